From an optimization exercise on the open Yosys and OpenROAD flow, aimed at small area; shortcuts taken in it are not production practice. In this exercise RTL edits were held to simulation tests only and were not proved equivalent to the original. Order is by start time. A run may have started before the one above it ended, and the first run may already hold edits. Some runs may be left out. An edit can pass the tests and still lose a function that they never use. Power figures rest on the tool's default switching activity, not on a simulated workload.

===== design/flow/run.sh =====
#!/bin/bash
# synth_recipe.tcl (not shown) runs the flow's synth.tcl, then flattens the netlist and writes it again
# the make line also repeats each setting of config.mk as NAME=value (left out here)
make -C /OpenROAD-flow-scripts/flow DESIGN_CONFIG=/design/flow/config.mk WORK_HOME=/design/flow/orfs CLKGATE_MAP_FILE= SYNTH_SCRIPT=/design/flow/synth_recipe.tcl finish

===== design/flow/design.v =====
module sastrugi_unit (
    input  wire        clk,
    input  wire        rst,
    input  wire        cfg_we,
    input  wire [4:0]  cfg_shift,
    input  wire        smp_valid,
    input  wire [63:0] smp_value,
    input  wire        cap_req,
    input  wire        cap_clear,
    output wire        cap_busy,
    input  wire [4:0]  rd_sel,
    output reg  [63:0] rd_data
);
    integer i;
    reg [4:0]  shift;
    reg [3:0]  phase;        
    reg [3:0]  cap_cnt;      
    reg        cap_valid;    
    assign cap_busy = (cap_cnt != 4'd0);
    wire take     = cap_req && !cap_busy;
    wire count_it = smp_valid && !cfg_we;
    wire restart  = cfg_we || (take && cap_clear);
    wire cap_act  = take || cap_busy;
    function [4:0] bin_of;
        input [63:0] v;
        input [4:0]  s;
        integer      n;
        reg   [6:0]  top;      
        reg   [6:0]  b;
        begin
            top = 7'd0;
            for (n = 0; n < 64; n = n + 1)
                if (v[n])
                    top = n + 1;
            if (top <= {2'b00, s})
                b = 7'd0;
            else
                b = top - {2'b00, s};
            bin_of = (b > 7'd31) ? 5'd31 : b[4:0];
        end
    endfunction
    wire [4:0] smp_bin = bin_of(smp_value, shift);
    always @(posedge clk) begin
        phase <= phase + 4'd1;
        if (rst) begin
            shift     <= 5'd0;
            cap_cnt   <= 4'd0;
            cap_valid <= 1'b0;
        end else begin
            if (cfg_we)
                shift <= cfg_shift;
            if (take) begin
                cap_cnt   <= 4'd1;
                cap_valid <= 1'b1;
            end else if (cap_busy)
                cap_cnt <= cap_cnt + 4'd1;
        end
    end
    reg        h_v [1:16];
    reg        h_r [1:16];
    reg        h_l [1:16];
    reg [3:0]  h_d [1:16];
    always @(posedge clk) begin
        h_v[1] <= !rst && count_it;
        h_r[1] <= rst || restart;
        h_l[1] <= smp_bin[0];
        h_d[1] <= smp_bin[4:1] - phase;
        for (i = 2; i <= 16; i = i + 1) begin
            h_v[i] <= h_v[i-1];
            h_r[i] <= h_r[i-1];
            h_l[i] <= h_l[i-1];
            h_d[i] <= h_d[i-1];
        end
    end
    reg [4:0] n_all0, n_all1, n_pre0, n_pre1;
    reg       st_all, st_pre, hit, pre;
    always @(*) begin
        n_all0 = 5'd0; n_all1 = 5'd0; n_pre0 = 5'd0; n_pre1 = 5'd0;
        st_all = 1'b0; st_pre = 1'b0;
        for (i = 1; i <= 16; i = i + 1) begin
            hit = h_v[i] && (h_d[i] == i[3:0]);
            pre = (i > cap_cnt);
            if (hit && !st_all) begin
                if (h_l[i]) n_all1 = n_all1 + 5'd1;
                else        n_all0 = n_all0 + 5'd1;
            end
            if (hit && pre && !st_pre) begin
                if (h_l[i]) n_pre1 = n_pre1 + 5'd1;
                else        n_pre0 = n_pre0 + 5'd1;
            end
            st_all = st_all || h_r[i];
            st_pre = st_pre || (h_r[i] && pre);
        end
    end
    function [31:0] sat_add;
        input [31:0] a;
        input [4:0]  n;
        reg   [32:0] s;
        begin
            s = {1'b0, a} + {28'd0, n};
            sat_add = s[32] ? 32'hFFFF_FFFF : s[31:0];
        end
    endfunction
    reg [63:0] ring [0:15];      
    reg [63:0] cring [0:15];     
    wire [31:0] h0 = st_all ? 32'd0 : ring[0][31:0];
    wire [31:0] h1 = st_all ? 32'd0 : ring[0][63:32];
    wire [31:0] c0 = st_pre ? 32'd0 : ring[0][31:0];
    wire [31:0] c1 = st_pre ? 32'd0 : ring[0][63:32];
    always @(posedge clk) begin
        for (i = 0; i < 15; i = i + 1) begin
            ring[i]  <= ring[i+1];
            cring[i] <= cring[i+1];
        end
        ring[15]  <= {sat_add(h1, n_all1), sat_add(h0, n_all0)};
        cring[15] <= cap_act ? {sat_add(c1, n_pre1), sat_add(c0, n_pre0)}
                             : cring[0];
    end
    reg [47:0] count;
    reg [63:0] sum;
    reg [63:0] vmin;
    reg [63:0] vmax;
    reg [47:0] cap_count;
    reg [63:0] cap_sum;
    reg [63:0] cap_min;
    reg [63:0] cap_max;
    wire [64:0] sum_add = {1'b0, sum} + {1'b0, smp_value};
    always @(posedge clk) begin
        if (rst) begin
            count <= 48'd0;
            sum   <= 64'd0;
            vmin  <= {64{1'b1}};
            vmax  <= 64'd0;
        end else if (restart) begin
            count <= count_it ? 48'd1 : 48'd0;
            sum   <= count_it ? smp_value : 64'd0;
            vmin  <= count_it ? smp_value : {64{1'b1}};
            vmax  <= count_it ? smp_value : 64'd0;
        end else if (count_it) begin
            if (count != 48'hFFFF_FFFF_FFFF)
                count <= count + 48'd1;
            sum <= sum_add[64] ? {64{1'b1}} : sum_add[63:0];
            if (smp_value < vmin)
                vmin <= smp_value;
            if (smp_value > vmax)
                vmax <= smp_value;
        end
    end
    always @(posedge clk) begin
        if (take) begin
            cap_count <= count;
            cap_sum   <= sum;
            cap_min   <= vmin;
            cap_max   <= vmax;
        end
    end
    wire [3:0] slot = rd_sel[3:0] - phase;
    always @(*) begin
        if (!cap_valid)
            rd_data = 64'd0;
        else if (!rd_sel[4])
            rd_data = cring[slot];
        else case (rd_sel[3:0])
            4'd0:    rd_data = cap_min;
            4'd1:    rd_data = cap_max;
            4'd2:    rd_data = {16'd0, cap_count};
            4'd3:    rd_data = cap_sum;
            default: rd_data = 64'd0;
        endcase
    end
endmodule

===== design/flow/config.mk =====
export PLATFORM = sky130hd
export DESIGN_NAME = sastrugi_unit
export DESIGN_NICKNAME = sastrugi_unit
export VERILOG_FILES = /design/flow/design.v
export SDC_FILE = /design/flow/constraint.sdc
export NUM_CORES = 4
export LEC_CHECK = 0
export CAP_MARGIN = 20
export CORE_MARGIN = 2
export CORE_UTILIZATION = 40
export SLEW_MARGIN = 20

===== design/flow/constraint.sdc =====
create_clock -name core_clock -period 14.0 [get_ports {clk}]
set_input_delay 2.8000 -clock core_clock [delete_from_list [all_inputs] [get_ports {clk}]]
set_output_delay 2.8000 -clock core_clock [all_outputs]
set_load 0.01 [all_outputs]

==> results.cfg, run 1 <==
[critical_path]
cpMaxStageDelayCell = or4_4
max_stage_delay_ns = 0.48
r2r_slack_ns = 0.65
worstPathRequired_ns = 14.84
reg2reg_depth = 54
worstSetupEndpointType = register
cp_num_buf_inv = 3
path_depth = 54
critPathArrivalTime_ns = 14.19
critPathKind = reg -> reg
crit_fanout = 12
critical_path.top_delay_family = adder cells
cp-start-kind = register
timing.rr.start = cap_cnt[0]
r2r-end = cring[15][29]
crit_top_cell = ha_1

[place]
dpl_cell_area_sq_mm = 0.0911
hpwl_um = 158000
io_buffers = 144
gp_congestion = 0.886

[cells_and_area]
final_area_sq_mm = 0.100
syn2layout_area_growth_pct = 16.0
fin_nets = 8049
drive_gt1_share_pct = 8.46
utilization_pct = 46.6
nFillCells = 19200

[sta]
final.period_utilization_pct = 95.4
finClkSkew_ns = 0.0982
relSlewSlack_pct = 14.9
min_period_ns = 13.35
maxSlewViolCount = 0
fmax_ghz = 0.0749
setup_viol = 0
tightest_slew_ns = 1.27
finalHoldViolations = 0

[route]
wl_per_cell_um = 22.0
vias = 57200
totalWireLength_um = 236000
drt_iter0_markers = 5462
vias_per_cell = 5.35
drtPass1Iterations = 9
drc = 0
ant_nets = 0

[yosys]
synth_area_leaders = dfxtp_1 56%, edfxtp_1 8.4%, ha_1 4.2%
yosys-mux-area-fraction_pct = 1.51
synth_area_per_cell_sq_um = 11.6
synth_comb_area_leader = compound AO/OA/AOI/OAI gates
postSynthCellCount = 7451
synthFlopType = dfxtp_1
synthAdderAreaFrac_pct = 4.41
yosys.area_share.simple_pct = 10.9
synth_compound_area_share_pct = 11.8
syn_nets = 7827
synthArstFlopShare_pct = 0
synth_area_sq_mm = 0.0863
yosysWarnings = 7
ys_seq_area_share_pct = 64.4
synth-edff-count = 240
synth-seq-cells = 2654
yosysTopAreaCell = dfxtp_1
synth_xor_area_share_pct = 4.65
synth_top_cell_area_share_pct = 56.0
ys_types = 101

[global_route]
globalRouteTotalUtil_pct = 21.0
grt_max_degree = 97
first_global_vias = 55600
antenna_found_initial = 7
grt_pass1_wl_um = 350000
grt_overflow = 0

[cts]
clockRootBuffer = clkbuf_16
cts_tree = built
clock_latency_ns = 0.93
clk_pin_slew_worst_paths_ns = 0.07
numCtsBuffers = 280
cts_buffer_depth = 4
cts_sinks = 2654
htree_levels = 5

[power_and_ir_drop]
ir_drop_mv = 0.0973
p_leak_uw = 0.0400
p_per_area_mw_per_mm2 = 168

[hold_path]
holdPathStages = 0
min_from = ring[7][50]
hold_path_class = reg -> reg
min_to = ring[6][50]

[die]
start_util_pct = 40.2
die_h_um = 468
io-pin-count = 145
row_count = 170
die_width_um = 468
core_sq_mm = 0.215
die-area_sq_mm = 0.219

[run]
cap_violations = 0

[run_status]
status = finished clean
[cell families (layout without fill, tap and decap cells)]
kind of cell    Yosys count  in the layout
xor+xnor                403            403
mux                     126            126
buf+inv                 557            969
fa+ha+maj               300            300
compound gates         1458           1459
other cells               0              3
flops                  2654           2654
simple gates           1953           1953
[cell type report]
cell class,count,area [sq um],share of cell area [%]
tap,2838,3550,3.55
inverter,249,935,0.934
antenna,3,7.51,0.00750
sequential,2654,55500,55.5
clock inverter,66,663,0.663
timing repair buffer,247,2230,2.23
multi-input combinational,4241,29000,28.9
clock buffer,407,8180,8.18
[cell usage in the layout (no fill, tap or decap), drive strengths merged, types with 33 or more instances in the layout]
cell type      instances
dfxtp               2414
nor2                 667
nand2                412
a22oi                408
clkbuf               407
a21oi                343
ha                   288
inv                  263
nand3                254
edfxtp               240
xnor2                229
o21ai                178
xor2                 155
clkdlybuf4s50        142
nand4                130
a222oi               111
nor3                 108
buf                  104
mux2i                102
a21o                  83
nand2b                65
a2111oi               58
nor2b                 54
and2                  46
a221oi                42
and3                  42
nor4                  37
clkinv                35
or3                   33
[flip-flops by register name (all words and copies together), names as in the netlist]
name	cells
cring	1024
cap_valid	1
cap_sum	64
h_r	16
count	48
cap_cnt	4
ring	1024
vmax	64
cap_count	48
cap_min	64
cap_max	64
h_v	16
phase	4
h_d	64
vmin	64
sum	64
shift	5
h_l	16
[per-stage QoR]
stage	TNS [ns]	std cells	setup WS (ns)	total power [uW]	hold slack, ns
2_1_floorplan	0	7451	0.383	9270	0.310
3_3_place_gp	0	10200	0.249	9770	0.310
3_5_place_dp	-1.17	10200	-0.129	9790	0.312
4_1_cts	0	10700	0.104	16900	0.287
5_1_grt	-0.0127	10700	-0.0127	17400	0.291
6_report	0	10700	0.650	16800	0.283
[cell usage after synthesis (all sizes together) (37+ instances only)]
library cell / instances
dfxtp: 2414
nor2: 667
nand2: 412
a22oi: 408
a21oi: 343
ha: 288
clkbuf: 281
nand3: 254
inv: 249
edfxtp: 240
xnor2: 229
o21ai: 177
xor2: 155
nand4: 130
a222oi: 111
nor3: 108
mux2i: 102
a21o: 83
nand2b: 65
a2111oi: 58
nor2b: 54
and2: 46
a221oi: 42
and3: 42
nor4: 37
[report_power, final]
group	switching, uW	internal (uW)
logic	645	337
registers	376	8310
clock network	2890	4250
[worst reg2reg max path: cells and delay by family, from the launching register on]
family,cells,cell delay [ns]
fa+ha+maj,16,4.90
simple gates,15,3.49
mux,9,2.70
compound gates,10,1.40
flops,1,0.45
buf+inv,3,0.25
xor+xnor,1,0.17
[per-layer routing]
layer / GRT usage [%] / vias to the layer above / part of all wire (%)
met5: 0 / - / 0.0059
met4: 8.93 / 2 / 4.3
met3: 3.17 / 416 / 6.6
met2: 33.2 / 2085 / 45
met1: 28.5 / 27800 / 44
li1: - / 27000 / -
[how the worst max path moves through the flow]
stage,endpoint,start,slack [ns]
floorplan,count[41],cap_req,0.38
global placement,cring[15][6],cap_cnt[0],0.25
detailed placement,cring[15][6],cap_cnt[0],-0.13
CTS,cring[15][29],cap_cnt[0],0.10
global route,cring[15][31],cap_cnt[0],-0.01
finish,cring[15][29],cap_cnt[0],0.65
[repair_timing]
action | CTS | global route
hold buffers | 0 | 0
setup buffers | 0 | 2
gates resized for setup | 1 | 18
endpoints found under the setup margin | 13 | 93
gates cloned | 0 | 1
pin swaps | 0 | 3
==> run 2: changes to the inputs <==
==> design/flow/design.v (replaced) <==
module m_bin(input [63:0] v, input [4:0] s, output [4:0] b);
    function [4:0] bin_of;
        input [63:0] v;
        input [4:0]  s;
        integer      n;
        reg   [6:0]  top;
        reg   [6:0]  b;
        begin
            top = 7'd0;
            for (n = 0; n < 64; n = n + 1)
                if (v[n])
                    top = n + 1;
            if (top <= {2'b00, s})
                b = 7'd0;
            else
                b = top - {2'b00, s};
            bin_of = (b > 7'd31) ? 5'd31 : b[4:0];
        end
    endfunction
    assign b = bin_of(v, s);
endmodule
module m_hist(input clk, input rst, input count_it, input restart, input [4:0] smp_bin, input [3:0] phase, input [3:0] cap_cnt,
  output [4:0] n_all0, n_all1, n_pre0, n_pre1, output st_all, st_pre);
    integer i;
    reg [16:1] h_v, h_r, h_l;
    reg [3:0]  h_d [1:16];
    always @(posedge clk) begin
        h_v <= {h_v[15:1], !rst && count_it};
        h_r <= {h_r[15:1], rst || restart};
        h_l <= {h_l[15:1], smp_bin[0]};
        h_d[1] <= smp_bin[4:1] - phase;
        for (i = 2; i <= 16; i = i + 1)
            h_d[i] <= h_d[i-1];
    end
    reg [16:1] hit, pre, m_all, m_pre, z;
    always @(*) begin
        for (i = 1; i <= 16; i = i + 1) begin
            hit[i] = h_v[i] && (h_d[i] == i[3:0]);
            pre[i] = (i > cap_cnt);
        end
        m_all[1] = 1'b1; z[1] = 1'b1;
        for (i = 2; i <= 16; i = i + 1) begin
            m_all[i] = m_all[i-1] & ~h_r[i-1];
            z[i] = z[i-1] & ~(h_r[i-1] & pre[i-1]);
        end
        m_pre = pre & z;
    end
    function [4:0] pop16;
        input [15:0] x;
        integer k;
        begin
            pop16 = 5'd0;
            for (k = 0; k < 16; k = k + 1)
                pop16 = pop16 + {4'd0, x[k]};
        end
    endfunction
    assign n_all0 = pop16(hit & ~h_l & m_all);
    assign n_all1 = pop16(hit &  h_l & m_all);
    assign n_pre0 = pop16(hit & ~h_l & m_pre);
    assign n_pre1 = pop16(hit &  h_l & m_pre);
    assign st_all = |h_r;
    assign st_pre = |(h_r & pre);
endmodule
module m_head(input [63:0] r0, input [4:0] n_all0, n_all1, n_pre0, n_pre1, input st_all, st_pre, output [63:0] rn, output [63:0] sn);
    function [31:0] sat_add;
        input [31:0] a;
        input [4:0]  n;
        reg   [32:0] s;
        begin
            s = {1'b0, a} + {28'd0, n};
            sat_add = s[32] ? 32'hFFFF_FFFF : s[31:0];
        end
    endfunction
    wire [31:0] h0 = st_all ? 32'd0 : r0[31:0];
    wire [31:0] h1 = st_all ? 32'd0 : r0[63:32];
    wire [31:0] c0 = st_pre ? 32'd0 : r0[31:0];
    wire [31:0] c1 = st_pre ? 32'd0 : r0[63:32];
    assign rn = {sat_add(h1, n_all1), sat_add(h0, n_all0)};
    assign sn = {sat_add(c1, n_pre1), sat_add(c0, n_pre0)};
endmodule
module m_rings(input clk, input cap_act, input [63:0] rn, input [63:0] sn, output [63:0] r0, output [1023:0] cflat);
    integer i;
    reg [63:0] ring [0:15];
    reg [63:0] cring [0:15];
    always @(posedge clk) begin
        for (i = 0; i < 15; i = i + 1) begin
            ring[i]  <= ring[i+1];
            cring[i] <= cring[i+1];
        end
        ring[15]  <= rn;
        cring[15] <= cap_act ? sn : cring[0];
    end
    assign r0 = ring[0];
    genvar g;
    generate for (g = 0; g < 16; g = g + 1) begin : gf
        assign cflat[g*64 +: 64] = cring[g];
    end endgenerate
endmodule
module m_rd(input [1023:0] cflat, input [3:0] phase, input [4:0] rd_sel, input cap_valid, input cap_empty,
   input [63:0] cap_min, cap_max, cap_sum, input [47:0] cap_count, output reg [63:0] rd_data);
    wire [3:0] slot = rd_sel[3:0] - phase;
    integer k;
    always @(*) begin
        rd_data = 64'd0;
        for (k = 0; k < 16; k = k + 1)
            if (cap_valid && !rd_sel[4] && slot == k)
                rd_data = rd_data | cflat[k*64 +: 64];
        if (cap_valid && rd_sel == 5'd16) rd_data = rd_data | cap_min | {64{cap_empty}};
        if (cap_valid && !cap_empty && rd_sel == 5'd17) rd_data = rd_data | cap_max;
        if (cap_valid && !cap_empty && rd_sel == 5'd18) rd_data = rd_data | {16'd0, cap_count};
        if (cap_valid && !cap_empty && rd_sel == 5'd19) rd_data = rd_data | cap_sum;
    end
endmodule
module m_mmcs(input clk, input rst, input restart, input count_it, input take, input [63:0] smp_value,
   output reg [63:0] cap_min, cap_max, cap_sum, output reg [47:0] cap_count, output reg cap_empty);
    reg [47:0] count;
    reg [63:0] sum;
    reg [63:0] vmin;
    reg [63:0] vmax;
    reg        empty;
    wire       e = empty || restart;
    wire [63:0] addend = count_it ? smp_value : 64'd0;
    wire [64:0] sum_add = {1'b0, e ? 64'd0 : sum} + {1'b0, addend};
    wire [48:0] cnt_add = {1'b0, e ? 48'd0 : count} + {48'd0, count_it};
    always @(posedge clk) begin
        if (rst)
            empty <= 1'b1;
        else if (restart || count_it)
            empty <= !count_it;
        count <= cnt_add[48] ? count : cnt_add[47:0];
        sum   <= sum_add[64] ? {64{1'b1}} : sum_add[63:0];
        if (count_it) begin
            if (e || smp_value < vmin)
                vmin <= smp_value;
            if (e || smp_value > vmax)
                vmax <= smp_value;
        end
    end
    always @(posedge clk) begin
        if (take) begin
            cap_count <= count;
            cap_sum   <= sum;
            cap_min   <= vmin;
            cap_max   <= vmax;
            cap_empty <= empty;
        end
    end
endmodule
module sastrugi_unit (
    input  wire        clk, input  wire        rst,
    input  wire        cfg_we, input  wire [4:0]  cfg_shift,
    input  wire        smp_valid, input  wire [63:0] smp_value,
    input  wire        cap_req, input  wire        cap_clear, output wire        cap_busy,
    input  wire [4:0]  rd_sel, output wire [63:0] rd_data);
    reg [4:0]  shift;
    reg [3:0]  phase;
    reg [3:0]  cap_cnt;
    reg        cap_valid;
    assign cap_busy = (cap_cnt != 4'd0);
    wire take     = cap_req && !cap_busy;
    wire count_it = smp_valid && !cfg_we;
    wire restart  = cfg_we || (take && cap_clear);
    wire cap_act  = take || cap_busy;
    wire [4:0] smp_bin;
    m_bin ub(.v(smp_value), .s(shift), .b(smp_bin));
    always @(posedge clk) begin
        phase <= phase + 4'd1;
        if (rst) begin
            shift     <= 5'd0;
            cap_cnt   <= 4'd0;
            cap_valid <= 1'b0;
        end else begin
            if (cfg_we)
                shift <= cfg_shift;
            if (take) begin
                cap_cnt   <= 4'd1;
                cap_valid <= 1'b1;
            end else if (cap_busy)
                cap_cnt <= cap_cnt + 4'd1;
        end
    end
    wire [4:0] n_all0, n_all1, n_pre0, n_pre1; wire st_all, st_pre;
    m_hist uh(.clk(clk), .rst(rst), .count_it(count_it), .restart(restart), .smp_bin(smp_bin), .phase(phase), .cap_cnt(cap_cnt),
       .n_all0(n_all0), .n_all1(n_all1), .n_pre0(n_pre0), .n_pre1(n_pre1), .st_all(st_all), .st_pre(st_pre));
    wire [63:0] r0, rn, sn; wire [1023:0] cflat;
    m_head uhd(.r0(r0), .n_all0(n_all0), .n_all1(n_all1), .n_pre0(n_pre0), .n_pre1(n_pre1), .st_all(st_all), .st_pre(st_pre), .rn(rn), .sn(sn));
    m_rings ur(.clk(clk), .cap_act(cap_act), .rn(rn), .sn(sn), .r0(r0), .cflat(cflat));
    wire [63:0] cap_min, cap_max, cap_sum; wire [47:0] cap_count; wire cap_empty;
    m_mmcs um(.clk(clk), .rst(rst), .restart(restart), .count_it(count_it), .take(take), .smp_value(smp_value),
      .cap_min(cap_min), .cap_max(cap_max), .cap_sum(cap_sum), .cap_count(cap_count), .cap_empty(cap_empty));
    m_rd urd(.cflat(cflat), .phase(phase), .rd_sel(rd_sel), .cap_valid(cap_valid), .cap_empty(cap_empty), .cap_min(cap_min), .cap_max(cap_max), .cap_sum(cap_sum), .cap_count(cap_count), .rd_data(rd_data));
endmodule
--- a/design/flow/config.mk
+++ b/design/flow/config.mk
@@ -7,5 +7,9 @@
 export LEC_CHECK = 0
 export CAP_MARGIN = 20
 export CORE_MARGIN = 2
-export CORE_UTILIZATION = 40
+export CORE_UTILIZATION = 60
+export CTS_BUF_LIST = sky130_fd_sc_hd__clkbuf_8
+export CTS_CLUSTER_DIAMETER = 50
+export CTS_CLUSTER_SIZE = 16
+export PLACE_DENSITY = 0.75
 export SLEW_MARGIN = 20
==> run 2 against run 1 <==
Combinational power decreased by 54%. Global-route usage increased by 4.9 points. Still clean on timing, DRC and antenna. Clock skew decreased by 0.055 ns. Worst setup slack improved by 2.8 ns.
==> results.cfg, run 2 <==
[cells_and_area]
utilization_pct = 65.8
layout_common_cells = 2239 x dfxtp_1, 431 x nand2_1, 417 x edfxtp_1
drive_gt1_share_pct = 6.05
nFillCells = 9721
syn2layout_area_growth_pct = 8.60
fin_nets = 6765
final_common_cell = dfxtp_1
top_regs = ur.cring (1024), ur.ring (1024)

[hold_path]
holdPathStages = 0
min_to = ur.ring[0][56]
min_from = ur.ring[1][56]
hold_path_class = reg -> reg

[route]
drc = 0
drt_iter0_markers = 4761
drtPass1Iterations = 8
totalWireLength_um = 179000
vias = 47700
ant_nets = 0
wl_per_cell_um = 21.8
vias_per_cell = 5.80

[critical_path]
crit_fanout = 38
cp-start-kind = input pin
critPathKind = in -> out
r2r_slack_ns = 3.99
worstSetupEndpointType = primary output
critPathArrivalTime_ns = 7.70
worstPathRequired_ns = 11.20
r2r-end = ur.cring[15][45]
reg2reg_depth = 25
timing.rr.start = cap_cnt[1]

[cts]
htree_levels = 4
numCtsBuffers = 200
cts_buffer_depth = 3
clock_latency_ns = 0.97
cts_sinks = 2656
clockRootBuffer = clkbuf_8
cts_tree = built
ctsHoldBuffers = 0
cts.repair.resized = 0
cts_setup_buffers = 0
clk_pin_slew_worst_paths_ns = 0.09

[sta]
maxSlewViolCount = 0
setup_viol = 0
final.period_utilization_pct = 75.0
tns_ns = 0
whs_ns = 0.299
relSlewSlack_pct = 18.6
rsz0062_at_grt = false
finalHoldViolations = 0
min_period_ns = 10.50
worst_slack_ns = 3.50
finClkSkew_ns = 0.0436
fmax_ghz = 0.0952
tightest_slew_ns = 1.22

[die]
core_sq_mm = 0.134
start_util_pct = 60.6
die-area_sq_mm = 0.138
row_count = 134
die_width_um = 372
io-pin-count = 145
die_h_um = 372

[power_and_ir_drop]
ir_drop_mv = 0.108
p_per_area_mw_per_mm2 = 147
p_leak_uw = 0.0359
power_uw = 12900

[place]
gp_congestion = 0.943
hpwl_um = 119000
post-place-ws_ns = 3.68
io_buffers = 144

[yosys]
synth_commonest_cells = 2239 x dfxtp_1, 431 x nand2_1, 417 x edfxtp_1
postSynthCellCount = 6205
ys_types = 97
yosysWarnings = 10
syn_nets = 6582
synth_area_per_cell_sq_um = 13.1
synthFlopType = dfxtp_1
synthArstFlopShare_pct = 0
synth-seq-cells = 2656
ys_seq_area_share_pct = 70.8
yosysMostFrequentCell = dfxtp_1
yosysTopAreaCell = dfxtp_1
synth-edff-count = 417
synth_area_sq_mm = 0.0810
synth_area_leaders = dfxtp_1 55%, edfxtp_1 15%, ha_1 3.8%
synth_top_cell_area_share_pct = 55.3

[run_status]
status = finished clean

[global_route]
antenna_found_initial = 5
first_global_vias = 47400
grt_pass1_wl_um = 274000
globalRouteTotalUtil_pct = 25.9
grt_overflow = 0
grt_max_degree = 78

[run]
cap_violations = 0
==> run 2: cell types whose count changed after synthesis, moves of 98 or more <==
cell      previous run  this run
xnor2_1            209       107
a21oi_1            343       200
a22o_1              31       146
clkbuf_1           280       182
dfxtp_1           2414      2239
edfxtp_1           240       417
and2_1              46       159
nand3_1            254        92
a22oi_1            408        98
nor2_1             666       265
a221oi_1            42       148
==> run 2: report_power, final <==
| part | switching, uW | internal, uW |
|---|---|---|
| Clock | 2350 | 1550 |
| Combinational | 294 | 160 |
| Sequential | 272 | 8280 |
==> run 2: metrics by stage <==
stage,instance area (sq um),cells
2_1_floorplan,81000,6205
3_3_place_gp,84400,7953
3_5_place_dp,84400,7954
4_1_cts,88000,8230
5_1_grt,88000,8232
6_report,88000,8235
==> run 2: worst max-delay path, cell delays in order <==
cell             delay [ns]
clkdlybuf4s50_1        0.51
inv_1                  0.10
ha_1                   0.20
inv_1                  0.09
fa_1                   0.43
nor3b_1                0.29
nand2_1                0.29
nor2_4                 0.89
buf_4                  0.70
a22o_1                 0.23
a221oi_1               0.05
nand4_1                0.16
a211o_1                0.29
clkdlybuf4s50_1        0.60
==> run 2: cell families after synthesis <==
group	synth area share [%]
AOI/OAI and AO/OA	11.1
and+or+nand+nor	8.49
buffers and inverters	2.15
DFF	70.8
adders and majority gates	5.03
xor gates and xnor gates	2.39
muxes	0.102
==> run 2: area by class of cell <==
cell class              count  area [sq um]  area share (%)
repair buffers            187          1760            2.00
multi-input cells        3097         22200            25.2
diodes                      5          12.5          0.0142
clock inverters            66           707           0.803
clock buffers             210          2890            3.28
inverters                 246           923            1.05
flip-flops and latches   2656         57300            65.2
well taps                1768          2210            2.51
==> run 2: worst max-delay path by stage <==
stage	from	to	slack [ns]	cells past startpoint
final	rd_sel[0]	rd_data[42]	3.50	14
after floorplan	cap_req	um.vmax[0]	5.71	8
after global routing	rd_sel[0]	rd_data[31]	3.42	14
after detailed placement	rd_sel[0]	rd_data[42]	3.68	14
after CTS	rd_sel[0]	rd_data[42]	3.66	14
after global placement	rd_sel[0]	rd_data[42]	3.71	14
==> run 2: routing by layer <==
| metal | GRT usage [%] | part of all wire (%) |
|---|---|---|
| met2 | 39.0 | 43 |
| met3 | 5.02 | 7.8 |
| met1 | 37.0 | 45 |
| met5 | 0 | 0.023 |
| met4 | 10.4 | 3.8 |
==> run 3: changes to the inputs <==
--- a/design/flow/config.mk
+++ b/design/flow/config.mk
@@ -8,8 +8,8 @@
 export CAP_MARGIN = 20
 export CORE_MARGIN = 2
 export CORE_UTILIZATION = 60
-export CTS_BUF_LIST = sky130_fd_sc_hd__clkbuf_8
-export CTS_CLUSTER_DIAMETER = 50
-export CTS_CLUSTER_SIZE = 16
+export CTS_BUF_LIST = sky130_fd_sc_hd__clkbuf_16
+export CTS_CLUSTER_DIAMETER = 80
+export CTS_CLUSTER_SIZE = 30
 export PLACE_DENSITY = 0.75
 export SLEW_MARGIN = 20
==> run 3 against run 2 <==
Power is 1.5% lower. Register-to-register slack worse by 0.02 ns. Sequential power hardly changed. Synthesized cell count stayed put. Clock skew is 0.0041 ns lower. Global-route usage is 0.28 points lower. Via count is 1.1% lower. Die area stayed put. Highest routed layer unchanged. Synthesized area stayed put. Combinational power hardly changed. Wire length is 0.52% lower. Clock power is 5% lower.
==> results.cfg, run 3 <==
[run_status]
status = finished clean

[yosys]
synth_area_leaders = dfxtp_1 55%, edfxtp_1 15%, ha_1 3.8%
ys_types = 97
synth_compound_area_share_pct = 11.1
syn_nets = 6582
yosys-mux-area-fraction_pct = 0.102
synth_area_sq_mm = 0.0810
yosysWarnings = 10
synth_area_per_cell_sq_um = 13.1
synthAdderAreaFrac_pct = 5.03
synthFlopType = dfxtp_1
synth-seq-cells = 2656
ys_seq_area_share_pct = 70.8
synthArstFlopShare_pct = 0
synth_top_cell_area_share_pct = 55.3
yosysTopAreaCell = dfxtp_1
postSynthCellCount = 6205
yosys.area_share.simple_pct = 8.49
synth-edff-count = 417
yosysMostFrequentCell = dfxtp_1
synth_comb_area_leader = compound AO/OA/AOI/OAI gates
synth_xor_area_share_pct = 2.39
synth_commonest_cells = 2239 x dfxtp_1, 431 x nand2_1, 417 x edfxtp_1

[global_route]
grt_pass1_wl_um = 271000
antenna_found_initial = 9
grt_overflow = 0
first_global_vias = 46600
grt_max_degree = 78
globalRouteTotalUtil_pct = 25.6

[critical_path]
cp-start-kind = input pin
critPathArrivalTime_ns = 7.66
cpMaxStageDelayCell = nor2_4
worstPathRequired_ns = 11.20
crit_fanout = 38
max_stage_delay_ns = 0.86
critPathKind = in -> out
crit_chain = clkdlybuf4s50_1 > inv_1 > ha_1 > inv_1 > fa_1 > nor3b_1 > nand2_1 > nor2_4 > buf_4 > a222oi_1 > nand4_1 > a211o_1 > clkdlybuf4s50_1
worstSetupEndpointType = primary output

[sta]
maxSlewViolCount = 0
finClkSkew_ns = 0.0395
fmax_ghz = 0.0956
relSlewSlack_pct = 20.4
tns_ns = 0
final.period_utilization_pct = 74.7
rsz0062_at_grt = false
tightest_slew_ns = 1.19
min_period_ns = 10.46
finalHoldViolations = 0
setup_viol = 0
whs_ns = 0.315

[cts]
clock_latency_ns = 0.78
numCtsBuffers = 104
cts.repair.resized = 0
htree_levels = 3
cts_buffer_depth = 3
cts_setup_buffers = 0
cts_sinks = 2656
ctsHoldBuffers = 0
cts_tree = built
clockRootBuffer = clkbuf_16
clk_pin_slew_worst_paths_ns = 0.11

[power_and_ir_drop]
p_leak_uw = 0.0355
ir_drop_mv = 0.105
p_per_area_mw_per_mm2 = 145

[hold_path]
hold_path_class = reg -> reg

[cells_and_area]
multiInputGateArea_sq_mm = 0.0222
fin_nets = 6669
drive_gt1_share_pct = 4.25
top_regs = ur.cring (1024), ur.ring (1024)
utilization_pct = 65.4
syn2layout_area_growth_pct = 7.99
nFillCells = 9739
layout_common_cells = 2239 x dfxtp_1, 431 x nand2_1, 417 x edfxtp_1
final_common_cell = dfxtp_1
seq_area_sq_mm = 0.0573

[run]
cap_violations = 0

[route]
wl_per_cell_um = 22.0
drtPass1Iterations = 9
drc = 0
totalWireLength_um = 178000
vias = 47200
ant_nets = 0
drt_iter0_markers = 4694
vias_per_cell = 5.82

[die]
die_h_um = 372
row_count = 134
die-area_sq_mm = 0.138
io-pin-count = 145
core_sq_mm = 0.134
start_util_pct = 60.6
die_width_um = 372

[place]
io_buffers = 144
gp_congestion = 0.943
hpwl_um = 119000
-- run 3: cell count changes in the layout (fill, tap and decap cells not counted), sizes merged --
cell / before / now
bufinv: 8 / 1
clkbuf: 210 / 108
clkinv: 17 / 14
clkinvlp: 4 / 1
diode: 5 / 3
inv: 283 / 267
-- run 3: critical path, delay by kind of cell --
kind                       cells  cell delay (ns)
and+or+nand+nor                4             1.61
buffers and inverters          5             2.01
AOI/OAI and AO/OA              2             0.53
adders and majority gates      2             0.63
-- run 3: final timing paths --
path,from,slack (ns),cells after the start,to
min reg2reg,ur.ring[6][34],0.31,0,ur.ring[5][34]
max,rd_sel[0],3.54,13,rd_data[42]
max reg2reg,cap_cnt[1],3.97,25,ur.cring[15][45]
min,ur.ring[6][34],0.31,0,ur.ring[5][34]
-- run 3: per-layer routing --
metal	routed length [um]	part of all wire, %	up-vias	track usage, %
li1	-	-	22100	-
met1	79900	45	22900	37.2
met2	77500	43	1859	38.9
met3	14100	7.9	359	3.81
met4	6670	3.7	6	9.78
met5	31	0.017	-	0
-- run 3: final cells by class --
cell class | count | share of cell area, %
Antenna cell | 3 | 0.00858
Sequential cell | 2656 | 65.5
Tap cell | 1768 | 2.53
Inverter | 246 | 1.06
Multi-Input combinational cell | 3097 | 25.3
Timing Repair Buffer | 187 | 2.01
Clock buffer | 108 | 3.09
Clock inverter | 37 | 0.469
-- run 3: logic make-up after synthesis --
kind of cell	after synthesis
adders and majority gates	297
xor gates and xnor gates	221
and+or+nand+nor	1363
DFF	2656
muxes	8
buffers and inverters	452
AOI/OAI and AO/OA	1208
-- run 3: where the power goes --
group | total [uW] | internal [uW] | switching [uW]
combinational | 455 | 160 | 295
clock | 3700 | 1450 | 2250
sequential | 8560 | 8280 | 272
-- run 3: metrics by stage --
stage	setup WS (ns)	instance area (sq um)	instances	power (uW)
global placement	3.71	84400	7953	9140
CTS	3.66	87500	8099	12800
finish	3.54	87500	8102	12700
floorplan	5.71	81000	6205	8880
detailed placement	3.68	84400	7954	9170
global route	3.43	87500	8099	13100
==> run 4: changes to the inputs <==
==> design/flow/design.v (replaced) <==
module sastrugi_unit (
    input  wire        clk,
    input  wire        rst,
    input  wire        cfg_we,
    input  wire [4:0]  cfg_shift,
    input  wire        smp_valid,
    input  wire [63:0] smp_value,
    input  wire        cap_req,
    input  wire        cap_clear,
    output wire        cap_busy,
    input  wire [4:0]  rd_sel,
    output reg  [63:0] rd_data
);
    integer i;
    reg [4:0]  shift;
    reg [3:0]  phase;        
    reg [3:0]  cap_cnt;      
    reg        cap_valid;    
    assign cap_busy = (cap_cnt != 4'd0);
    wire take     = cap_req && !cap_busy;
    wire count_it = smp_valid && !cfg_we;
    wire restart  = cfg_we || (take && cap_clear);
    wire cap_act  = take || cap_busy;
    always @(posedge clk) begin
        phase <= phase + 4'd1;
        if (rst) begin
            shift     <= 5'd0;
            cap_cnt   <= 4'd0;
            cap_valid <= 1'b0;
        end else begin
            if (cfg_we)
                shift <= cfg_shift;
            if (take) begin
                cap_cnt   <= 4'd1;
                cap_valid <= 1'b1;
            end else if (cap_busy)
                cap_cnt <= cap_cnt + 4'd1;
        end
    end
    function [4:0] bin_of;
        input [63:0] v;
        input [4:0]  s;
        integer      n;
        reg   [6:0]  top;      
        reg   [6:0]  b;
        begin
            top = 7'd0;
            for (n = 0; n < 64; n = n + 1)
                if (v[n])
                    top = n + 1;
            if (top <= {2'b00, s})
                b = 7'd0;
            else
                b = top - {2'b00, s};
            bin_of = (b > 7'd31) ? 5'd31 : b[4:0];
        end
    endfunction
    wire [4:0] smp_bin = bin_of(smp_value, shift);
    reg [15:0] h_v, h_r, h_l;
    reg [3:0]  h_d [0:15];
    always @(posedge clk) begin
        h_v <= {h_v[14:0], !rst && count_it};
        h_r <= {h_r[14:0], rst || restart};
        h_l <= {h_l[14:0], smp_bin[0]};
        h_d[0] <= smp_bin[4:1] - phase;
        for (i = 1; i < 16; i = i + 1)
            h_d[i] <= h_d[i-1];
    end
    reg [15:0] hit, pre, m_all, z;
    always @(*) begin
        for (i = 0; i < 16; i = i + 1) begin
            hit[i] = h_v[i] && (h_d[i] == ((i + 1) & 15));
            pre[i] = (i >= cap_cnt);
        end
        m_all[0] = 1'b1;
        z[0]     = 1'b1;
        for (i = 1; i < 16; i = i + 1) begin
            m_all[i] = m_all[i-1] && !h_r[i-1];
            z[i]     = z[i-1] && !(h_r[i-1] && pre[i-1]);
        end
    end
    wire [15:0] m_pre = pre & z;
    function [4:0] pop16;
        input [15:0] x;
        integer k;
        begin
            pop16 = 5'd0;
            for (k = 0; k < 16; k = k + 1)
                pop16 = pop16 + {4'd0, x[k]};
        end
    endfunction
    wire [4:0] n_all0 = pop16(hit & ~h_l & m_all);
    wire [4:0] n_all1 = pop16(hit &  h_l & m_all);
    wire [4:0] n_pre0 = pop16(hit & ~h_l & m_pre);
    wire [4:0] n_pre1 = pop16(hit &  h_l & m_pre);
    wire       st_all = |h_r;            
    wire       st_pre = |(h_r & pre);    
    reg [63:0] ring  [0:15];     
    reg [63:0] cring [0:15];     
    function [31:0] sat_add;
        input [31:0] a;
        input [4:0]  n;
        input        z;
        reg   [5:0]  lo;
        reg   [27:0] hi;
        begin
            lo = {1'b0, a[4:0] & {5{~z}}} + {1'b0, n};
            hi = {1'b0, a[31:5] & {27{~z}}} + {27'd0, lo[5]};
            sat_add = {hi[26:0], lo[4:0]} | {32{hi[27]}};
        end
    endfunction
    always @(posedge clk) begin
        for (i = 0; i < 15; i = i + 1) begin
            ring[i]  <= ring[i+1];
            cring[i] <= cring[i+1];
        end
        ring[15]  <= {sat_add(ring[0][63:32], n_all1, st_all), sat_add(ring[0][31:0], n_all0, st_all)};
        cring[15] <= cap_act ? {sat_add(ring[0][63:32], n_pre1, st_pre), sat_add(ring[0][31:0], n_pre0, st_pre)}
                             : cring[0];
    end
    reg [47:0] count;
    reg [63:0] sum;
    reg [63:0] vmin;
    reg [63:0] vmax;
    reg        empty;        
    reg [47:0] cap_count;
    reg [63:0] cap_sum;
    reg [63:0] cap_min;
    reg [63:0] cap_max;
    reg        cap_empty;
    wire        e       = empty || restart;      
    wire [63:0] addend  = count_it ? smp_value : 64'd0;
    wire [64:0] sum_add = {1'b0, e ? 64'd0 : sum} + {1'b0, addend};
    wire [48:0] cnt_add = {1'b0, e ? 48'd0 : count} + {48'd0, count_it};
    always @(posedge clk) begin
        if (rst)
            empty <= 1'b1;
        else if (restart || count_it)
            empty <= !count_it;
        count <= cnt_add[48] ? {48{1'b1}} : cnt_add[47:0];
        sum   <= sum_add[64] ? {64{1'b1}} : sum_add[63:0];
        if (count_it) begin
            if (e || smp_value < vmin)
                vmin <= smp_value;
            if (e || smp_value > vmax)
                vmax <= smp_value;
        end
    end
    always @(posedge clk) begin
        if (take) begin
            cap_count <= count;
            cap_sum   <= sum;
            cap_min   <= vmin;
            cap_max   <= vmax;
            cap_empty <= empty;
        end
    end
    wire [3:0] slot = rd_sel[3:0] - phase;
    always @(*) begin
        rd_data = 64'd0;
        for (i = 0; i < 16; i = i + 1)
            if (cap_valid && !rd_sel[4] && slot == i)
                rd_data = rd_data | cring[i];
        if (cap_valid && rd_sel == 5'd16)
            rd_data = rd_data | cap_min | {64{cap_empty}};
        if (cap_valid && !cap_empty && rd_sel == 5'd17)
            rd_data = rd_data | cap_max;
        if (cap_valid && !cap_empty && rd_sel == 5'd18)
            rd_data = rd_data | {16'd0, cap_count};
        if (cap_valid && !cap_empty && rd_sel == 5'd19)
            rd_data = rd_data | cap_sum;
    end
endmodule
==> design/flow/flow/run.sh (new file) <==
#!/bin/bash
# The standard layout (standard.sh) with three changes:
#  - synthesis maps logic with an area-oriented ABC script (flow/my_synth.tcl);
#  - clock tree synthesis inserts no dummy loads;
#  - port buffers use the smallest buffer cell.
# Each tool's output stays in the ORFS logs under orfs/logs; make's own output
# goes to standard_flow.log here.
set -euo pipefail
export FLOW_WORK="$PWD"
export FLOW_ABC_SCRIPT="$PWD/flow/area.abc"
sed "s#SYNTH_SCRIPT=[^ ]*#SYNTH_SCRIPT=$PWD/flow/my_synth.tcl#" standard.sh > my_standard.sh
grep -q "SYNTH_SCRIPT=$PWD/flow/my_synth.tcl" my_standard.sh
export CTS_ARGS="-sink_clustering_enable -repair_clock_nets -buf_list sky130_fd_sc_hd__clkbuf_16 -sink_clustering_size 26 -sink_clustering_max_diameter 70 -dont_use_dummy_load"
export BUFFER_PORTS_ARGS="-buffer_cell sky130_fd_sc_hd__buf_1"
bash my_standard.sh finish > standard_flow.log 2>&1
==> design/flow/flow/area.abc (new file) <==
&get -n
&st
&dch -f
&nf -R 1000 -p -F 8 -A 4
&st
&syn2
&if -g -K 6
&synch2
&nf -R 1000 -p -F 8 -A 4
&st
&dch -f
&nf -R 1000 -p -F 8 -A 4
&st
&dch -f
&nf -R 1000 -p -F 8 -A 4
&put
topo
stime -c
dnsize -c
==> design/flow/flow/my_synth.tcl (new file) <==
# The standard flow's synthesis (synth_recipe.tcl, unchanged) with one difference: ABC maps the
# combinational logic with flow/area.abc, an area-oriented script, instead of
# ORFS's delay-oriented abc_speed.script. Registers are not touched by ABC.
proc abc {args} {
  set i [lsearch -exact $args -script]
  if {$i >= 0} { lset args [expr {$i + 1}] $::env(FLOW_ABC_SCRIPT) }
  yosys abc {*}$args
}
source $::env(FLOW_WORK)/synth_recipe.tcl
==> design/flow/standard.sh (new file) <==
#!/bin/bash
# synth_recipe.tcl (not shown) runs the flow's synth.tcl, then flattens the netlist and writes it again
# the make line also repeats each setting of config.mk as NAME=value (left out here)
make -C /OpenROAD-flow-scripts/flow DESIGN_CONFIG=/design/flow/config.mk WORK_HOME=/design/flow/orfs CLKGATE_MAP_FILE= SYNTH_SCRIPT=/design/flow/synth_recipe.tcl "${@:-finish}"
--- a/design/flow/config.mk
+++ b/design/flow/config.mk
@@ -8,8 +8,5 @@
 export CAP_MARGIN = 20
 export CORE_MARGIN = 2
 export CORE_UTILIZATION = 60
-export CTS_BUF_LIST = sky130_fd_sc_hd__clkbuf_16
-export CTS_CLUSTER_DIAMETER = 80
-export CTS_CLUSTER_SIZE = 30
 export PLACE_DENSITY = 0.75
 export SLEW_MARGIN = 20
removed: design/flow/run.sh
==> run 4 against run 3 <==
Still clean. Via count fell by 1.5%. Maximum frequency is 3.7% higher. Sequential cell count stayed put. Cell count down 2.2%. Largest cell class unchanged. Largest power group unchanged.
==> results.cfg, run 4 <==
[run_status]
status = finished clean

[cts]
cts_sinks = 2656
cts_buffer_depth = 3
cts.repair.resized = 0
htree_levels = 4
clock_latency_ns = 0.79
ctsHoldBuffers = 0
clockRootBuffer = clkbuf_16
clk_pin_slew_worst_paths_ns = 0.09
cts_tree = built
cts_setup_buffers = 0
numCtsBuffers = 130

[critical_path]
worstSetupEndpoint = sum[2]
cp-start-kind = input pin
crit_start = cfg_we
cpMaxStageDelayCell = nor2b_4
reg2reg_depth = 39
r2r_slack_ns = 4.24
worstPathRequired_ns = 14.56
critPathKind = in -> reg
r2r-end = ring[15][63]
crit_fanout = 54
timing.rr.start = h_r[0]
worstSetupEndpointType = register
critPathArrivalTime_ns = 10.65
max_stage_delay_ns = 0.90
crit_top_cell = o21ai_0

[power_and_ir_drop]
p_per_area_mw_per_mm2 = 153
p_leak_uw = 0.0325
ir_drop_mv = 0.125

[yosys]
synthFlopType = dfxtp_1
synth_area_leaders = dfxtp_1 59%, edfxtp_1 14%, ha_1 4.0%
synth_area_sq_mm = 0.0782
synth_area_per_cell_sq_um = 13.4
yosysMostFrequentCell = dfxtp_1
yosysTopAreaCell = dfxtp_1
ys_seq_area_share_pct = 72.7
synth-edff-count = 369
postSynthCellCount = 5856
synth_top_cell_area_share_pct = 58.5
yosysWarnings = 4
synthArstFlopShare_pct = 0
synth-seq-cells = 2656
syn_nets = 6237
ys_types = 61
synth_commonest_cells = 2287 x dfxtp_1, 461 x nand2_1, 369 x edfxtp_1

[cells_and_area]
multiInputGateArea_sq_mm = 0.0208
syn2layout_area_growth_pct = 8.42
drive_gt1_share_pct = 3.40
seq_area_sq_mm = 0.0569
layout_common_cells = 2287 x dfxtp_1, 461 x nand2_1, 369 x edfxtp_1
fin_nets = 6562
final_cells = 7926
nFillCells = 9456
final_common_cell = dfxtp_1
top_regs = cring (1024), ring (1024)

[die]
die_h_um = 365
die-area_sq_mm = 0.133
start_util_pct = 60.4
core_sq_mm = 0.129
row_count = 132
die_width_um = 365
io-pin-count = 145

[route]
drtPass1Iterations = 8
wl_per_cell_um = 22.2
drt_iter0_markers = 5119
drc = 0
vias_per_cell = 5.86
vias = 46500
totalWireLength_um = 176000
ant_nets = 0

[sta]
final.period_utilization_pct = 72.0
setup_viol = 0
whs_ns = 0.286
finClkSkew_ns = 0.0709
min_period_ns = 10.09
tightest_slew_ns = 1.16
fmax_ghz = 0.0991
tns_ns = 0
rsz0062_at_grt = false
relSlewSlack_pct = 22.5
finalHoldViolations = 0
maxSlewViolCount = 0

[global_route]
first_global_vias = 45200
grt_max_degree = 170
grt_overflow = 0
grt_pass1_wl_um = 266000
antenna_found_initial = 6
globalRouteTotalUtil_pct = 26.3

[place]
io_buffers = 144
gp_congestion = 0.937
placed_cells = 7791
hpwl_um = 116000

[run]
cap_violations = 0

[hold_path]
hold_path_class = reg -> reg
run 4: how the worst min path moves through the flow:
stage	startpoint	end	slack, ns	cells after the start
after floorplan	ring[1][0]	ring[0][0]	0.31	0
after global placement	ring[12][43]	ring[11][43]	0.31	0
after detailed placement	ring[1][15]	ring[0][15]	0.31	0
after CTS	ring[3][48]	ring[2][48]	0.28	0
after global routing	ring[3][46]	ring[2][46]	0.28	0
final	ring[3][48]	ring[2][48]	0.29	0
run 4: worst max-delay path, delay by kind of cell:
kind	cells	cell delay [ns]
buf+inv	3	0.91
simple gates	11	2.26
compound gates	16	4.36
fa+ha+maj	1	0.26
run 4: logic make-up after synthesis:
| group | Yosys count | synth area share, % |
|---|---|---|
| AND/OR/NAND/NOR | 1484 | 9.46 |
| multiplexers | 12 | 0.162 |
| buffers and inverters | 206 | 0.988 |
| adder cells (fa/ha/maj) | 301 | 5.31 |
| flip-flops | 2656 | 72.7 |
| XOR/XNOR | 127 | 1.42 |
| AO/OA/AOI/OAI | 1070 | 9.96 |
run 4: layer usage:
layer	track usage [%]	wire [um]
met1	38.4	78900
met2	40.3	77700
met3	4.29	14300
met4	8.25	4950
met5	0	0
run 4: stage by stage:
step | instance area, sq um | worst slack [ns] | utilization [%] | total power, uW
floorplan | 78200 | 0.962 | - | 9020
global placement | 81500 | 3.26 | 63.0 | 9280
detailed placement | 81500 | 3.21 | 63.0 | 9310
CTS | 84800 | 3.94 | 65.5 | 13100
global route | 84800 | 3.15 | 65.5 | 13400
finish | 84800 | 3.91 | 65.5 | 13000
run 4: area by class of cell:
type                    instances  share of cell area [%]
diodes                          5                  0.0148
multi-input cells            2994                    24.5
well taps                    1742                    2.57
clock buffers                 130                    3.84
repair buffers                193                    1.09
inverters                     206                   0.912
flip-flops and latches       2656                    67.0
run 4: power breakdown:
group          switching (uW)  internal [uW]  total [uW]  leakage (uW)
sequential                355           8390        8750        0.0222
clock                    2190           1660        3850       0.00160
combinational             283            136         419       0.00865
==> run 5: changes to the inputs <==
--- a/design/flow/flow/run.sh
+++ b/design/flow/flow/run.sh
@@ -10,6 +10,6 @@
 export FLOW_ABC_SCRIPT="$PWD/flow/area.abc"
 sed "s#SYNTH_SCRIPT=[^ ]*#SYNTH_SCRIPT=$PWD/flow/my_synth.tcl#" standard.sh > my_standard.sh
 grep -q "SYNTH_SCRIPT=$PWD/flow/my_synth.tcl" my_standard.sh
-export CTS_ARGS="-sink_clustering_enable -repair_clock_nets -buf_list sky130_fd_sc_hd__clkbuf_16 -sink_clustering_size 26 -sink_clustering_max_diameter 70 -dont_use_dummy_load"
+export CTS_ARGS="-sink_clustering_enable -repair_clock_nets -buf_list sky130_fd_sc_hd__clkbuf_16 -sink_clustering_size 30 -sink_clustering_max_diameter 70 -dont_use_dummy_load"
 export BUFFER_PORTS_ARGS="-buffer_cell sky130_fd_sc_hd__buf_1"
 bash my_standard.sh finish > standard_flow.log 2>&1
--- a/design/flow/flow/area.abc
+++ b/design/flow/flow/area.abc
@@ -13,6 +13,13 @@
 &st
 &dch -f
 &nf -R 1000 -p -F 8 -A 4
+&st
+&syn2
+&dch -f
+&nf -R 1000 -p -F 8 -A 4
+&st
+&dch -f
+&nf -R 1000 -p -F 8 -A 4
 &put
 topo
 stime -c
--- a/design/flow/config.mk
+++ b/design/flow/config.mk
@@ -5,8 +5,8 @@
 export SDC_FILE = /design/flow/constraint.sdc
 export NUM_CORES = 4
 export LEC_CHECK = 0
-export CAP_MARGIN = 20
+export CAP_MARGIN = 10
 export CORE_MARGIN = 2
 export CORE_UTILIZATION = 60
 export PLACE_DENSITY = 0.75
-export SLEW_MARGIN = 20
+export SLEW_MARGIN = 10
==> run 5 against run 4 <==
Cell area down 0.92%. Clock power down 7.8%. Register-to-register slack worse by 0.10 ns. Combinational power about the same. Critical endpoint is now sum[63]. Still clean.
==> results.cfg, run 5 <==
[yosys]
synth_comb_area_leader = compound AO/OA/AOI/OAI gates
synth_xor_area_share_pct = 1.29
yosys-mux-area-fraction_pct = 0.148
yosysMostFrequentCell = dfxtp_1
ys_types = 59
synth-edff-count = 369
ys_seq_area_share_pct = 72.9
yosysWarnings = 4
synth_area_leaders = dfxtp_1 59%, edfxtp_1 14%, ha_1 4.0%
synth_area_sq_mm = 0.0780
synth_top_cell_area_share_pct = 58.7
synthArstFlopShare_pct = 0
synthFlopType = dfxtp_1
synth_compound_area_share_pct = 10.1
postSynthCellCount = 5800
synth_area_per_cell_sq_um = 13.4
syn_nets = 6181
yosysTopAreaCell = dfxtp_1
synth_commonest_cells = 2287 x dfxtp_1, 431 x nand2_1, 369 x edfxtp_1
synthAdderAreaFrac_pct = 5.33
yosys.area_share.simple_pct = 9.19
synth-seq-cells = 2656

[sta]
tightest_slew_ns = 1.18
relSlewSlack_pct = 19.2
finClkSkew_ns = 0.0827
tns_ns = 0
final.period_utilization_pct = 75.5
fmax_ghz = 0.0946
finalHoldViolations = 0
setup_viol = 0
maxSlewViolCount = 0
rsz0062_at_grt = false
min_period_ns = 10.57

[critical_path]
critPathKind = in -> reg
timing.rr.start = cap_cnt[1]
r2r-end = cring[15][1]
critPathArrivalTime_ns = 11.20
cp-start-kind = input pin
cpMaxStageDelayCell = and3_4
max_stage_delay_ns = 0.64
r2r_slack_ns = 4.14
worstSetupEndpointType = register
reg2reg_depth = 38
worstSetupEndpoint = sum[63]
crit_start = cap_req
worstPathRequired_ns = 14.63
crit_fanout = 67

[cts]
cts_buffer_depth = 3
clock_latency_ns = 0.76
clockRootBuffer = clkbuf_16
cts_sinks = 2656
numCtsBuffers = 112
cts_setup_buffers = 0
cts_tree = built
htree_levels = 3
ctsHoldBuffers = 0
cts.repair.resized = 0
clk_pin_slew_worst_paths_ns = 0.10

[place]
dpl_cell_area_sq_mm = 0.0812
io_buffers = 144
gp_congestion = 0.909
placed_cells = 7732
hpwl_um = 113000

[run_status]
status = finished clean

[cells_and_area]
seq_area_sq_mm = 0.0569
top_regs = cring (1024), ring (1024)
fin_nets = 6485
utilization_pct = 65.1
final_cells = 7844
diodes = 0
multiInputGateArea_sq_mm = 0.0205
final_area_sq_mm = 0.0840
drive_gt1_share_pct = 3.08
layout_common_cells = 2287 x dfxtp_1, 430 x nand2_1, 369 x edfxtp_1
syn2layout_area_growth_pct = 7.80
final_common_cell = dfxtp_1
nFillCells = 9419

[die]
row_count = 132
core_sq_mm = 0.129
start_util_pct = 60.4
io-pin-count = 145
die_h_um = 364
die-area_sq_mm = 0.133
die_width_um = 364

[power_and_ir_drop]
ir_drop_mv = 0.0982
p_per_area_mw_per_mm2 = 152
p_leak_uw = 0.0323

[global_route]
grt_overflow = 0
antenna_found_initial = 5
globalRouteTotalUtil_pct = 25.3
grt_max_degree = 71
grt_pass1_wl_um = 258000
first_global_vias = 44500

[run]
cap_violations = 0

[hold_path]
min_from = ring[2][15]
hold_path_class = reg -> reg

[route]
wl_per_cell_um = 21.6
drt_iter0_markers = 4651
vias_per_cell = 5.82
vias = 45600
drtPass1Iterations = 7
ant_nets = 0
totalWireLength_um = 170000
drc = 0
run 5: logic make-up after synthesis:
kind of cell | Yosys count
compound gates | 1085
xor+xnor | 115
fa+ha+maj | 301
buf+inv | 205
flops | 2656
mux | 11
simple gates | 1427
run 5: where the power goes:
part           internal [uW]  switching, uW
Clock                   1430           2120
Sequential              8420            356
Combinational            136            282
Total                   9980           2760
run 5: per-stage QoR:
step	hold slack [ns]	worst slack, ns	power (uW)
after floorplan	0.310	0.187	9060
after global placement	0.310	2.77	9310
after detailed placement	0.312	2.83	9340
after CTS	0.293	3.58	12800
after global routing	0.300	2.53	13200
final	0.288	3.43	12700
run 5: final cells by class:
type	count	share of cell area, %
Clock buffer	112	3.34
Inverter	205	0.916
Multi-Input combinational cell	2939	24.4
Sequential cell	2656	67.7
Tap cell	1742	2.59
Timing Repair Buffer	190	1.05
run 5: critical path: cells and delay by family:
kind,cells,cell delay (ns)
and+or+nand+nor,21,3.49
buffers and inverters,3,0.47
AOI/OAI and AO/OA,16,4.13
adders and majority gates,1,0.27
run 5: per-layer routing:
| layer | global-route usage [%] | share of wire (%) |
|---|---|---|
| met1 | 37.1 | 45 |
| met5 | 0 | 0.0053 |
| met3 | 3.75 | 8.0 |
| met4 | 8.02 | 2.8 |
| met2 | 38.9 | 44 |
run 5: worst min-delay path by stage:
stage / endpoint / slack, ns / depth (start not counted)
2_1_floorplan: ring[0][0] / 0.31 / 0
3_3_place_gp: ring[13][2] / 0.31 / 0
3_5_place_dp: ring[0][11] / 0.31 / 0
4_1_cts: ring[1][15] / 0.29 / 0
5_1_grt: ring[1][15] / 0.30 / 0
6_report: ring[1][15] / 0.29 / 0
==> run 6: changes to the inputs <==
--- a/design/flow/flow/run.sh
+++ b/design/flow/flow/run.sh
@@ -10,6 +10,6 @@
 export FLOW_ABC_SCRIPT="$PWD/flow/area.abc"
 sed "s#SYNTH_SCRIPT=[^ ]*#SYNTH_SCRIPT=$PWD/flow/my_synth.tcl#" standard.sh > my_standard.sh
 grep -q "SYNTH_SCRIPT=$PWD/flow/my_synth.tcl" my_standard.sh
-export CTS_ARGS="-sink_clustering_enable -repair_clock_nets -buf_list sky130_fd_sc_hd__clkbuf_16 -sink_clustering_size 30 -sink_clustering_max_diameter 70 -dont_use_dummy_load"
+export CTS_ARGS="-sink_clustering_enable -repair_clock_nets -buf_list sky130_fd_sc_hd__clkbuf_8 -sink_clustering_size 18 -sink_clustering_max_diameter 50 -dont_use_dummy_load"
 export BUFFER_PORTS_ARGS="-buffer_cell sky130_fd_sc_hd__buf_1"
 bash my_standard.sh finish > standard_flow.log 2>&1
==> run 6 against run 5 <==
Die area unchanged. First-iteration DRC count increased by 2.2%. Largest power group unchanged. Sequential cell count unchanged. Still clean on timing, DRC and antenna.
==> results.cfg, run 6 <==
[cts]
cts_setup_buffers = 0
clk_pin_slew_worst_paths_ns = 0.10
cts_sinks = 2656
ctsHoldBuffers = 0
clock_latency_ns = 0.95
htree_levels = 4
cts.repair.resized = 0
numCtsBuffers = 187
clockRootBuffer = clkbuf_8
cts_buffer_depth = 3
cts_tree = built

[yosys]
ys_types = 59
synth_top_cell_area_share_pct = 58.7
yosysWarnings = 4
yosys-mux-area-fraction_pct = 0.148
synth_area_leaders = dfxtp_1 59%, edfxtp_1 14%, ha_1 4.0%
synthFlopType = dfxtp_1
yosys.area_share.simple_pct = 9.19
postSynthCellCount = 5800
synth_compound_area_share_pct = 10.1
yosysTopAreaCell = dfxtp_1
syn_nets = 6181
synth-edff-count = 369
synth_area_per_cell_sq_um = 13.4
synthArstFlopShare_pct = 0
synth_commonest_cells = 2287 x dfxtp_1, 431 x nand2_1, 369 x edfxtp_1
yosysMostFrequentCell = dfxtp_1
synth-seq-cells = 2656
ys_seq_area_share_pct = 72.9
synth_comb_area_leader = compound AO/OA/AOI/OAI gates
synthAdderAreaFrac_pct = 5.33
synth_area_sq_mm = 0.0780
synth_xor_area_share_pct = 1.29

[run_status]
status = finished clean

[critical_path]
critPathArrivalTime_ns = 11.16
worstPathRequired_ns = 14.82
crit_fanout = 67
critical_path.top_delay_family = compound AO/OA/AOI/OAI gates
cp-start-kind = input pin
timing.rr.start = cap_cnt[1]
max_stage_delay_ns = 0.64
cp_num_buf_inv = 3
critPathKind = in -> reg
r2r_slack_ns = 4.19
cpMaxStageDelayCell = and3_4
r2r-end = cring[15][2]
reg2reg_depth = 37
worstSetupEndpointType = register

[global_route]
grt_pass1_wl_um = 257000
antenna_found_initial = 4
globalRouteTotalUtil_pct = 25.4
grt_max_degree = 71
first_global_vias = 45300
grt_overflow = 0

[hold_path]
holdPathStages = 0
min_from = ring[6][1]
hold_path_class = reg -> reg
min_to = ring[5][1]

[die]
start_util_pct = 60.4
die-area_sq_mm = 0.133
row_count = 132
core_sq_mm = 0.129
die_width_um = 364
die_h_um = 364
io-pin-count = 145

[cells_and_area]
utilization_pct = 64.9
syn2layout_area_growth_pct = 7.52
top_regs = cring (1024), ring (1024)
drive_gt1_share_pct = 4.26
final_common_cell = dfxtp_1
fin_nets = 6560
layout_common_cells = 2287 x dfxtp_1, 430 x nand2_1, 369 x edfxtp_1

[sta]
tns_ns = 0
finalHoldViolations = 0
fmax_ghz = 0.0967
finClkSkew_ns = 0.103
min_period_ns = 10.34
relSlewSlack_pct = 22.9
maxSlewViolCount = 0
rsz0062_at_grt = false
tightest_slew_ns = 1.16
final.period_utilization_pct = 73.9
setup_viol = 0

[place]
io_buffers = 144
hpwl_um = 113000
gp_congestion = 0.909

[route]
vias_per_cell = 5.80
ant_nets = 0
drtPass1Iterations = 9
wl_per_cell_um = 21.4
vias = 45900
totalWireLength_um = 170000
drc = 0
drt_iter0_markers = 4753

[power_and_ir_drop]
p_leak_uw = 0.0323
p_per_area_mw_per_mm2 = 149
ir_drop_mv = 0.112

[run]
cap_violations = 0
==> run 6: changes by cell type in the layout (fill, tap and decap cells not counted), sizes merged <==
cell,change
clkbuf,+75
diode,+5
==> run 6: worst max path at each step <==
stage / slack [ns] / start / end / depth (start not counted)
after floorplan: 0.19 / cap_req / sum[57] / 32
after global placement: 2.77 / cap_req / sum[63] / 41
after detailed placement: 2.83 / cap_req / sum[63] / 41
after CTS: 3.80 / cap_req / sum[63] / 41
after global routing: 2.72 / cap_req / sum[63] / 41
final: 3.66 / cap_req / sum[63] / 41
==> run 6: power by group <==
group	total, uW	internal [uW]	leakage [uW]	switching [uW]
clock network	3330	1190	0.00134	2140
registers	8770	8420	0.0223	354
logic	419	136	0.00867	283
total	12500	9750	0.0323	2780
==> run 6: logic make-up (layout without fill, tap and decap cells) <==
group	count (synthesis)	after routing
buf+inv	205	582
compound gates	1085	1085
xor+xnor	115	115
other cells	0	5
simple gates	1427	1427
mux	11	11
flops	2656	2656
fa+ha+maj	301	301
==> run 6: per-stage QoR <==
| step | hold slack (ns) | cells | power (uW) | setup slack [ns] | cell area (sq um) |
|---|---|---|---|---|---|
| after global placement | 0.310 | 7732 | 9310 | 2.77 | 81200 |
| after floorplan | 0.310 | 5800 | 9060 | 0.187 | 78000 |
| after global routing | 0.263 | 7923 | 13000 | 2.72 | 83800 |
| after detailed placement | 0.312 | 7732 | 9340 | 2.83 | 81200 |
| final | 0.260 | 7924 | 12500 | 3.66 | 83800 |
| after CTS | 0.263 | 7919 | 12600 | 3.80 | 83800 |
==> run 6: layer usage <==
| metal | up-vias | wire [um] | GRT usage (%) |
|---|---|---|---|
| li1 | 21700 | - | - |
| met1 | 22100 | 75900 | 36.1 |
| met2 | 1797 | 72700 | 37.8 |
| met3 | 335 | 14400 | 5.51 |
| met4 | 0 | 6540 | 10.9 |
| met5 | - | 0 | 0 |
==> run 6: worst register-to-register path: cells and delay by family, from the launching register on <==
kind | cells | cell delay [ns]
AO/OA/AOI/OAI | 10 | 1.74
adder cells (fa/ha/maj) | 7 | 2.77
buffers and inverters | 2 | 0.22
flip-flops | 1 | 0.55
AND/OR/NAND/NOR | 18 | 4.48
==> run 6: final cells by class <==
| cell class | instances | area (sq um) |
|---|---|---|
| diodes | 5 | 12.5 |
| clock buffers | 187 | 2570 |
| fillers | 9475 | 45300 |
| inverters | 205 | 769 |
| multi-input cells | 2939 | 20500 |
| flip-flops and latches | 2656 | 56900 |
| well taps | 1742 | 2180 |
| repair buffers | 190 | 886 |
==> run 7: changes to the inputs <==
--- a/design/flow/design.v
+++ b/design/flow/design.v
@@ -22,12 +22,13 @@
     wire restart  = cfg_we || (take && cap_clear);
     wire cap_act  = take || cap_busy;
     always @(posedge clk) begin
-        phase <= phase + 4'd1;
         if (rst) begin
+            phase     <= 4'd0;
             shift     <= 5'd0;
             cap_cnt   <= 4'd0;
             cap_valid <= 1'b0;
         end else begin
+            phase <= phase + 4'd1;
             if (cfg_we)
                 shift <= cfg_shift;
             if (take) begin
--- a/design/flow/flow/run.sh
+++ b/design/flow/flow/run.sh
@@ -10,6 +10,6 @@
 export FLOW_ABC_SCRIPT="$PWD/flow/area.abc"
 sed "s#SYNTH_SCRIPT=[^ ]*#SYNTH_SCRIPT=$PWD/flow/my_synth.tcl#" standard.sh > my_standard.sh
 grep -q "SYNTH_SCRIPT=$PWD/flow/my_synth.tcl" my_standard.sh
-export CTS_ARGS="-sink_clustering_enable -repair_clock_nets -buf_list sky130_fd_sc_hd__clkbuf_8 -sink_clustering_size 18 -sink_clustering_max_diameter 50 -dont_use_dummy_load"
+export CTS_ARGS="-sink_clustering_enable -repair_clock_nets -buf_list sky130_fd_sc_hd__clkbuf_8 -sink_clustering_size 20 -sink_clustering_max_diameter 45 -dont_use_dummy_load"
 export BUFFER_PORTS_ARGS="-buffer_cell sky130_fd_sc_hd__buf_1"
 bash my_standard.sh finish > standard_flow.log 2>&1
--- a/design/flow/config.mk
+++ b/design/flow/config.mk
@@ -7,6 +7,6 @@
 export LEC_CHECK = 0
 export CAP_MARGIN = 10
 export CORE_MARGIN = 2
-export CORE_UTILIZATION = 60
-export PLACE_DENSITY = 0.75
+export CORE_UTILIZATION = 75
+export PLACE_DENSITY = 0.85
 export SLEW_MARGIN = 10
==> run 7 against run 6 <==
Still clean. Via count is 4.7% higher. Worst setup slack worse by 0.82 ns. Wire length is 10% higher. Register-to-register slack worse by 0.52 ns. Global-route usage is 9.3 points higher. Cell area is 0.53% lower. Die area is 20% lower. Maximum frequency is 7.3% lower. Largest power group unchanged.
==> results.cfg, run 7 <==
[yosys]
ys_types = 59
yosysMostFrequentCell = dfxtp_1
synth_area_per_cell_sq_um = 13.5
synthArstFlopShare_pct = 0
synth-edff-count = 369
yosysTopAreaCell = dfxtp_1
synth_area_leaders = dfxtp_1 59%, edfxtp_1 14%, ha_1 4.0%
yosysWarnings = 4
synth_commonest_cells = 2287 x dfxtp_1, 421 x nand2_1, 369 x edfxtp_1
ys_seq_area_share_pct = 72.9
synth-seq-cells = 2656
synthFlopType = dfxtp_1
synth_area_sq_mm = 0.0780
synth_top_cell_area_share_pct = 58.7
postSynthCellCount = 5777
syn_nets = 6158

[critical_path]
crit_top_cell = o21ai_0
cp-start-kind = input pin
reg2reg_depth = 38
crit_fanout = 46
critPathKind = in -> reg
timing.rr.start = cap_cnt[1]
cpMaxStageDelayCell = a211oi_4
critPathArrivalTime_ns = 11.85
worstPathRequired_ns = 14.69
worstSetupEndpointType = register
max_stage_delay_ns = 0.73
crit_start = cfg_we

[cells_and_area]
fin_nets = 6536
seq_area_sq_mm = 0.0569
layout_common_cells = 2287 x dfxtp_1, 421 x nand2_1, 369 x edfxtp_1
drive_gt1_share_pct = 4.26
top_regs = cring (1024), ring (1024)
syn2layout_area_growth_pct = 6.92
multiInputGateArea_sq_mm = 0.0206
final_common_cell = dfxtp_1
nFillCells = 5764

[die]
die-area_sq_mm = 0.107
die_width_um = 326
io-pin-count = 145
die_h_um = 326
row_count = 118
start_util_pct = 75.5
core_sq_mm = 0.103

[sta]
final.period_utilization_pct = 79.7
finClkSkew_ns = 0.100
tns_ns = 0
rsz0062_at_grt = false
min_period_ns = 11.16
fmax_ghz = 0.0896
tightest_slew_ns = 1.14
relSlewSlack_pct = 22.7
maxSlewViolCount = 0
setup_viol = 0
finalHoldViolations = 0

[route]
vias_per_cell = 6.38
totalWireLength_um = 187000
drc = 0
vias = 48100
drtPass1Iterations = 7
wl_per_cell_um = 24.8
ant_nets = 0
drt_iter0_markers = 6688

[cts]
ctsHoldBuffers = 0
htree_levels = 4
numCtsBuffers = 182
clockRootBuffer = clkbuf_8
clock_latency_ns = 0.93
cts.repair.resized = 0
cts_tree = built
cts_buffer_depth = 3
cts_sinks = 2656
clk_pin_slew_worst_paths_ns = 0.11
cts_setup_buffers = 0

[global_route]
grt_pass1_wl_um = 282000
antenna_found_initial = 33
grt_max_degree = 168
first_global_vias = 48400
grt_overflow = 0
globalRouteTotalUtil_pct = 34.8

[power_and_ir_drop]
p_leak_uw = 0.0325
power_uw = 12600
ir_drop_mv = 0.106
p_per_area_mw_per_mm2 = 151

[place]
hpwl_um = 122000
gp_congestion = 0.940
io_buffers = 144

[run]
cap_violations = 0

[hold_path]
hold_path_class = reg -> reg
min_from = ring[14][33]
holdPathStages = 0

[run_status]
status = finished clean
[run 7: cell type report]
class | instances | area share [%]
sequential | 2656 | 68.2
multi-input combinational | 2921 | 24.7
clock buffer | 182 | 3.00
tap | 1380 | 2.07
timing repair buffer | 194 | 1.11
inverter | 200 | 0.900
antenna | 12 | 0.0360
[run 7: critical path: cells and delay by family]
kind / cells / cell delay (ns)
and+or+nand+nor: 15 / 2.30
adders and majority gates: 1 / 0.32
buffers and inverters: 5 / 1.97
AOI/OAI and AO/OA: 19 / 4.33
[run 7: worst paths after layout]
| kind | slack [ns] | to |
|---|---|---|
| worst max-delay path | 2.84 | sum[2] |
| worst max register to register | 3.67 | cring[15][31] |
| worst min register to register | 0.26 | ring[13][33] |
| worst min-delay path | 0.26 | ring[13][33] |
[run 7: cell families (layout without fill, tap and decap cells)]
family	count (synthesis)	in the layout	share of synthesized area, %
flip-flops	2656	2656	72.9
AND/OR/NAND/NOR	1403	1403	9.05
AO/OA/AOI/OAI	1098	1098	10.4
adder cells (fa/ha/maj)	301	301	5.33
buffers and inverters	200	576	0.963
XOR/XNOR	111	111	1.25
multiplexers	8	8	0.103
other	0	12	0
[run 7: where the power goes]
part / switching (uW) / internal [uW]
clock network: 2170 / 1170
registers: 369 / 8410
logic: 321 / 150
[run 7: metrics by stage]
step	hold slack [ns]	util, %	worst slack (ns)	instance area, sq um	instances
finish	0.256	80.7	2.84	83400	7545
global route	0.257	80.7	2.19	83400	7539
CTS	0.261	80.6	3.04	83300	7533
detailed placement	0.312	78.2	2.16	80800	7351
global placement	0.309	78.2	2.31	80800	7351
floorplan	0.310	-	1.01	78000	5777
[run 7: per-layer routing]
layer / vias to the layer above / part of all wire (%) / track usage [%] / wire [um]
met3: 525 / 10 / 7.37 / 19200
met2: 2634 / 45 / 54.0 / 84600
met4: 38 / 4.8 / 16.3 / 8990
li1: 21700 / - / - / -
met5: - / 0.13 / 0 / 239
met1: 23200 / 40 / 47.3 / 74200
==> run 8: changes to the inputs <==
--- a/design/flow/flow/run.sh
+++ b/design/flow/flow/run.sh
@@ -10,6 +10,6 @@
 export FLOW_ABC_SCRIPT="$PWD/flow/area.abc"
 sed "s#SYNTH_SCRIPT=[^ ]*#SYNTH_SCRIPT=$PWD/flow/my_synth.tcl#" standard.sh > my_standard.sh
 grep -q "SYNTH_SCRIPT=$PWD/flow/my_synth.tcl" my_standard.sh
-export CTS_ARGS="-sink_clustering_enable -repair_clock_nets -buf_list sky130_fd_sc_hd__clkbuf_8 -sink_clustering_size 20 -sink_clustering_max_diameter 45 -dont_use_dummy_load"
+export CTS_ARGS="-sink_clustering_enable -repair_clock_nets -buf_list sky130_fd_sc_hd__clkbuf_8 -sink_clustering_size 18 -sink_clustering_max_diameter 50 -dont_use_dummy_load"
 export BUFFER_PORTS_ARGS="-buffer_cell sky130_fd_sc_hd__buf_1"
 bash my_standard.sh finish > standard_flow.log 2>&1
--- a/design/flow/config.mk
+++ b/design/flow/config.mk
@@ -7,6 +7,6 @@
 export LEC_CHECK = 0
 export CAP_MARGIN = 10
 export CORE_MARGIN = 2
-export CORE_UTILIZATION = 75
-export PLACE_DENSITY = 0.85
+export CORE_UTILIZATION = 60
+export PLACE_DENSITY = 0.75
 export SLEW_MARGIN = 10
==> run 8 against run 7 <==
Still clean on timing, DRC and antenna. Critical path depth fell by 2. Count of clock-buffer cells in the layout rose by 3. Wire length shrank 1.6%. Clock skew up 0.029 ns. Maximum frequency increased by 1.4%.
==> results.cfg, run 8 <==
[critical_path]
max_stage_delay_ns = 0.88
worstPathRequired_ns = 14.76
worstSetupEndpointType = register
worstSetupEndpoint = sum[7]
r2r-end = sum[7]
crit_start = cfg_we
r2r_slack_ns = 3.91
crit_top_cell = o21ai_0
critPathArrivalTime_ns = 11.76
reg2reg_depth = 40
cp-start-kind = input pin
cpMaxStageDelayCell = a211oi_4
crit_fanout = 42
timing.rr.start = cap_cnt[1]
critPathKind = in -> reg

[route]
vias = 47000
drt_iter0_markers = 5331
vias_per_cell = 5.94
ant_nets = 0
drc = 0
wl_per_cell_um = 23.3
drtPass1Iterations = 8
totalWireLength_um = 184000

[cells_and_area]
syn2layout_area_growth_pct = 7.62
multiInputGateArea_sq_mm = 0.0206
top_regs = cring (1024), ring (1024)
utilization_pct = 64.9
final_common_cell = dfxtp_1
layout_common_cells = 2287 x dfxtp_1, 421 x nand2_1, 369 x edfxtp_1
final_area_sq_mm = 0.0839
drive_gt1_share_pct = 4.41
nFillCells = 9490
seq_area_sq_mm = 0.0569
fin_nets = 6544

[sta]
setup_viol = 0
rsz0062_at_grt = false
tns_ns = 0
finalHoldViolations = 0
finClkSkew_ns = 0.129
tightest_slew_ns = 1.12
relSlewSlack_pct = 25.4
whs_ns = 0.258
worst_slack_ns = 3.00
fmax_ghz = 0.0909
final.period_utilization_pct = 78.6
maxSlewViolCount = 0
min_period_ns = 11.00

[place]
dpl_cell_area_sq_mm = 0.0813
gp_congestion = 0.929
io_buffers = 144
hpwl_um = 122000
post-place-ws_ns = 2.27

[yosys]
yosysWarnings = 4
synthArstFlopShare_pct = 0
syn_nets = 6158
synth_area_per_cell_sq_um = 13.5
ys_types = 59
synth_area_sq_mm = 0.0780
yosysMostFrequentCell = dfxtp_1
synth-edff-count = 369
synthFlopType = dfxtp_1
synth_area_leaders = dfxtp_1 59%, edfxtp_1 14%, ha_1 4.0%
synth_top_cell_area_share_pct = 58.7
postSynthCellCount = 5777
synth_commonest_cells = 2287 x dfxtp_1, 421 x nand2_1, 369 x edfxtp_1
yosysTopAreaCell = dfxtp_1
synth-seq-cells = 2656
ys_seq_area_share_pct = 72.9

[cts]
cts_sinks = 2656
htree_levels = 4
cts_tree = built
cts_setup_buffers = 0
cts_buffer_depth = 3
clockRootBuffer = clkbuf_8
clock_latency_ns = 0.99
ctsHoldBuffers = 0
cts.repair.resized = 0
clk_pin_slew_worst_paths_ns = 0.10
numCtsBuffers = 185

[power_and_ir_drop]
clockPowerShare_pct = 26.6
p_sw_uw = 2840
pwr-share-seq_pct = 69.6
p_leak_uw = 0.0326
p_per_area_mw_per_mm2 = 150
power_switching_share_pct = 22.5
ir_drop_mv = 0.0997
combPwrFrac_pct = 3.8
internal_power_uw = 9740

[die]
io-pin-count = 145
start_util_pct = 60.3
die_width_um = 365
die-area_sq_mm = 0.133
row_count = 132
core_sq_mm = 0.129
die_h_um = 365

[global_route]
grt_overflow = 0
grt_pass1_wl_um = 277000
grt_max_degree = 70
first_global_vias = 46300
globalRouteTotalUtil_pct = 27.7
antenna_found_initial = 30

[hold_path]
hold_path_class = reg -> reg
holdPathStages = 0

[run_status]
status = finished clean

[run]
cap_violations = 0
==> run 8: cell type report <==
cell class / count / share of cell area (%)
well taps: 1742 / 2.60
multi-input cells: 2921 / 24.5
diodes: 12 / 0.0358
repair buffers: 199 / 1.15
inverters: 200 / 0.895
clock buffers: 185 / 3.03
flip-flops and latches: 2656 / 67.8
==> run 8: metrics by stage <==
stage / total power [uW] / cells
final: 12600 / 7915
after global routing: 13000 / 7910
after CTS: 12600 / 7903
after detailed placement: 9380 / 7718
after global placement: 9350 / 7718
after floorplan: 9070 / 5777
==> run 8: logic make-up after synthesis <==
family	count (synthesis)	share of synthesized area [%]
XOR/XNOR	111	1.25
AO/OA/AOI/OAI	1098	10.4
flip-flops	2656	72.9
AND/OR/NAND/NOR	1403	9.05
buffers and inverters	200	0.963
multiplexers	8	0.103
adder cells (fa/ha/maj)	301	5.33
==> run 8: worst min-delay path by stage <==
| stage | to | from | slack [ns] |
|---|---|---|---|
| final | ring[8][60] | ring[9][60] | 0.26 |
| after global routing | ring[9][30] | ring[10][30] | 0.27 |
| after CTS | ring[9][1] | ring[10][1] | 0.26 |
| after detailed placement | ring[0][46] | ring[1][46] | 0.31 |
| after global placement | ring[8][8] | ring[9][8] | 0.31 |
| after floorplan | ring[0][0] | ring[1][0] | 0.31 |
==> run 8: power groups by stage <==
stage | Clock [uW] | Sequential (uW) | Combinational (uW)
4_1_cts | 3410 | 8750 | 472
3_5_place_dp | 0 | 8920 | 469
3_3_place_gp | 0 | 8890 | 457
2_1_floorplan | 0 | 8790 | 274
5_1_grt | 3680 | 8820 | 515
6_report | 3350 | 8760 | 474
==> run 8: layer usage <==
metal	up-vias	track usage [%]	routed length, um
met3	401	6.41	18000
met1	22800	38.1	77700
li1	21700	-	-
met2	2078	42.1	80400
met4	32	12.1	7950
met5	-	0	209
==> run 8: critical path: cells and delay by family <==
kind	cells	cell delay (ns)
simple gates	15	2.62
buf+inv	3	1.35
fa+ha+maj	1	0.32
compound gates	19	4.59
==> run 9: changes to the inputs <==
--- a/design/flow/flow/run.sh
+++ b/design/flow/flow/run.sh
@@ -10,6 +10,6 @@
 export FLOW_ABC_SCRIPT="$PWD/flow/area.abc"
 sed "s#SYNTH_SCRIPT=[^ ]*#SYNTH_SCRIPT=$PWD/flow/my_synth.tcl#" standard.sh > my_standard.sh
 grep -q "SYNTH_SCRIPT=$PWD/flow/my_synth.tcl" my_standard.sh
-export CTS_ARGS="-sink_clustering_enable -repair_clock_nets -buf_list sky130_fd_sc_hd__clkbuf_8 -sink_clustering_size 18 -sink_clustering_max_diameter 50 -dont_use_dummy_load"
+export CTS_ARGS="-sink_clustering_enable -repair_clock_nets -buf_list sky130_fd_sc_hd__clkbuf_8 -sink_clustering_size 18 -sink_clustering_max_diameter 45 -dont_use_dummy_load"
 export BUFFER_PORTS_ARGS="-buffer_cell sky130_fd_sc_hd__buf_1"
 bash my_standard.sh finish > standard_flow.log 2>&1
--- a/design/flow/config.mk
+++ b/design/flow/config.mk
@@ -7,6 +7,6 @@
 export LEC_CHECK = 0
 export CAP_MARGIN = 10
 export CORE_MARGIN = 2
-export CORE_UTILIZATION = 60
-export PLACE_DENSITY = 0.75
+export CORE_UTILIZATION = 70
+export PLACE_DENSITY = 0.8
 export SLEW_MARGIN = 10
==> run 9 against run 8 <==
Still clean on timing, DRC and antenna. Clock skew is 0.019 ns lower. Via count grew 0.65%. Critical path depth is 3 higher.
==> results.cfg, run 9 <==
[sta]
setup_viol = 0
tns_ns = 0
finalHoldViolations = 0
fmax_ghz = 0.0952
min_period_ns = 10.50
rsz0062_at_grt = false
final.period_utilization_pct = 75.0
tightest_slew_ns = 1.20
worst_slack_ns = 3.50
maxSlewViolCount = 0
relSlewSlack_pct = 18.6
finClkSkew_ns = 0.110

[yosys]
synthArstFlopShare_pct = 0
yosysMostFrequentCell = dfxtp_1
synth_top_cell_area_share_pct = 58.7
synth_commonest_cells = 2287 x dfxtp_1, 421 x nand2_1, 369 x edfxtp_1
yosysTopAreaCell = dfxtp_1
syn_nets = 6158
synthFlopType = dfxtp_1
synth_area_leaders = dfxtp_1 59%, edfxtp_1 14%, ha_1 4.0%
postSynthCellCount = 5777
yosysWarnings = 4
synth-seq-cells = 2656
ys_types = 59
synth_area_sq_mm = 0.0780
ys_seq_area_share_pct = 72.9
synth_area_per_cell_sq_um = 13.5
synth-edff-count = 369

[cts]
htree_levels = 4
cts.repair.resized = 0
clock_latency_ns = 0.93
clk_pin_slew_worst_paths_ns = 0.08
cts_buffer_depth = 3
cts_sinks = 2656
cts_tree = built
numCtsBuffers = 193
clockRootBuffer = clkbuf_8
ctsHoldBuffers = 0
cts_setup_buffers = 0

[critical_path]
cpMaxStageDelayCell = nor2b_4
critPathArrivalTime_ns = 11.26
r2r_slack_ns = 3.96
worstPathRequired_ns = 14.76
crit_fanout = 64
critPathKind = in -> reg
worstSetupEndpointType = register
max_stage_delay_ns = 0.61
cp-start-kind = input pin

[global_route]
grt_max_degree = 77
first_global_vias = 46500
grt_overflow = 0
grt_pass1_wl_um = 273000
antenna_found_initial = 21
globalRouteTotalUtil_pct = 31.8

[cells_and_area]
top_regs = cring (1024), ring (1024)
utilization_pct = 75.7
layout_common_cells = 2287 x dfxtp_1, 421 x nand2_1, 369 x edfxtp_1
fin_nets = 6551
final_common_cell = dfxtp_1
syn2layout_area_growth_pct = 7.31
drive_gt1_share_pct = 4.51
final_cells = 7669

[route]
vias_per_cell = 6.17
totalWireLength_um = 181000
wl_per_cell_um = 23.6
drt_iter0_markers = 5709
drc = 0
vias = 47300
drtPass1Iterations = 9
ant_nets = 0

[run]
cap_violations = 0

[power_and_ir_drop]
ir_drop_mv = 0.101
p_per_area_mw_per_mm2 = 151
p_leak_uw = 0.0326
power_uw = 12600

[die]
start_util_pct = 70.6
io-pin-count = 145
die_h_um = 338
die-area_sq_mm = 0.114
row_count = 122
core_sq_mm = 0.111
die_width_um = 338

[place]
post-place-ws_ns = 2.70
gp_congestion = 0.904
io_buffers = 144
hpwl_um = 120000
placed_cells = 7463

[run_status]
status = finished clean

[hold_path]
hold_path_class = reg -> reg
run 9: critical path, delay by kind of cell:
kind	cells	cell delay, ns
buffers and inverters	3	0.52
AO/OA/AOI/OAI	20	3.96
AND/OR/NAND/NOR	16	3.34
adder cells (fa/ha/maj)	2	0.58
run 9: per-layer routing:
| layer | global-route usage [%] | vias up | routed length (um) |
|---|---|---|---|
| met2 | 48.3 | 2216 | 79800 |
| li1 | - | 21700 | - |
| met4 | 13.4 | 14 | 7600 |
| met3 | 7.01 | 410 | 17900 |
| met1 | 44.4 | 22900 | 76000 |
| met5 | 0 | - | 87 |
run 9: power breakdown:
part           internal, uW  switching [uW]  leakage [uW]  total, uW
clock network          1230            2160       0.00139       3390
registers              8410             355        0.0222       8770
logic                   149             321       0.00901        470
run 9: metrics by stage:
stage	cell area (sq um)	hold slack, ns
after floorplan	78000	0.310
after global placement	81000	0.310
after detailed placement	81000	0.312
after CTS	83600	0.260
after global routing	83700	0.258
final	83700	0.267
run 9: cell families (layout without fill, tap and decap cells):
kind of cell	count (synthesis)	after routing	share of synthesized area [%]
adders and majority gates	301	301	5.33
AOI/OAI and AO/OA	1098	1098	10.4
xor gates and xnor gates	111	111	1.25
buffers and inverters	200	591	0.963
muxes	8	8	0.103
and+or+nand+nor	1403	1403	9.05
DFF	2656	2656	72.9
other	0	13	0
run 9: worst paths after layout:
kind,startpoint,end,cells past startpoint
min reg2reg,ring[10][0],ring[9][0],0
min,ring[10][0],ring[9][0],0
max,cap_req,sum[15],41
max reg2reg,cap_cnt[1],cring[15][15],37
run 9: final cells by class:
cell class | count | area (sq um)
Timing Repair Buffer | 198 | 946
Antenna cell | 13 | 32.5
Fill cell | 7056 | 26800
Inverter | 200 | 751
Multi-Input combinational cell | 2921 | 20600
Tap cell | 1488 | 1860
Clock buffer | 193 | 2660
Sequential cell | 2656 | 56900
==> run 10: changes to the inputs <==
--- a/design/flow/flow/run.sh
+++ b/design/flow/flow/run.sh
@@ -10,6 +10,6 @@
 export FLOW_ABC_SCRIPT="$PWD/flow/area.abc"
 sed "s#SYNTH_SCRIPT=[^ ]*#SYNTH_SCRIPT=$PWD/flow/my_synth.tcl#" standard.sh > my_standard.sh
 grep -q "SYNTH_SCRIPT=$PWD/flow/my_synth.tcl" my_standard.sh
-export CTS_ARGS="-sink_clustering_enable -repair_clock_nets -buf_list sky130_fd_sc_hd__clkbuf_8 -sink_clustering_size 18 -sink_clustering_max_diameter 45 -dont_use_dummy_load"
+export CTS_ARGS="-sink_clustering_enable -repair_clock_nets -buf_list sky130_fd_sc_hd__clkbuf_8 -sink_clustering_size 18 -sink_clustering_max_diameter 50 -dont_use_dummy_load"
 export BUFFER_PORTS_ARGS="-buffer_cell sky130_fd_sc_hd__buf_1"
 bash my_standard.sh finish > standard_flow.log 2>&1
==> design/flow/config.mk (replaced) <==
export PLATFORM = sky130hd
export DESIGN_NAME = sastrugi_unit
export DESIGN_NICKNAME = sastrugi_unit
export VERILOG_FILES = /design/flow/design.v
export SDC_FILE = /design/flow/constraint.sdc
export NUM_CORES = 4
export LEC_CHECK = 0
export CAP_MARGIN = 5
export CORE_MARGIN = 2
export CORE_UTILIZATION = 60
export PLACE_DENSITY = 0.75
export SLEW_MARGIN = 5
==> run 10 against run 9 <==
Via count decreased by 0.65%. Worst setup slack got worse by 0.50 ns. Cell area increased by 0.29%. Sequential share of layout area decreased by 0.19 points. Critical path depth decreased by 3. Still clean on timing, DRC and antenna. Global-route usage decreased by 4.1 points. Worst hold slack got worse by 0.0082 ns. Register-to-register slack got worse by 0.05 ns. Count of clock-buffer cells in the layout decreased by 8. Power decreased by 0.35%.
==> results.cfg, run 10 <==
[route]
wl_per_cell_um = 23.3
totalWireLength_um = 184000
vias = 47000
vias_per_cell = 5.94
drc = 0
drt_iter0_markers = 5331
ant_nets = 0
drtPass1Iterations = 8

[cells_and_area]
final_area_sq_mm = 0.0839
fin_nets = 6544
syn2layout_area_growth_pct = 7.62
drive_gt1_share_pct = 4.41
layout_common_cells = 2287 x dfxtp_1, 421 x nand2_1, 369 x edfxtp_1
utilization_pct = 64.9
top_regs = cring (1024), ring (1024)
final_common_cell = dfxtp_1

[yosys]
synth_area_sq_mm = 0.0780
synthFlopType = dfxtp_1
synth-edff-count = 369
synth_area_per_cell_sq_um = 13.5
syn_nets = 6158
synth_area_leaders = dfxtp_1 59%, edfxtp_1 14%, ha_1 4.0%
yosysTopAreaCell = dfxtp_1
ys_seq_area_share_pct = 72.9
postSynthCellCount = 5777
synthArstFlopShare_pct = 0
yosysMostFrequentCell = dfxtp_1
yosysWarnings = 4
synth-seq-cells = 2656
synth_commonest_cells = 2287 x dfxtp_1, 421 x nand2_1, 369 x edfxtp_1
ys_types = 59
synth_top_cell_area_share_pct = 58.7

[die]
start_util_pct = 60.3
row_count = 132
die-area_sq_mm = 0.133
die_h_um = 365
die_width_um = 365
io-pin-count = 145
core_sq_mm = 0.129

[global_route]
grtUsageMet2_pct = 42.1
grtUsageMet3_pct = 6.41
first_global_vias = 46300
grt_overflow = 0
grt_pass1_wl_um = 277000
grt_max_degree = 70
globalRouteTotalUtil_pct = 27.7
grt_use_met1_pct = 38.1
top_usage_layer = met2
antenna_found_initial = 30

[sta]
tns_ns = 0
maxSlewViolCount = 0
rsz0062_at_grt = false
min_period_ns = 11.00
finalHoldViolations = 0
tightest_slew_ns = 1.12
setup_viol = 0
finClkSkew_ns = 0.129
relSlewSlack_pct = 25.4
worst_slack_ns = 3.00
final.period_utilization_pct = 78.6
fmax_ghz = 0.0909

[critical_path]
crit_top_cell = o21ai_0
worstPathRequired_ns = 14.76
r2r_slack_ns = 3.91
crit_fanout = 42
cpMaxStageDelayCell = a211oi_4
critPathArrivalTime_ns = 11.76
worstSetupEndpointType = register
cp-start-kind = input pin
critPathKind = in -> reg
max_stage_delay_ns = 0.88

[place]
dpl_cell_area_sq_mm = 0.0813
hpwl_um = 122000
post-place-ws_ns = 2.27
io_buffers = 144
gp_congestion = 0.929

[cts]
cts.repair.resized = 0
clk_pin_slew_worst_paths_ns = 0.10
ctsHoldBuffers = 0
clock_latency_ns = 0.99
cts_buffer_depth = 3
cts_sinks = 2656
cts_tree = built
numCtsBuffers = 185
clockRootBuffer = clkbuf_8
cts_setup_buffers = 0
htree_levels = 4

[power_and_ir_drop]
p_per_area_mw_per_mm2 = 150
ir_drop_mv = 0.0997
p_leak_uw = 0.0326

[run_status]
status = finished clean

[run]
cap_violations = 0

[hold_path]
hold_path_class = reg -> reg
-- run 10: changes by cell type in the layout (fill, tap and decap cells not counted) --
cell,before,now
buf_12,0,1
clkbuf_8,193,185
diode_2,13,12
nand2b_2,1,0
nand2b_4,0,1
o21ai_2,2,1
o21ai_4,0,1
or4_1,9,8
or4_2,1,2
-- run 10: layout make-up --
cell class,count,area [sq um]
Sequential cell,2656,56900
Fill cell,9490,45400
Multi-Input combinational cell,2921,20600
Clock buffer,185,2550
Tap cell,1742,2180
Timing Repair Buffer,199,966
Inverter,200,751
Antenna cell,12,30.0
-- run 10: through the flow --
stage / instances / power, uW / hold slack (ns)
finish: 7915 / 12600 / 0.258
CTS: 7903 / 12600 / 0.265
detailed placement: 7718 / 9380 / 0.312
global placement: 7718 / 9350 / 0.309
floorplan: 5777 / 9070 / 0.310
global route: 7910 / 13000 / 0.268
-- run 10: routing by layer --
layer	routed length (um)	vias to the layer above
met5	209	-
met4	7950	32
met3	18000	401
met2	80400	2078
met1	77700	22800
li1	-	21700
-- run 10: worst paths after layout --
kind | start | cells past startpoint | endpoint
worst max-delay path | cfg_we | 38 | sum[7]
worst min-delay path | ring[9][60] | 0 | ring[8][60]
worst min register to register | ring[9][60] | 0 | ring[8][60]
worst max register to register | cap_cnt[1] | 40 | sum[7]
-- run 10: report_power, final --
| group | internal (uW) | switching, uW | leakage (uW) |
|---|---|---|---|
| combinational | 150 | 324 | 0.00903 |
| sequential | 8410 | 347 | 0.0222 |
| clock | 1180 | 2160 | 0.00133 |
-- run 10: logic make-up (layout without fill, tap and decap cells) --
family          count (synthesis)  after routing  synth area share [%]
flops                        2656           2656                  72.9
xor+xnor                      111            111                  1.25
simple gates                 1403           1403                  9.05
compound gates               1098           1098                  10.4
mux                             8              8                 0.103
buf+inv                       200            584                 0.963
fa+ha+maj                     301            301                  5.33
other cells                     0             12                     0
-- run 10: critical path, delay by kind of cell --
family | cells | cell delay [ns]
fa+ha+maj | 1 | 0.32
compound gates | 19 | 4.59
simple gates | 15 | 2.62
buf+inv | 3 | 1.35

-- port drivers added, routing unchanged --
In the flow no input, the clock included, has a driving cell. The finished layouts below were timed again as built, in two steps.
Step 1, drivers: a clkbuf_16 drives clk and a buf_2 each remaining input, both assumed.
Step 2 adds t to the input delays and takes it off the output delays; t is the mean of the earliest and latest rising clock arrival at the registers after step 1. Input paths then give back, and output paths get back, about the clock's delay inside the block.
Three values: ideal ports, drivers, drivers and shift; two values: the first two.
run | shift t [ns] | slack for setup (ns) | hold slack, ns | worst setup path after step 2 | latest minus earliest clock arrival (ns)
run 1 | 0.970 | 0.650 / 0.650 / 0.650 | 0.283 / 0.283 / 0.283 | register to register | 0.099 / 0.099
run 2 | 1.020 | 3.497 / 3.442 / 3.442 | 0.299 / 0.299 / 0.299 | input to output | 0.051 / 0.051
run 3 | 0.833 | 3.541 / 3.485 / 3.485 | 0.315 / 0.315 / 0.315 | input to output | 0.043 / 0.043
run 4 | 0.826 | 3.914 / 3.963 / 3.137 | 0.286 / 0.286 / 0.286 | input to register | 0.082 / 0.082
run 5 | 0.785 | 3.425 / 3.465 / 2.680 | 0.288 / 0.288 / 0.288 | input to register | 0.099 / 0.098
run 6 | 0.973 | 3.658 / 3.697 / 2.724 | 0.260 / 0.260 / 0.260 | input to register | 0.112 / 0.112
run 7 | 0.947 | 2.842 / 2.902 / 1.956 | 0.256 / 0.256 / 0.256 | input to register | 0.135 / 0.135
run 8 | 0.990 | 2.997 / 3.048 / 2.058 | 0.258 / 0.258 / 0.258 | input to register | 0.142 / 0.142
run 9 | 0.938 | 3.498 / 3.548 / 2.610 | 0.267 / 0.267 / 0.267 | input to register | 0.148 / 0.148
run 10 | 0.990 | 2.997 / 3.048 / 2.058 | 0.258 / 0.258 / 0.258 | input to register | 0.142 / 0.142
After both steps setup and hold are still met in every run listed.
